This is an optimization exercise on Yosys and OpenROAD, whose aim is small area, a short achievable clock period and few clock cycles per item, not a production implementation. The RTL was checked by simulation tests, not by an equivalence proof against the original design. Order is by start time. A run may have started before the one above it ended, and the first run may already hold edits. Some runs may be left out. An edit can pass the tests and still lose a function that they never use.

==> design/flow/design.v <==
module le_rail_update (
    input  wire               clk,
    input  wire               rst,         
    input  wire               in_valid,
    output wire               in_ready,
    input  wire [1:0]         in_rail,
    input  wire               in_first,    
    input  wire [23:0]        in_vref,     
    input  wire [21:0]        in_vsum,     
    input  wire [5:0]         in_vcnt,     
    input  wire [31:0]        in_b0,       
    input  wire [31:0]        in_b1,
    input  wire [31:0]        in_b2,
    input  wire [31:0]        in_a1,
    input  wire [31:0]        in_a2,
    input  wire [15:0]        in_irmax,    
    output reg                out_valid,
    output reg  [1:0]         out_rail,
    output reg  signed [24:0] out_e,       
    output reg  signed [24:0] out_y,       
    output reg                out_sat      
);
    localparam [1:0] S_IDLE = 2'd0,
                     S_DIV  = 2'd1,
                     S_MAC  = 2'd2,
                     S_OUT  = 2'd3;
    reg [1:0] state;
    reg [1:0]  r_rail;
    reg        r_first;
    reg [23:0] r_vref;
    reg [31:0] r_b0, r_b1, r_b2, r_a1, r_a2;
    reg [15:0] r_irmax;
    reg [31:0] div_q;      
    reg [7:0]  div_rem;
    reg [6:0]  div_d;
    reg [5:0]  div_cnt;
    reg signed [24:0] x_e0, x_e1, x_e2, x_y1, x_y2;
    reg        [2:0]  mac_step;
    reg signed [63:0] acc;
    reg signed [24:0] st_e1 [0:3];
    reg signed [24:0] st_e2 [0:3];
    reg signed [24:0] st_y1 [0:3];
    reg signed [24:0] st_y2 [0:3];
    assign in_ready = (state == S_IDLE);
    wire [8:0]  div_trial = {div_rem, div_q[31]} - {2'b00, div_d};
    wire        div_ge    = ~div_trial[8];
    wire [7:0]  div_rem_n = div_ge ? div_trial[7:0] : {div_rem[6:0], div_q[31]};
    wire [31:0] div_q_n   = {div_q[30:0], div_ge};
    wire signed [24:0] e_new = $signed({1'b0, r_vref}) - $signed({1'b0, div_q_n[23:0]});
    reg signed [31:0] m_a;
    reg signed [24:0] m_x;
    reg               m_sub;
    always @(*) begin
        case (mac_step)
            3'd0:    begin m_a = r_b0; m_x = x_e0; m_sub = 1'b0; end
            3'd1:    begin m_a = r_b1; m_x = x_e1; m_sub = 1'b0; end
            3'd2:    begin m_a = r_b2; m_x = x_e2; m_sub = 1'b0; end
            3'd3:    begin m_a = r_a1; m_x = x_y1; m_sub = 1'b1; end
            default: begin m_a = r_a2; m_x = x_y2; m_sub = 1'b1; end
        endcase
    end
    wire signed [56:0] m_p   = m_a * m_x;
    wire signed [63:0] m_p64 = {{7{m_p[56]}}, m_p};
    wire signed [63:0] acc_rnd = acc + 64'sd524288;
    wire signed [43:0] y_rnd   = acc_rnd[63:20];
    wire signed [43:0] y_lim   = $signed({20'd0, r_irmax, 8'd0});
    wire               y_hi    = y_rnd >  y_lim;
    wire               y_lo    = y_rnd < -y_lim;
    wire signed [24:0] y_cl    = y_hi ? y_lim[24:0] : y_lo ? -y_lim[24:0] : y_rnd[24:0];
    integer i;
    always @(posedge clk) begin
        if (rst) begin
            state     <= S_IDLE;
            out_valid <= 1'b0;
            out_rail  <= 2'd0;
            out_e     <= 25'sd0;
            out_y     <= 25'sd0;
            out_sat   <= 1'b0;
            for (i = 0; i < 4; i = i + 1) begin
                st_e1[i] <= 25'sd0;
                st_e2[i] <= 25'sd0;
                st_y1[i] <= 25'sd0;
                st_y2[i] <= 25'sd0;
            end
        end else begin
            out_valid <= 1'b0;
            case (state)
                S_IDLE: begin
                    if (in_valid) begin
                        r_rail  <= in_rail;
                        r_first <= in_first;
                        r_vref  <= in_vref;
                        r_b0    <= in_b0;
                        r_b1    <= in_b1;
                        r_b2    <= in_b2;
                        r_a1    <= in_a1;
                        r_a2    <= in_a2;
                        r_irmax <= in_irmax;
                        div_q   <= {in_vsum, 9'd0} + {26'd0, in_vcnt};
                        div_rem <= 8'd0;
                        div_d   <= {in_vcnt, 1'b0};
                        div_cnt <= 6'd0;
                        state   <= S_DIV;
                    end
                end
                S_DIV: begin
                    div_q   <= div_q_n;
                    div_rem <= div_rem_n;
                    div_cnt <= div_cnt + 6'd1;
                    if (div_cnt == 6'd31) begin
                        x_e0 <= e_new;
                        if (r_first) begin
                            x_e1 <= e_new;
                            x_e2 <= e_new;
                            x_y1 <= 25'sd0;
                            x_y2 <= 25'sd0;
                        end else begin
                            x_e1 <= st_e1[r_rail];
                            x_e2 <= st_e2[r_rail];
                            x_y1 <= st_y1[r_rail];
                            x_y2 <= st_y2[r_rail];
                        end
                        acc      <= 64'sd0;
                        mac_step <= 3'd0;
                        state    <= S_MAC;
                    end
                end
                S_MAC: begin
                    acc      <= m_sub ? acc - m_p64 : acc + m_p64;
                    mac_step <= mac_step + 3'd1;
                    if (mac_step == 3'd4)
                        state <= S_OUT;
                end
                default: begin  
                    st_e2[r_rail] <= x_e1;
                    st_e1[r_rail] <= x_e0;
                    st_y2[r_rail] <= x_y1;
                    st_y1[r_rail] <= y_cl;
                    out_valid <= 1'b1;
                    out_rail  <= r_rail;
                    out_e     <= x_e0;
                    out_y     <= y_cl;
                    out_sat   <= y_hi | y_lo;
                    state     <= S_IDLE;
                end
            endcase
        end
    end
endmodule
==> design/flow/run.sh <==
#!/bin/bash
# synth_recipe.tcl (not shown) runs the flow's synth.tcl, then flattens the netlist and writes it again
# the make line also repeats each setting of config.mk as NAME=value (left out here)
make -C /OpenROAD-flow-scripts/flow DESIGN_CONFIG=/design/flow/config.mk WORK_HOME=/design/flow/orfs CLKGATE_MAP_FILE= SYNTH_SCRIPT=/design/flow/synth_recipe.tcl finish
==> design/flow/config.mk <==
export PLATFORM = sky130hd
export DESIGN_NAME = le_rail_update
export DESIGN_NICKNAME = le_rail_update
export VERILOG_FILES = /design/flow/design.v
export SDC_FILE = /design/flow/constraint.sdc
export NUM_CORES = 4
export LEC_CHECK = 0
export CAP_MARGIN = 20
export CORE_MARGIN = 2
export CORE_UTILIZATION = 40
export SLEW_MARGIN = 20
==> design/flow/constraint.sdc <==
create_clock -name core_clock -period 13.0 [get_ports {clk}]
set_input_delay 2.6000 -clock core_clock [delete_from_list [all_inputs] [get_ports {clk}]]
set_output_delay 2.6000 -clock core_clock [all_outputs]
set_load 0.01 [all_outputs]
==> impl_metrics.py, run 1 <==
metrics = {
    "grt": {
        "track_usage": 0.249,
        "grt_max_degree": 126,
        "grt_pass1_vias": 53700,
        "grt_remaining_overflow": 0,
        "grt_pass1_wl_microns": 347000,
        "antenna_found_initial": 7,
    },
    "logic_synthesis": {
        "syn_inst": 6813,
        "ys_seq_area_frac": 0.363,
        "syn_area_sq_um": 73300,
        "yosysTopAreaCell": "edfxtp_1",
        "synthesis.nets": 8184,
        "synth-compound-area-share": 0.0858,
        "ys_warn_count": 1,
        "synth-simple-area-share": 0.141,
        "yosysMostFrequentCell": "inv_1",
        "ys_types": 89,
        "synthArstFlopShare": 0,
        "synth-xor-area-share": 0.0284,
        "yosysTopAreaCellShare": 0.347,
        "synthAdderAreaFrac": 0.278,
        "synth.area.top_cells": "edfxtp_1, fa_1, ha_1, inv_1, and2_1",
        "synth_edf_count": 847,
        "syn_avg_cell_area_sq_um": 10.8,
        "synth-main-ff-cell": "edfxtp_1",
        "synth_comb_area_leader": "adder cells",
        "ys_ff_latch": 905,
        "synth.mux.area_fraction": 0.0392,
        "synth_commonest_cells": "inv_1, edfxtp_1, fa_1",
    },
    "critical_path": {
        "worstPathRequired_ns": 13.46,
        "critPathBufInv": 11,
        "slowest_delay_ns": 0.57,
        "crit_arrival_ns": 13.00,
        "cp-start-kind": "register",
        "cp-end-kind": "register",
        "crit_family": "adder cells",
        "cp_max_fo": 20,
        "cp_slowest_cell": "fa_1",
        "crit_top_cell": "fa_1",
        "path_class": "reg2reg",
    },
    "sta": {
        "fin_worst_skew_ns": 0.0710,
        "finalWorstPathRequiredPeriod_ns": 12.54,
        "finalSetupTns_ns": 0,
        "slew_violations": 0,
        "finalHoldViolCount": 0,
        "fmax_ghz": 0.0797,
        "setup_viol": 0,
        "worstMarginPinSlew_ns": 1.07,
        "fin_crit_sh": 0.965,
        "maxSlewHeadroom": 0.282,
    },
    "clocking": {
        "h-tree-depth": 3,
        "cts_tree": "done",
        "clockRootBuffer": "clkbuf_16",
        "clkSinkCount": 905,
        "cts_buffer_depth": 3,
        "clkTransAtPathRegs_ns": 0.06,
        "clock_latency_ns": 0.77,
        "cts_hold_buf": 0,
        "cts_buffers": 99,
    },
    "final_layout": {
        "areaGrowthSynthToFinish_pct": 14.4,
        "nets": 8481,
        "drive_above_1_share": 0.0969,
        "fin_util": 0.459,
    },
    "route": {
        "viasPerCell": 5.48,
        "wl_per_cell_microns": 24.1,
        "drc": 0,
        "drt_wl_total_microns": 231000,
        "ant_nets": 0,
        "drt-initial-drc-count": 4762,
        "firstDrtPassIters": 6,
        "num_vias": 52500,
    },
    "floorplanning": {
        "dieHeight_microns": 432,
        "start_util": 0.402,
        "dieArea_sq_um": 187000,
        "ioPinCount": 289,
        "rows": 157,
        "die_w_microns": 432,
        "core_sq_um": 182000,
    },
    "placed_design": {
        "hpwlAfterDp_microns": 176000,
        "port_buffers": 288,
        "gp_congestion": 0.967,
    },
    "min_path": {
        "hp-class": "reg2reg",
    },
    "flow_run": {
        "drv_cap": 0,
    },
    "outcome": {
        "outcome": "finished clean",
    },
}
stage by stage:
step / cells / setup slack (ns) / area (sq um) / hold slack [ns]
after floorplan: 6813 / 0.300 / 73300 / 0.467
after global placement: 9371 / 0.0965 / 79900 / 0.431
after detailed placement: 9371 / 0.00361 / 79900 / 0.438
after CTS: 9554 / 0.0338 / 83200 / 0.456
after global routing: 9577 / -0.0298 / 83800 / 0.467
final: 9581 / 0.460 / 83800 / 0.454
cell families (layout without fill, tap and decap cells):
group                    count (synthesis)  in the layout
flip-flops                             905            905
other                                    0              4
buffers and inverters                 1256           1635
multiplexers                           157            157
AO/OA/AOI/OAI                          941            941
XOR/XNOR                               238            238
AND/OR/NAND/NOR                       2179           2179
adder cells (fa/ha/maj)               1137           1137
what timing repair did:
item / in CTS / in global routing
setup endpoints to repair: 1 / 22
resized for setup: 1 / 67
pin swaps: 0 / 11
setup buffers: 0 / 21
cloned: 0 / 2
flip-flops by register name, summed over array words and instances, names as in the netlist, 25 cells and up, named ones only:
register,flops
st_e1,100
st_e2,100
st_y1,100
st_y2,100
acc,64
div_q,32
r_a1,32
r_a2,32
r_b0,32
r_b1,32
r_b2,32
out_e,25
out_y,25
x_e0,25
x_e1,25
x_e2,25
x_y1,25
x_y2,25
placed cells by master (no fill, tap or decap), types with 111 or more instances in the layout:
cell,count
ha_1,310
a21oi_1,191
clkdlybuf4s50_1,288
buf_4,201
and2_1,440
inv_1,928
o21ai_0,143
a21o_1,136
edfxtp_1,847
xnor2_1,145
fa_1,820
nand2_1,672
a22oi_1,111
nor2_1,653
layer usage:
| metal | global-route usage | routed length (microns) |
|---|---|---|
| met5 | 0 | 10 |
| met4 | 0.0689 | 6980 |
| met3 | 0.0530 | 20300 |
| met2 | 0.383 | 103000 |
| met1 | 0.354 | 101000 |
worst reg2reg max path, delay by kind of cell, from the launching register on:
family / cells / cell delay [ns]
DFF: 1 / 0.44
AOI/OAI and AO/OA: 11 / 2.29
buffers and inverters: 11 / 1.57
adders and majority gates: 10 / 4.74
xor gates and xnor gates: 3 / 1.05
and+or+nand+nor: 13 / 2.15
layout make-up:
| cell class | instances | area [sq um] |
|---|---|---|
| tap | 2385 | 2980 |
| multi-input combinational | 4652 | 42500 |
| antenna | 4 | 10.0 |
| clock inverter | 52 | 544 |
| timing repair buffer | 518 | 4910 |
| inverter | 934 | 3510 |
| clock buffer | 131 | 2730 |
| fill | 16900 | 98700 |
| sequential | 905 | 26600 |
final timing paths:
check	startpoint	end	slack, ns	depth (start not counted)
worst min register to register	out_e[18]$_SDFFE_PP0N_	out_e[18]$_SDFFE_PP0N_	0.45	1
worst max register to register	mac_step[0]$_SDFFCE_PN0P_	acc[62]$_SDFFCE_PN0P_	0.46	48
worst max-delay path	mac_step[0]$_SDFFCE_PN0P_	acc[62]$_SDFFCE_PN0P_	0.46	48
worst min-delay path	out_e[18]$_SDFFE_PP0N_	out_e[18]$_SDFFE_PP0N_	0.45	1
Testbench counts, summed over its fixed seeds: cycles 93,608, items 2,400.
Power of run 1 is left out: the tool's default activity adds up to more than one toggle a clock period on the data nets, which glitch-free logic cannot reach.
--- run 2: outline of the changes from run 1 ---
design/flow/design.v: 149 -> 9134 lines; modules unchanged: 0
  le_rail_update: edited, 149 -> 9134 lines, shown in part
==> module le_rail_update, changes in run 2, first 41 of 9224 lines <==
@@ -20,62 +20,9097 @@
     output reg  signed [24:0] out_y,       
     output reg                out_sat      
 );
-    localparam [1:0] S_IDLE = 2'd0,
-                     S_DIV  = 2'd1,
-                     S_MAC  = 2'd2,
-                     S_OUT  = 2'd3;
-    reg [1:0] state;
-    reg [1:0]  r_rail;
-    reg        r_first;
-    reg [23:0] r_vref;
-    reg [31:0] r_b0, r_b1, r_b2, r_a1, r_a2;
-    reg [15:0] r_irmax;
-    reg [31:0] div_q;      
-    reg [7:0]  div_rem;
-    reg [6:0]  div_d;
-    reg [5:0]  div_cnt;
-    reg signed [24:0] x_e0, x_e1, x_e2, x_y1, x_y2;
-    reg        [2:0]  mac_step;
-    reg signed [63:0] acc;
+    assign in_ready = 1'b1;
+    reg [36:0] rcp;
+    reg signed [6:0] ndlt;
+    always @(*) begin
+        case (in_vcnt)
+            6'd1: begin rcp = 37'd137438953471; ndlt = 7'sd1; end
+            6'd2: begin rcp = 37'd68719476736; ndlt = -7'sd0; end
+            6'd3: begin rcp = 37'd45812984491; ndlt = -7'sd1; end
+            6'd4: begin rcp = 37'd34359738368; ndlt = -7'sd0; end
+            6'd5: begin rcp = 37'd27487790695; ndlt = -7'sd3; end
+            6'd6: begin rcp = 37'd22906492246; ndlt = -7'sd4; end
+            6'd7: begin rcp = 37'd19634136211; ndlt = -7'sd5; end
+            6'd8: begin rcp = 37'd17179869184; ndlt = -7'sd0; end
+            6'd9: begin rcp = 37'd15270994831; ndlt = -7'sd7; end
+            6'd10: begin rcp = 37'd13743895348; ndlt = -7'sd8; end
+            6'd11: begin rcp = 37'd12494450316; ndlt = -7'sd4; end
+            6'd12: begin rcp = 37'd11453246123; ndlt = -7'sd4; end
+            6'd13: begin rcp = 37'd10572227191; ndlt = -7'sd11; end
+            6'd14: begin rcp = 37'd9817068106; ndlt = -7'sd12; end
+            6'd15: begin rcp = 37'd9162596899; ndlt = -7'sd13; end
--- a/design/flow/config.mk
+++ b/design/flow/config.mk
@@ -5,6 +5,7 @@
 export SDC_FILE = /design/flow/constraint.sdc
 export NUM_CORES = 4
 export LEC_CHECK = 0
+export ABC_CLOCK_PERIOD_IN_PS = 6500
 export CAP_MARGIN = 20
 export CORE_MARGIN = 2
 export CORE_UTILIZATION = 40
==> impl_metrics.py, run 2 <==
metrics = {
    "logic_synthesis": {
        "syn_inst": 14700,
        "yosysTopAreaCellShare": 0.331,
        "syn_avg_cell_area_sq_um": 10.2,
        "yosysTopAreaCell": "fa_1",
        "synth_edf_count": 400,
        "synthesis.nets": 17800,
        "synth_commonest_cells": "fa_1, a22oi_1, xor2_1",
        "syn_area_sq_um": 150000,
        "synth.area.top_cells": "fa_1, dfxtp_1, xor2_1, edfxtp_1, a22oi_1",
        "ys_ff_latch": 1174,
        "synth-main-ff-cell": "dfxtp_1",
        "ys_warn_count": 1,
        "yosysMostFrequentCell": "fa_1",
        "synthArstFlopShare": 0,
        "ys_types": 97,
        "ys_seq_area_frac": 0.183,
    },
    "floorplanning": {
        "rows": 224,
        "dieArea_sq_um": 380000,
        "core_sq_um": 373000,
        "start_util": 0.402,
        "ioPinCount": 289,
        "dieHeight_microns": 617,
        "die_w_microns": 617,
    },
    "min_path": {
        "holdPathStages": 0,
        "hp-class": "reg2reg",
        "worstHoldStart": "s2_a1[26]$_DFF_P_",
        "whs_endpoint": "s3_a1[26]$_DFF_P_",
    },
    "clocking": {
        "cts_buffer_depth": 4,
        "cts_resized": 0,
        "post-cts-setup-buffer-count": 0,
        "clkTransAtPathRegs_ns": 0.06,
        "clkSinkCount": 1174,
        "cts_tree": "done",
        "clockRootBuffer": "clkbuf_16",
        "cts_buffers": 148,
        "h-tree-depth": 4,
        "cts_hold_buf": 0,
        "clock_latency_ns": 0.92,
    },
    "final_layout": {
        "multiInputGateArea_sq_um": 114000,
        "mostFrequentLayoutCell": "fa_1",
        "nets": 17400,
        "fillers": 35700,
        "layout_common_cells": "fa_1, a22oi_1, xor2_1",
        "seqCellArea_sq_um": 27500,
        "drive_above_1_share": 0.0756,
        "areaGrowthSynthToFinish_pct": 9.42,
        "design_area_sq_um": 164000,
    },
    "route": {
        "drt_wl_total_microns": 609000,
        "ant_nets": 0,
        "wl_per_cell_microns": 31.4,
        "viasPerCell": 6.09,
        "num_vias": 118000,
        "drc": 0,
        "drt-initial-drc-count": 13700,
        "firstDrtPassIters": 6,
    },
    "grt": {
        "grt_max_degree": 99,
        "antenna_found_initial": 18,
        "track_usage": 0.316,
        "grt_pass1_wl_microns": 874000,
        "grt_remaining_overflow": 0,
        "grt_pass1_vias": 123000,
    },
    "critical_path": {
        "cp-startpoint": "s3_hz$_DFF_P_",
        "cp_max_fo": 17,
        "cp_slowest_cell": "nor4_1",
        "crit_top_cell": "fa_1",
        "slowest_delay_ns": 0.74,
        "cp-end-kind": "register",
        "cp-start-kind": "register",
        "r2r_slack_ns": 1.03,
        "path_class": "reg2reg",
        "rr_worst_depth": 32,
        "worstPathRequired_ns": 13.61,
        "crit_arrival_ns": 12.58,
        "r2r-start": "s3_hz$_DFF_P_",
        "r2r-end": "st_y1[3][11]$_DFFE_PP_",
    },
    "placed_design": {
        "gp_congestion": 1.05,
        "port_buffers": 287,
        "placed_area_sq_um": 159000,
        "hpwlAfterDp_microns": 495000,
    },
    "sta": {
        "worstMarginPinSlew_ns": 1.28,
        "fin_worst_skew_ns": 0.0891,
        "setup_viol": 0,
        "fin_crit_sh": 0.920,
        "maxSlewHeadroom": 0.148,
        "finalWorstPathRequiredPeriod_ns": 11.97,
        "slew_violations": 0,
        "rsz0062_at_grt": "no",
        "finalHoldViolCount": 0,
        "fmax_ghz": 0.0836,
        "finalSetupTns_ns": 0,
    },
    "flow_run": {
        "drv_cap": 0,
    },
    "outcome": {
        "outcome": "finished clean",
    },
}
-- run 2: cell count changes after synthesis, moves of 234 or more --
cell,before,now
fa_1,822,2480
a22oi_1,113,1590
xor2_1,93,1444
xnor2_1,145,1005
clkbuf_1,294,1017
dfxtp_1,58,774
edfxtp_1,847,400
a21oi_1,197,450
inv_1,931,1182
buf_1,22,271
and2_1,440,192
o21ai_0,148,382
-- run 2: how the worst max path moves through the flow --
stage | cells past startpoint | slack, ns | to
final | 32 | 1.03 | st_y1[3][11]$_DFFE_PP_
after detailed placement | 32 | 1.22 | st_y1[3][11]$_DFFE_PP_
after global routing | 33 | 0.40 | st_y1[2][11]$_SDFFCE_PN0P_
after floorplan | 38 | 3.02 | st_y1[0][12]$_SDFFCE_PN0P_
after global placement | 35 | 1.30 | st_y1[2][13]$_SDFFCE_PN0P_
after CTS | 32 | 1.23 | st_y1[3][11]$_DFFE_PP_
-- run 2: kinds of logic (layout without fill, tap and decap cells) --
kind of cell             count (synthesis)  in the layout  synth area share
AO/OA/AOI/OAI                         3348           3348             0.153
adder cells (fa/ha/maj)               2879           2879             0.364
buffers and inverters                 2521           2229            0.0634
XOR/XNOR                              2450           2450             0.143
AND/OR/NAND/NOR                       2084           2084            0.0667
flip-flops                            1174           1174             0.183
multiplexers                           263            263            0.0267
other                                    1              7         0.0000250
-- run 2: area by class of cell --
cell class	instances	share of cell area
flip-flops and latches	1174	0.168
inverters	1195	0.0273
multi-input cells	11000	0.696
repair buffers	766	0.0397
clock inverters	81	0.00616
diodes	6	0.0000914
well taps	4972	0.0379
clock buffers	187	0.0248
-- run 2: metal layers --
metal | wire, microns | part of all wire | vias to the layer above | track usage
met1 | 240000 | 0.39 | 60600 | 0.411
met2 | 260000 | 0.43 | 7127 | 0.470
met4 | 33700 | 0.055 | 14 | 0.145
met3 | 75800 | 0.12 | 1546 | 0.110
li1 | - | - | 48800 | -
met5 | 99 | 0.00016 | - | 0
-- run 2: critical path, delay by kind of cell, from the launching register on --
family / cells / cell delay [ns]
AO/OA/AOI/OAI: 7 / 2.38
adder cells (fa/ha/maj): 8 / 3.57
buffers and inverters: 4 / 1.15
flip-flops: 1 / 0.63
XOR/XNOR: 1 / 0.14
multiplexers: 1 / 0.38
AND/OR/NAND/NOR: 11 / 3.39
-- run 2: stage by stage --
stage | utilization | worst slack [ns] | std cells | hold WS (ns)
after global placement | 0.426 | 1.30 | 19100 | 0.310
after detailed placement | 0.427 | 1.22 | 19100 | 0.312
after floorplan | - | 3.02 | 14700 | 0.310
after CTS | 0.440 | 1.23 | 19400 | 0.280
final | 0.440 | 1.03 | 19400 | 0.290
after global routing | 0.440 | 0.403 | 19400 | 0.279
Testbench counts for the RTL of run 2, summed over its fixed seeds: cycles 2,432, items 2,400.
Power of run 2 is left out for the same reason.
## Run 3: large edit since run 2, in outline
design/flow/design.v: 9134 -> 9854 lines; modules unchanged: 0
  le_rail_update: edited, 9134 -> 9854 lines, shown in part
==> module le_rail_update, changes in run 3, first 31 of 3840 lines <==
@@ -21,83 +21,12 @@
     output reg                out_sat      
 );
     assign in_ready = 1'b1;
-    reg [36:0] rcp;
-    reg signed [6:0] ndlt;
-    always @(*) begin
-        case (in_vcnt)
-            6'd1: begin rcp = 37'd137438953471; ndlt = 7'sd1; end
-            6'd2: begin rcp = 37'd68719476736; ndlt = -7'sd0; end
-            6'd3: begin rcp = 37'd45812984491; ndlt = -7'sd1; end
-            6'd4: begin rcp = 37'd34359738368; ndlt = -7'sd0; end
-            6'd5: begin rcp = 37'd27487790695; ndlt = -7'sd3; end
-            6'd6: begin rcp = 37'd22906492246; ndlt = -7'sd4; end
-            6'd7: begin rcp = 37'd19634136211; ndlt = -7'sd5; end
-            6'd8: begin rcp = 37'd17179869184; ndlt = -7'sd0; end
-            6'd9: begin rcp = 37'd15270994831; ndlt = -7'sd7; end
-            6'd10: begin rcp = 37'd13743895348; ndlt = -7'sd8; end
-            6'd11: begin rcp = 37'd12494450316; ndlt = -7'sd4; end
-            6'd12: begin rcp = 37'd11453246123; ndlt = -7'sd4; end
-            6'd13: begin rcp = 37'd10572227191; ndlt = -7'sd11; end
-            6'd14: begin rcp = 37'd9817068106; ndlt = -7'sd12; end
-            6'd15: begin rcp = 37'd9162596899; ndlt = -7'sd13; end
-            6'd16: begin rcp = 37'd8589934592; ndlt = -7'sd0; end
-            6'd17: begin rcp = 37'd8084644322; ndlt = -7'sd2; end
-            6'd18: begin rcp = 37'd7635497416; ndlt = -7'sd16; end
-            6'd19: begin rcp = 37'd7233629131; ndlt = -7'sd17; end
-            6'd20: begin rcp = 37'd6871947674; ndlt = -7'sd8; end
-            6'd21: begin rcp = 37'd6544712071; ndlt = -7'sd19; end
-            6'd22: begin rcp = 37'd6247225158; ndlt = -7'sd4; end
-            6'd23: begin rcp = 37'd5975606673; ndlt = -7'sd7; end
--- a/design/flow/config.mk
+++ b/design/flow/config.mk
@@ -8,5 +8,6 @@
 export ABC_CLOCK_PERIOD_IN_PS = 6500
 export CAP_MARGIN = 20
 export CORE_MARGIN = 2
-export CORE_UTILIZATION = 40
+export CORE_UTILIZATION = 55
+export SETUP_SLACK_MARGIN = 5
 export SLEW_MARGIN = 20
==> impl_metrics.py, run 3 <==
metrics = {
    "sta": {
        "timing.hold.ws_ns": 0.306,
        "fin_crit_sh": 0.625,
        "finalHoldViolCount": 0,
        "finalSetupTns_ns": 0,
        "setup_slack_ns": 4.87,
        "fin_worst_skew_ns": 0.0599,
        "fmax_ghz": 0.123,
        "worstMarginPinSlew_ns": 1.27,
        "finalWorstPathRequiredPeriod_ns": 8.13,
        "rsz0062_at_grt": "yes",
        "setup_viol": 0,
        "slew_violations": 0,
        "maxSlewHeadroom": 0.149,
    },
    "floorplanning": {
        "die_w_microns": 525,
        "dieHeight_microns": 525,
        "rows": 191,
        "dieArea_sq_um": 275000,
        "core_sq_um": 270000,
        "ioPinCount": 289,
        "start_util": 0.552,
    },
    "clocking": {
        "clock_latency_ns": 0.90,
        "cts_buffers": 140,
        "cts_buffer_depth": 4,
        "clkTransAtPathRegs_ns": 0.06,
        "clkSinkCount": 1193,
        "cts_tree": "done",
        "h-tree-depth": 4,
        "clockRootBuffer": "clkbuf_16",
        "cts_hold_buf": 0,
    },
    "flow_run": {
        "drv_cap": 0,
    },
    "critical_path": {
        "slowest_delay_ns": 1.19,
        "r2r_slack_ns": 4.87,
        "rr_worst_depth": 19,
        "cp_cell_sequence": "xor2_2, o31a_4, clkbuf_16, a22o_1, nand2_1, ha_1, a21oi_4, buf_6, xor2_1, a22o_1, ha_1, inv_1, fa_1, fa_1, fa_1, fa_1, fa_1, fa_1, inv_1",
        "r2r-end": "s3_p0[16]$_DFF_P_",
        "worstPathRequired_ns": 13.76,
        "r2r-start": "s3_rail[0]$_DFF_P_",
        "path_class": "reg2reg",
        "cp_max_fo": 39,
        "crit_top_cell": "fa_1",
        "cp_slowest_cell": "fa_1",
        "cp-end-kind": "register",
        "crit_arrival_ns": 8.89,
        "cp-start-kind": "register",
    },
    "grt": {
        "grt_pass1_wl_microns": 945000,
        "grt_pass1_vias": 126000,
        "grt_remaining_overflow": 0,
        "track_usage": 0.485,
        "antenna_found_initial": 46,
        "grt_max_degree": 88,
    },
    "route": {
        "firstDrtPassIters": 10,
        "highest_layer": "met5",
        "viasPerCell": 7.09,
        "wl_per_cell_microns": 39.0,
        "drt-initial-drc-count": 20200,
        "wl_met1_microns": 247000,
        "drt_wl_total_microns": 686000,
        "wl_met2_microns": 264000,
        "ant_nets": 0,
        "drc": 0,
        "num_vias": 125000,
        "wl_met3_microns": 125000,
    },
    "logic_synthesis": {
        "yosysTopAreaCell": "fa_1",
        "ys_seq_area_frac": 0.187,
        "synthAdderAreaFrac": 0.376,
        "syn_avg_cell_area_sq_um": 10.4,
        "synth.area.top_cells": "fa_1, dfxtp_1, xor2_1, edfxtp_1, a22oi_1",
        "synthArstFlopShare": 0,
        "synth-compound-area-share": 0.167,
        "syn_inst": 14300,
        "synth_edf_count": 400,
        "synth_commonest_cells": "fa_1, xor2_1, a22oi_1",
        "ys_warn_count": 1,
        "synth-main-ff-cell": "dfxtp_1",
        "synthesis.nets": 17500,
        "yosysTopAreaCellShare": 0.338,
        "ys_ff_latch": 1193,
        "syn_area_sq_um": 149000,
        "ys_types": 91,
        "synth-xor-area-share": 0.127,
        "synth-simple-area-share": 0.0481,
        "synth.mux.area_fraction": 0.0242,
        "synth_comb_area_leader": "adder cells",
        "yosysMostFrequentCell": "fa_1",
    },
    "min_path": {
        "holdPathStages": 0,
        "whs_endpoint": "s2_b1[12]$_DFF_P_",
        "worstHoldStart": "s1_b1[12]$_DFF_P_",
        "hp-class": "reg2reg",
    },
    "final_layout": {
        "nets": 17100,
        "fillers": 21900,
        "areaGrowthSynthToFinish_pct": 9.39,
        "drive_above_1_share": 0.0971,
        "mostFrequentLayoutCell": "fa_1",
        "layout_common_cells": "fa_1, xor2_1, a22oi_1",
        "stdcell_count": 17600,
    },
    "placed_design": {
        "place_inst": 17200,
        "hpwlAfterDp_microns": 522000,
        "gp_congestion": 1.14,
        "port_buffers": 287,
        "place_ws_ns": 3.43,
    },
    "outcome": {
        "outcome": "finished clean",
    },
}
[run 3: kinds of logic after synthesis]
logic type               count (synthesis)
buffers and inverters                 2741
flip-flops                            1193
multiplexers                           228
AO/OA/AOI/OAI                         3429
AND/OR/NAND/NOR                       1626
XOR/XNOR                              2159
other                                    1
adder cells (fa/ha/maj)               2965
[run 3: repair_timing]
item	CTS	global route
setup buffers	63	49
pin swaps	17	20
gates resized for setup	241	239
endpoints found under the setup margin	254	231
cloned	14	17
[run 3: cell type report]
| type | instances | area, sq um | area share |
|---|---|---|---|
| Sequential cell | 1193 | 28100 | 0.172 |
| Clock inverter | 74 | 897 | 0.00550 |
| Clock buffer | 175 | 3770 | 0.0231 |
| Timing Repair Buffer | 832 | 8300 | 0.0509 |
| Timing Repair inverter | 8 | 55.1 | 0.000337 |
| Multi-Input combinational cell | 10400 | 113000 | 0.690 |
| Tap cell | 3570 | 4470 | 0.0274 |
| Inverter | 1318 | 5050 | 0.0310 |
| Antenna cell | 19 | 47.5 | 0.000291 |
[run 3: worst max path at each step]
stage                                   from                     end  slack, ns  cells after the start
after floorplan           s2_rail[0]$_DFF_P_       s3_p0[28]$_DFF_P_       5.09                     22
after CTS                 s1_vsum[5]$_DFF_P_        s2_e[19]$_DFF_P_       4.87                     24
after global routing       s3_a1n[2]$_DFF_P_  st_y1[3][24]$_DFFE_PP_       4.92                     27
after global placement     s3_a1w[7]$_DFF_P_  st_y1[2][24]$_DFFE_PP_       3.46                     26
final                     s3_rail[0]$_DFF_P_       s3_p0[16]$_DFF_P_       4.87                     19
after detailed placement   s3_a1w[8]$_DFF_P_     s3_y1[8]$_SDFF_PP0_       3.43                     21
[run 3: critical path: cells and delay by family (launching register included)]
family	cells	cell delay (ns)
adder cells (fa/ha/maj)	8	4.33
buffers and inverters	4	1.13
AO/OA/AOI/OAI	4	1.09
XOR/XNOR	2	0.70
flip-flops	1	0.48
AND/OR/NAND/NOR	1	0.10
[run 3: routing by layer]
metal	vias to the layer above	GRT usage
li1	48000	-
met1	63000	0.619
met2	11100	0.644
met3	2623	0.278
met4	50	0.248
met5	-	0.0161
[run 3: per-stage QoR]
stage / utilization / cell area, sq um
floorplan: - / 149000
global placement: 0.572 / 155000
detailed placement: 0.572 / 155000
CTS: 0.596 / 161000
global route: 0.604 / 163000
finish: 0.604 / 163000
Testbench counts for the RTL of run 3, summed over its fixed seeds: cycles 2,432, items 2,400.
Power of run 3 is left out for the same reason.
==> inputs of run 4 (changes only) <==
--- a/design/flow/design.v
+++ b/design/flow/design.v
@@ -1680,8 +1680,361 @@
     s1_r0 = {ta_2232, ta_2229, ta_2226, ta_2223, ta_2220, ta_2217, ta_2214, ta_2211, ta_2208, ta_2205, ta_2202, ta_2199, ta_2196, ta_2193, ta_2190, ta_2187, ta_2184, ta_2181, ta_2178, ta_2175, ta_2172, ta_2169, ta_2166, ta_2163, ta_2160, ta_2157, ta_2154, ta_2151, ta_2148, ta_2145, ta_2142, ta_2139, ta_2136, ta_2133, ta_2130, ta_2127, ta_2124, ta_2121, ta_2118, ta_2115, ta_2112, ta_2109, ta_2106, ta_2103, ta_2100, ta_2097, ta_2094, ta_2091, ta_2088, ta_2085, ta_2082, ta_2079, ta_2077, ta_38, 1'b1, 1'b1, ~s1_ndlt[6], 1'b1, 1'b1, 1'b1, 1'b1, 1'b1, 1'b1};
     s1_r1 = {ta_2230, ta_2227, ta_2224, ta_2221, ta_2218, ta_2215, ta_2212, ta_2209, ta_2206, ta_2203, ta_2200, ta_2197, ta_2194, ta_2191, ta_2188, ta_2185, ta_2182, ta_2179, ta_2176, ta_2173, ta_2170, ta_2167, ta_2164, ta_2161, ta_2158, ta_2155, ta_2152, ta_2149, ta_2146, ta_2143, ta_2140, ta_2137, ta_2134, ta_2131, ta_2128, ta_2125, ta_2122, ta_2119, ta_2116, ta_2113, ta_2110, ta_2107, ta_2104, ta_2101, ta_2098, ta_2095, ta_2092, ta_2089, ta_2086, ta_2083, ta_2080, ta_2078, ta_2076, ta_2075, 1'b0, 1'b0, 1'b0, s1_ndlt[5], s1_ndlt[4], s1_ndlt[3], s1_ndlt[2], s1_ndlt[1], s1_ndlt[0]};
 end
-    wire [62:0] s1_sum = s1_r0 + s1_r1;
-    wire signed [24:0] s1_e = s1_sum[62:38];
+reg [24:0] s1_e;
+reg fa1_0, fa1_1, fa1_2, fa1_3, fa1_4, fa1_5, fa1_6, fa1_7, fa1_8, fa1_9, fa1_10, fa1_11, fa1_12, fa1_13, fa1_14, fa1_15;
+reg fa1_16, fa1_17, fa1_18, fa1_19, fa1_20, fa1_21, fa1_22, fa1_23, fa1_24, fa1_25, fa1_26, fa1_27, fa1_28, fa1_29, fa1_30, fa1_31;
+reg fa1_32, fa1_33, fa1_34, fa1_35, fa1_36, fa1_37, fa1_38, fa1_39, fa1_40, fa1_41, fa1_42, fa1_43, fa1_44, fa1_45, fa1_46, fa1_47;
+reg fa1_48, fa1_49, fa1_50, fa1_51, fa1_52, fa1_53, fa1_54, fa1_55, fa1_56, fa1_57, fa1_58, fa1_59, fa1_60, fa1_61, fa1_62, fa1_63;
+reg fa1_64, fa1_65, fa1_66, fa1_67, fa1_68, fa1_69, fa1_70, fa1_71, fa1_72, fa1_73, fa1_74, fa1_75, fa1_76, fa1_77, fa1_78, fa1_79;
+reg fa1_80, fa1_81, fa1_82, fa1_83, fa1_84, fa1_85, fa1_86, fa1_87, fa1_88, fa1_89, fa1_90, fa1_91, fa1_92, fa1_93, fa1_94, fa1_95;
+reg fa1_96, fa1_97, fa1_98, fa1_99, fa1_100, fa1_101, fa1_102, fa1_103, fa1_104, fa1_105, fa1_106, fa1_107, fa1_108, fa1_109, fa1_110, fa1_111;
+reg fa1_112, fa1_113, fa1_114, fa1_115, fa1_116, fa1_117, fa1_118, fa1_119, fa1_120, fa1_121, fa1_122, fa1_123, fa1_124, fa1_125, fa1_126, fa1_127;
+reg fa1_128, fa1_129, fa1_130, fa1_131, fa1_132, fa1_133, fa1_134, fa1_135, fa1_136, fa1_137, fa1_138, fa1_139, fa1_140, fa1_141, fa1_142, fa1_143;
+reg fa1_144, fa1_145, fa1_146, fa1_147, fa1_148, fa1_149, fa1_150, fa1_151, fa1_152, fa1_153, fa1_154, fa1_155, fa1_156, fa1_157, fa1_158, fa1_159;
+reg fa1_160, fa1_161, fa1_162, fa1_163, fa1_164, fa1_165, fa1_166, fa1_167, fa1_168, fa1_169, fa1_170, fa1_171, fa1_172, fa1_173, fa1_174, fa1_175;
+reg fa1_176, fa1_177, fa1_178, fa1_179, fa1_180, fa1_181, fa1_182, fa1_183, fa1_184, fa1_185, fa1_186, fa1_187, fa1_188, fa1_189, fa1_190, fa1_191;
+reg fa1_192, fa1_193, fa1_194, fa1_195, fa1_196, fa1_197, fa1_198, fa1_199, fa1_200, fa1_201, fa1_202, fa1_203, fa1_204, fa1_205, fa1_206, fa1_207;
+reg fa1_208, fa1_209, fa1_210, fa1_211, fa1_212, fa1_213, fa1_214, fa1_215, fa1_216, fa1_217, fa1_218, fa1_219, fa1_220, fa1_221, fa1_222, fa1_223;
+reg fa1_224, fa1_225, fa1_226, fa1_227, fa1_228, fa1_229, fa1_230, fa1_231, fa1_232, fa1_233, fa1_234, fa1_235, fa1_236, fa1_237, fa1_238, fa1_239;
+reg fa1_240, fa1_241, fa1_242, fa1_243, fa1_244, fa1_245, fa1_246, fa1_247, fa1_248, fa1_249, fa1_250, fa1_251, fa1_252, fa1_253, fa1_254, fa1_255;
+reg fa1_256, fa1_257, fa1_258, fa1_259, fa1_260, fa1_261, fa1_262, fa1_263, fa1_264, fa1_265, fa1_266, fa1_267, fa1_268, fa1_269, fa1_270, fa1_271;
+reg fa1_272, fa1_273, fa1_274, fa1_275, fa1_276, fa1_277, fa1_278, fa1_279, fa1_280, fa1_281, fa1_282, fa1_283, fa1_284, fa1_285, fa1_286, fa1_287;
+reg fa1_288, fa1_289, fa1_290, fa1_291, fa1_292, fa1_293, fa1_294, fa1_295, fa1_296, fa1_297, fa1_298, fa1_299, fa1_300, fa1_301, fa1_302, fa1_303;
+reg fa1_304, fa1_305, fa1_306, fa1_307, fa1_308, fa1_309, fa1_310, fa1_311, fa1_312, fa1_313, fa1_314, fa1_315, fa1_316, fa1_317, fa1_318, fa1_319;
+reg fa1_320, fa1_321, fa1_322, fa1_323, fa1_324, fa1_325, fa1_326, fa1_327, fa1_328, fa1_329;
+always @(*) begin
+    fa1_0 = s1_r0[0] & s1_r1[0];
+    fa1_1 = s1_r0[1] & s1_r1[1];
+    fa1_2 = s1_r0[2] & s1_r1[2];
+    fa1_3 = s1_r0[3] & s1_r1[3];
+    fa1_4 = s1_r0[4] & s1_r1[4];
+    fa1_5 = s1_r0[5] & s1_r1[5];
+    fa1_6 = s1_r0[6] & s1_r1[6];
+    fa1_7 = s1_r0[7] & s1_r1[7];
+    fa1_8 = s1_r0[8] & s1_r1[8];
+    fa1_9 = s1_r0[9] & s1_r1[9];
+    fa1_10 = s1_r0[10] & s1_r1[10];
+    fa1_11 = s1_r0[11] & s1_r1[11];
+    fa1_12 = s1_r0[12] & s1_r1[12];
+    fa1_13 = s1_r0[13] & s1_r1[13];
+    fa1_14 = s1_r0[14] & s1_r1[14];
+    fa1_15 = s1_r0[15] & s1_r1[15];
+    fa1_16 = s1_r0[16] & s1_r1[16];
+    fa1_17 = s1_r0[17] & s1_r1[17];
+    fa1_18 = s1_r0[18] & s1_r1[18];
+    fa1_19 = s1_r0[19] & s1_r1[19];
+    fa1_20 = s1_r0[20] & s1_r1[20];
+    fa1_21 = s1_r0[21] & s1_r1[21];
+    fa1_22 = s1_r0[22] & s1_r1[22];
+    fa1_23 = s1_r0[23] & s1_r1[23];
+    fa1_24 = s1_r0[24] & s1_r1[24];
+    fa1_25 = s1_r0[25] & s1_r1[25];
+    fa1_26 = s1_r0[26] & s1_r1[26];
+    fa1_27 = s1_r0[27] & s1_r1[27];
+    fa1_28 = s1_r0[28] & s1_r1[28];
+    fa1_29 = s1_r0[29] & s1_r1[29];
+    fa1_30 = s1_r0[30] & s1_r1[30];
+    fa1_31 = s1_r0[31] & s1_r1[31];
+    fa1_32 = s1_r0[32] & s1_r1[32];
+    fa1_33 = s1_r0[33] & s1_r1[33];
+    fa1_34 = s1_r0[34] & s1_r1[34];
+    fa1_35 = s1_r0[35] & s1_r1[35];
+    fa1_36 = s1_r0[36] & s1_r1[36];
+    fa1_37 = s1_r0[37] & s1_r1[37];
+    fa1_38 = s1_r0[38] & s1_r1[38];
+    fa1_39 = s1_r0[39] & s1_r1[39];
+    fa1_40 = s1_r0[40] & s1_r1[40];
+    fa1_41 = s1_r0[41] & s1_r1[41];
+    fa1_42 = s1_r0[42] & s1_r1[42];
+    fa1_43 = s1_r0[43] & s1_r1[43];
+    fa1_44 = s1_r0[44] & s1_r1[44];
+    fa1_45 = s1_r0[45] & s1_r1[45];
+    fa1_46 = s1_r0[46] & s1_r1[46];
+    fa1_47 = s1_r0[47] & s1_r1[47];
+    fa1_48 = s1_r0[48] & s1_r1[48];
+    fa1_49 = s1_r0[49] & s1_r1[49];
+    fa1_50 = s1_r0[50] & s1_r1[50];
+    fa1_51 = s1_r0[51] & s1_r1[51];
+    fa1_52 = s1_r0[52] & s1_r1[52];
+    fa1_53 = s1_r0[53] & s1_r1[53];
+    fa1_54 = s1_r0[54] & s1_r1[54];
+    fa1_55 = s1_r0[55] & s1_r1[55];
+    fa1_56 = s1_r0[56] & s1_r1[56];
+    fa1_57 = s1_r0[57] & s1_r1[57];
+    fa1_58 = s1_r0[58] & s1_r1[58];
+    fa1_59 = s1_r0[59] & s1_r1[59];
+    fa1_60 = s1_r0[60] & s1_r1[60];
+    fa1_61 = s1_r0[61] & s1_r1[61];
+    fa1_62 = s1_r0[62] & s1_r1[62];
+    fa1_63 = s1_r0[0] ^ s1_r1[0];
+    fa1_64 = s1_r0[1] ^ s1_r1[1];
+    fa1_65 = s1_r0[2] ^ s1_r1[2];
+    fa1_66 = s1_r0[3] ^ s1_r1[3];
+    fa1_67 = s1_r0[4] ^ s1_r1[4];
+    fa1_68 = s1_r0[5] ^ s1_r1[5];
+    fa1_69 = s1_r0[6] ^ s1_r1[6];
+    fa1_70 = s1_r0[7] ^ s1_r1[7];
+    fa1_71 = s1_r0[8] ^ s1_r1[8];
+    fa1_72 = s1_r0[9] ^ s1_r1[9];
+    fa1_73 = s1_r0[10] ^ s1_r1[10];
+    fa1_74 = s1_r0[11] ^ s1_r1[11];
+    fa1_75 = s1_r0[12] ^ s1_r1[12];
+    fa1_76 = s1_r0[13] ^ s1_r1[13];
+    fa1_77 = s1_r0[14] ^ s1_r1[14];
+    fa1_78 = s1_r0[15] ^ s1_r1[15];
+    fa1_79 = s1_r0[16] ^ s1_r1[16];
+    fa1_80 = s1_r0[17] ^ s1_r1[17];
+    fa1_81 = s1_r0[18] ^ s1_r1[18];
+    fa1_82 = s1_r0[19] ^ s1_r1[19];
+    fa1_83 = s1_r0[20] ^ s1_r1[20];
+    fa1_84 = s1_r0[21] ^ s1_r1[21];
+    fa1_85 = s1_r0[22] ^ s1_r1[22];
+    fa1_86 = s1_r0[23] ^ s1_r1[23];
+    fa1_87 = s1_r0[24] ^ s1_r1[24];
+    fa1_88 = s1_r0[25] ^ s1_r1[25];
+    fa1_89 = s1_r0[26] ^ s1_r1[26];
+    fa1_90 = s1_r0[27] ^ s1_r1[27];
+    fa1_91 = s1_r0[28] ^ s1_r1[28];
+    fa1_92 = s1_r0[29] ^ s1_r1[29];
+    fa1_93 = s1_r0[30] ^ s1_r1[30];
+    fa1_94 = s1_r0[31] ^ s1_r1[31];
+    fa1_95 = s1_r0[32] ^ s1_r1[32];
+    fa1_96 = s1_r0[33] ^ s1_r1[33];
+    fa1_97 = s1_r0[34] ^ s1_r1[34];
+    fa1_98 = s1_r0[35] ^ s1_r1[35];
+    fa1_99 = s1_r0[36] ^ s1_r1[36];
+    fa1_100 = s1_r0[37] ^ s1_r1[37];
+    fa1_101 = s1_r0[38] ^ s1_r1[38];
+    fa1_102 = s1_r0[39] ^ s1_r1[39];
+    fa1_103 = s1_r0[40] ^ s1_r1[40];
+    fa1_104 = s1_r0[41] ^ s1_r1[41];
+    fa1_105 = s1_r0[42] ^ s1_r1[42];
+    fa1_106 = s1_r0[43] ^ s1_r1[43];
+    fa1_107 = s1_r0[44] ^ s1_r1[44];
+    fa1_108 = s1_r0[45] ^ s1_r1[45];
+    fa1_109 = s1_r0[46] ^ s1_r1[46];
+    fa1_110 = s1_r0[47] ^ s1_r1[47];
+    fa1_111 = s1_r0[48] ^ s1_r1[48];
+    fa1_112 = s1_r0[49] ^ s1_r1[49];
+    fa1_113 = s1_r0[50] ^ s1_r1[50];
+    fa1_114 = s1_r0[51] ^ s1_r1[51];
+    fa1_115 = s1_r0[52] ^ s1_r1[52];
+    fa1_116 = s1_r0[53] ^ s1_r1[53];
+    fa1_117 = s1_r0[54] ^ s1_r1[54];
+    fa1_118 = s1_r0[55] ^ s1_r1[55];
+    fa1_119 = s1_r0[56] ^ s1_r1[56];
+    fa1_120 = s1_r0[57] ^ s1_r1[57];
+    fa1_121 = s1_r0[58] ^ s1_r1[58];
+    fa1_122 = s1_r0[59] ^ s1_r1[59];
+    fa1_123 = s1_r0[60] ^ s1_r1[60];
+    fa1_124 = s1_r0[61] ^ s1_r1[61];
+    fa1_125 = s1_r0[62] ^ s1_r1[62];
+    fa1_126 = fa1_1 | fa1_64 & fa1_0;
+    fa1_127 = fa1_64 & fa1_63;
+    fa1_128 = fa1_3 | fa1_66 & fa1_2;
+    fa1_129 = fa1_66 & fa1_65;
+    fa1_130 = fa1_5 | fa1_68 & fa1_4;
+    fa1_131 = fa1_68 & fa1_67;
+    fa1_132 = fa1_7 | fa1_70 & fa1_6;
+    fa1_133 = fa1_70 & fa1_69;
+    fa1_134 = fa1_9 | fa1_72 & fa1_8;
+    fa1_135 = fa1_72 & fa1_71;
+    fa1_136 = fa1_11 | fa1_74 & fa1_10;
+    fa1_137 = fa1_74 & fa1_73;
+    fa1_138 = fa1_13 | fa1_76 & fa1_12;
+    fa1_139 = fa1_76 & fa1_75;
+    fa1_140 = fa1_15 | fa1_78 & fa1_14;
+    fa1_141 = fa1_78 & fa1_77;
+    fa1_142 = fa1_17 | fa1_80 & fa1_16;
+    fa1_143 = fa1_80 & fa1_79;
+    fa1_144 = fa1_19 | fa1_82 & fa1_18;
+    fa1_145 = fa1_82 & fa1_81;
+    fa1_146 = fa1_21 | fa1_84 & fa1_20;
+    fa1_147 = fa1_84 & fa1_83;
+    fa1_148 = fa1_23 | fa1_86 & fa1_22;
+    fa1_149 = fa1_86 & fa1_85;
+    fa1_150 = fa1_25 | fa1_88 & fa1_24;
+    fa1_151 = fa1_88 & fa1_87;
+    fa1_152 = fa1_27 | fa1_90 & fa1_26;
+    fa1_153 = fa1_90 & fa1_89;
+    fa1_154 = fa1_29 | fa1_92 & fa1_28;
+    fa1_155 = fa1_92 & fa1_91;
+    fa1_156 = fa1_31 | fa1_94 & fa1_30;
+    fa1_157 = fa1_94 & fa1_93;
+    fa1_158 = fa1_33 | fa1_96 & fa1_32;
+    fa1_159 = fa1_96 & fa1_95;
+    fa1_160 = fa1_35 | fa1_98 & fa1_34;
+    fa1_161 = fa1_98 & fa1_97;
+    fa1_162 = fa1_37 | fa1_100 & fa1_36;
+    fa1_163 = fa1_100 & fa1_99;
+    fa1_164 = fa1_128 | fa1_129 & fa1_126;
+    fa1_165 = fa1_129 & fa1_127;
+    fa1_166 = fa1_132 | fa1_133 & fa1_130;
+    fa1_167 = fa1_133 & fa1_131;
+    fa1_168 = fa1_136 | fa1_137 & fa1_134;
+    fa1_169 = fa1_137 & fa1_135;
+    fa1_170 = fa1_140 | fa1_141 & fa1_138;
+    fa1_171 = fa1_141 & fa1_139;
+    fa1_172 = fa1_144 | fa1_145 & fa1_142;
+    fa1_173 = fa1_145 & fa1_143;
+    fa1_174 = fa1_148 | fa1_149 & fa1_146;
+    fa1_175 = fa1_149 & fa1_147;
+    fa1_176 = fa1_152 | fa1_153 & fa1_150;
+    fa1_177 = fa1_153 & fa1_151;
+    fa1_178 = fa1_156 | fa1_157 & fa1_154;
+    fa1_179 = fa1_157 & fa1_155;
+    fa1_180 = fa1_160 | fa1_161 & fa1_158;
+    fa1_181 = fa1_161 & fa1_159;
+    fa1_182 = fa1_166 | fa1_167 & fa1_164;
+    fa1_183 = fa1_167 & fa1_165;
+    fa1_184 = fa1_170 | fa1_171 & fa1_168;
+    fa1_185 = fa1_171 & fa1_169;
+    fa1_186 = fa1_174 | fa1_175 & fa1_172;
+    fa1_187 = fa1_175 & fa1_173;
+    fa1_188 = fa1_178 | fa1_179 & fa1_176;
+    fa1_189 = fa1_179 & fa1_177;
+    fa1_190 = fa1_162 | fa1_163 & fa1_180;
+    fa1_191 = fa1_163 & fa1_181;
+    fa1_192 = fa1_184 | fa1_185 & fa1_182;
+    fa1_193 = fa1_185 & fa1_183;
+    fa1_194 = fa1_188 | fa1_189 & fa1_186;
+    fa1_195 = fa1_189 & fa1_187;
+    fa1_196 = fa1_194 | fa1_195 & fa1_192;
+    fa1_197 = fa1_195 & fa1_193;
+    fa1_198 = fa1_190 | fa1_191 & fa1_196;
+    fa1_199 = fa1_191 & fa1_197;
+    fa1_200 = fa1_38 | fa1_101 & fa1_198;
+    fa1_201 = fa1_39 | fa1_102 & fa1_200;
+    fa1_202 = fa1_102 & 1'b0;
+    fa1_203 = fa1_41 | fa1_104 & fa1_40;
+    fa1_204 = fa1_104 & fa1_103;
+    fa1_205 = fa1_43 | fa1_106 & fa1_42;
+    fa1_206 = fa1_106 & fa1_105;
+    fa1_207 = fa1_45 | fa1_108 & fa1_44;
+    fa1_208 = fa1_108 & fa1_107;
+    fa1_209 = fa1_47 | fa1_110 & fa1_46;
+    fa1_210 = fa1_110 & fa1_109;
+    fa1_211 = fa1_49 | fa1_112 & fa1_48;
+    fa1_212 = fa1_112 & fa1_111;
+    fa1_213 = fa1_51 | fa1_114 & fa1_50;
+    fa1_214 = fa1_114 & fa1_113;
+    fa1_215 = fa1_53 | fa1_116 & fa1_52;
+    fa1_216 = fa1_116 & fa1_115;
+    fa1_217 = fa1_55 | fa1_118 & fa1_54;
+    fa1_218 = fa1_118 & fa1_117;
+    fa1_219 = fa1_57 | fa1_120 & fa1_56;
+    fa1_220 = fa1_120 & fa1_119;
+    fa1_221 = fa1_59 | fa1_122 & fa1_58;
+    fa1_222 = fa1_122 & fa1_121;
+    fa1_223 = fa1_61 | fa1_124 & fa1_60;
+    fa1_224 = fa1_124 & fa1_123;
+    fa1_225 = fa1_40 | fa1_103 & fa1_201;
+    fa1_226 = fa1_103 & fa1_202;
+    fa1_227 = fa1_203 | fa1_204 & fa1_201;
+    fa1_228 = fa1_204 & fa1_202;
+    fa1_229 = fa1_44 | fa1_107 & fa1_205;
+    fa1_230 = fa1_107 & fa1_206;
+    fa1_231 = fa1_207 | fa1_208 & fa1_205;
+    fa1_232 = fa1_208 & fa1_206;
+    fa1_233 = fa1_48 | fa1_111 & fa1_209;
+    fa1_234 = fa1_111 & fa1_210;
+    fa1_235 = fa1_211 | fa1_212 & fa1_209;
+    fa1_236 = fa1_212 & fa1_210;
+    fa1_237 = fa1_52 | fa1_115 & fa1_213;
+    fa1_238 = fa1_115 & fa1_214;
+    fa1_239 = fa1_215 | fa1_216 & fa1_213;
+    fa1_240 = fa1_216 & fa1_214;
+    fa1_241 = fa1_56 | fa1_119 & fa1_217;
+    fa1_242 = fa1_119 & fa1_218;
+    fa1_243 = fa1_219 | fa1_220 & fa1_217;
+    fa1_244 = fa1_220 & fa1_218;
+    fa1_245 = fa1_60 | fa1_123 & fa1_221;
+    fa1_246 = fa1_123 & fa1_222;
+    fa1_247 = fa1_223 | fa1_224 & fa1_221;
+    fa1_248 = fa1_224 & fa1_222;
+    fa1_249 = fa1_42 | fa1_105 & fa1_227;
+    fa1_250 = fa1_105 & fa1_228;
+    fa1_251 = fa1_205 | fa1_206 & fa1_227;
+    fa1_252 = fa1_206 & fa1_228;
+    fa1_253 = fa1_229 | fa1_230 & fa1_227;
+    fa1_254 = fa1_230 & fa1_228;
+    fa1_255 = fa1_231 | fa1_232 & fa1_227;
+    fa1_256 = fa1_232 & fa1_228;
+    fa1_257 = fa1_50 | fa1_113 & fa1_235;
+    fa1_258 = fa1_113 & fa1_236;
+    fa1_259 = fa1_213 | fa1_214 & fa1_235;
+    fa1_260 = fa1_214 & fa1_236;
+    fa1_261 = fa1_237 | fa1_238 & fa1_235;
+    fa1_262 = fa1_238 & fa1_236;
+    fa1_263 = fa1_239 | fa1_240 & fa1_235;
+    fa1_264 = fa1_240 & fa1_236;
+    fa1_265 = fa1_58 | fa1_121 & fa1_243;
+    fa1_266 = fa1_121 & fa1_244;
+    fa1_267 = fa1_221 | fa1_222 & fa1_243;
+    fa1_268 = fa1_222 & fa1_244;
+    fa1_269 = fa1_245 | fa1_246 & fa1_243;
+    fa1_270 = fa1_246 & fa1_244;
+    fa1_271 = fa1_247 | fa1_248 & fa1_243;
+    fa1_272 = fa1_248 & fa1_244;
+    fa1_273 = fa1_46 | fa1_109 & fa1_255;
+    fa1_274 = fa1_109 & fa1_256;
+    fa1_275 = fa1_209 | fa1_210 & fa1_255;
+    fa1_276 = fa1_210 & fa1_256;
+    fa1_277 = fa1_233 | fa1_234 & fa1_255;
+    fa1_278 = fa1_234 & fa1_256;
+    fa1_279 = fa1_235 | fa1_236 & fa1_255;
+    fa1_280 = fa1_236 & fa1_256;
+    fa1_281 = fa1_257 | fa1_258 & fa1_255;
+    fa1_282 = fa1_258 & fa1_256;
+    fa1_283 = fa1_259 | fa1_260 & fa1_255;
+    fa1_284 = fa1_260 & fa1_256;
+    fa1_285 = fa1_261 | fa1_262 & fa1_255;
+    fa1_286 = fa1_262 & fa1_256;
+    fa1_287 = fa1_263 | fa1_264 & fa1_255;
+    fa1_288 = fa1_264 & fa1_256;
+    fa1_289 = fa1_54 | fa1_117 & fa1_287;
+    fa1_290 = fa1_117 & fa1_288;
+    fa1_291 = fa1_217 | fa1_218 & fa1_287;
+    fa1_292 = fa1_218 & fa1_288;
+    fa1_293 = fa1_241 | fa1_242 & fa1_287;
+    fa1_294 = fa1_242 & fa1_288;
+    fa1_295 = fa1_243 | fa1_244 & fa1_287;
+    fa1_296 = fa1_244 & fa1_288;
+    fa1_297 = fa1_265 | fa1_266 & fa1_287;
+    fa1_298 = fa1_266 & fa1_288;
+    fa1_299 = fa1_267 | fa1_268 & fa1_287;
+    fa1_300 = fa1_268 & fa1_288;
+    fa1_301 = fa1_269 | fa1_270 & fa1_287;
+    fa1_302 = fa1_270 & fa1_288;
+    fa1_303 = fa1_271 | fa1_272 & fa1_287;
+    fa1_304 = fa1_272 & fa1_288;
+    fa1_305 = fa1_101 ^ fa1_198;
+    fa1_306 = fa1_102 ^ fa1_200;
+    fa1_307 = fa1_103 ^ fa1_201;
+    fa1_308 = fa1_104 ^ fa1_225;
+    fa1_309 = fa1_105 ^ fa1_227;
+    fa1_310 = fa1_106 ^ fa1_249;
+    fa1_311 = fa1_107 ^ fa1_251;
+    fa1_312 = fa1_108 ^ fa1_253;
+    fa1_313 = fa1_109 ^ fa1_255;
+    fa1_314 = fa1_110 ^ fa1_273;
+    fa1_315 = fa1_111 ^ fa1_275;
+    fa1_316 = fa1_112 ^ fa1_277;
+    fa1_317 = fa1_113 ^ fa1_279;
+    fa1_318 = fa1_114 ^ fa1_281;
+    fa1_319 = fa1_115 ^ fa1_283;
+    fa1_320 = fa1_116 ^ fa1_285;
+    fa1_321 = fa1_117 ^ fa1_287;
+    fa1_322 = fa1_118 ^ fa1_289;
+    fa1_323 = fa1_119 ^ fa1_291;
+    fa1_324 = fa1_120 ^ fa1_293;
+    fa1_325 = fa1_121 ^ fa1_295;
+    fa1_326 = fa1_122 ^ fa1_297;
+    fa1_327 = fa1_123 ^ fa1_299;
+    fa1_328 = fa1_124 ^ fa1_301;
+    fa1_329 = fa1_125 ^ fa1_303;
+    s1_e = {fa1_329, fa1_328, fa1_327, fa1_326, fa1_325, fa1_324, fa1_323, fa1_322, fa1_321, fa1_320, fa1_319, fa1_318, fa1_317, fa1_316, fa1_315, fa1_314, fa1_313, fa1_312, fa1_311, fa1_310, fa1_309, fa1_308, fa1_307, fa1_306, fa1_305};
+end
     reg        v2;
     reg [1:0]  s2_rail;
     reg        s2_first;
==> design/flow/flow/run.sh (new file) <==
#!/bin/bash
# The standard layout (standard.sh, ORFS from synthesis to finish) with one change:
# synthesis runs the reference script, but Yosys's synth runs with -noabc, so the
#  quick ABC pass inside it does not restructure the adder trees before ORFS's
#  full-adder extraction (registers, names and the later ABC mapping are unchanged);
set -euo pipefail
sed '1s/-nofsm -noshare /-nofsm -noshare -noabc /' synth_recipe.tcl > synth_noabc.tcl
grep -q -- '-noabc' synth_noabc.tcl
bash standard.sh SYNTH_SCRIPT="$PWD/synth_noabc.tcl" finish > orfs_make.log 2>&1
==> design/flow/standard.sh (new file) <==
#!/bin/bash
# synth_recipe.tcl (not shown) runs the flow's synth.tcl, then flattens the netlist and writes it again
# the make line also repeats each setting of config.mk as NAME=value (left out here)
make -C /OpenROAD-flow-scripts/flow DESIGN_CONFIG=/design/flow/config.mk WORK_HOME=/design/flow/orfs CLKGATE_MAP_FILE= SYNTH_SCRIPT=/design/flow/synth_recipe.tcl "${@:-finish}"
--- a/design/flow/config.mk
+++ b/design/flow/config.mk
@@ -8,6 +8,6 @@
 export ABC_CLOCK_PERIOD_IN_PS = 6500
 export CAP_MARGIN = 20
 export CORE_MARGIN = 2
-export CORE_UTILIZATION = 55
+export CORE_UTILIZATION = 45
 export SETUP_SLACK_MARGIN = 5
 export SLEW_MARGIN = 20
removed: design/flow/run.sh
==> impl_metrics.py, run 4 <==
metrics = {
    "grt": {
        "grt_max_degree": 110,
        "grt_pass1_vias": 118000,
        "antenna_found_initial": 33,
        "grt_pass1_wl_microns": 882000,
        "grt_remaining_overflow": 0,
        "track_usage": 0.383,
    },
    "clocking": {
        "clockRootBuffer": "clkbuf_16",
        "h-tree-depth": 4,
        "cts_hold_buf": 0,
        "cts_buffer_depth": 4,
        "clock_latency_ns": 0.91,
        "clkSinkCount": 1193,
        "cts_tree": "done",
        "cts_buffers": 144,
        "clkTransAtPathRegs_ns": 0.06,
    },
    "logic_synthesis": {
        "ys_ff_latch": 1193,
        "synth_comb_area_leader": "adder cells",
        "synth-simple-area-share": 0.0356,
        "synth_edf_count": 400,
        "ys_warn_count": 1,
        "yosysTopAreaCellShare": 0.355,
        "ys_types": 90,
        "synth-xor-area-share": 0.149,
        "synthesis.nets": 16200,
        "syn_area_sq_um": 143000,
        "synth.area.top_cells": "fa_1, xnor2_1, dfxtp_1, edfxtp_1, o22ai_1",
        "synthArstFlopShare": 0,
        "ys_seq_area_frac": 0.196,
        "syn_avg_cell_area_sq_um": 11.0,
        "synth-main-ff-cell": "dfxtp_1",
        "yosysMostFrequentCell": "fa_1",
        "synth.mux.area_fraction": 0.0212,
        "yosysTopAreaCell": "fa_1",
        "synth_commonest_cells": "fa_1, xnor2_1, o22ai_1",
        "synthAdderAreaFrac": 0.397,
        "synth-compound-area-share": 0.147,
        "syn_inst": 12900,
    },
    "final_layout": {
        "layout_common_cells": "fa_1, xnor2_1, o22ai_1",
        "nets": 15900,
        "areaGrowthSynthToFinish_pct": 10.5,
        "mostFrequentLayoutCell": "fa_1",
        "drive_above_1_share": 0.101,
        "stdcell_count": 17000,
    },
    "outcome": {
        "outcome": "finished clean",
    },
    "sta": {
        "rsz0062_at_grt": "yes",
        "timing.hold.ws_ns": 0.264,
        "setup_viol": 0,
        "worstMarginPinSlew_ns": 1.28,
        "slew_violations": 0,
        "fin_worst_skew_ns": 0.0787,
        "setup_slack_ns": 5.04,
        "finalSetupTns_ns": 0,
        "maxSlewHeadroom": 0.145,
        "fin_crit_sh": 0.612,
        "finalWorstPathRequiredPeriod_ns": 7.96,
        "finalHoldViolCount": 0,
        "fmax_ghz": 0.126,
    },
    "critical_path": {
        "r2r-start": "s2_rail[1]$_DFF_P_",
        "slowest_delay_ns": 0.68,
        "cp-start-kind": "register",
        "rr_worst_depth": 18,
        "r2r-end": "s3_p0[36]$_DFF_P_",
        "path_class": "reg2reg",
        "cp_cell_sequence": "xnor2_4, and3_4, nor2_4, clkbuf_16, a22oi_1, nor2_1, ha_4, buf_4, xor2_1, and2_1, fa_1, fa_1, fa_1, fa_1, fa_1, fa_1, fa_1, fa_1",
        "cp_max_fo": 38,
        "worstPathRequired_ns": 13.73,
        "cp_slowest_cell": "fa_1",
        "crit_top_cell": "fa_1",
        "cp-end-kind": "register",
        "crit_arrival_ns": 8.69,
        "r2r_slack_ns": 5.04,
    },
    "min_path": {
        "whs_endpoint": "s2_a2[7]$_DFF_P_",
        "holdPathStages": 0,
        "worstHoldStart": "s1_a2[7]$_DFF_P_",
        "hp-class": "reg2reg",
    },
    "placed_design": {
        "hpwlAfterDp_microns": 475000,
        "port_buffers": 287,
        "place_ws_ns": 3.01,
        "place_inst": 16600,
        "gp_congestion": 1.05,
    },
    "floorplanning": {
        "dieArea_sq_um": 321000,
        "dieHeight_microns": 567,
        "rows": 206,
        "core_sq_um": 315000,
        "start_util": 0.452,
        "ioPinCount": 289,
        "die_w_microns": 567,
    },
    "route": {
        "firstDrtPassIters": 9,
        "drc": 0,
        "viasPerCell": 6.64,
        "ant_nets": 0,
        "drt_wl_total_microns": 625000,
        "drt-initial-drc-count": 14400,
        "wl_per_cell_microns": 36.8,
        "num_vias": 113000,
    },
    "flow_run": {
        "drv_cap": 0,
    },
}
-- run 4: logic make-up after synthesis --
| kind of cell | Yosys count |
|---|---|
| AO/OA/AOI/OAI | 3140 |
| buffers and inverters | 1944 |
| adder cells (fa/ha/maj) | 3005 |
| flip-flops | 1193 |
| multiplexers | 177 |
| other | 1 |
| AND/OR/NAND/NOR | 1067 |
| XOR/XNOR | 2421 |
-- run 4: worst max-delay path by stage --
stage	slack, ns	start	end	cells past startpoint
floorplan	5.01	s1_vsum[1]$_DFF_P_	s2_e[24]$_DFF_P_	32
global placement	3.08	s1_vsum[1]$_DFF_P_	s2_e[24]$_DFF_P_	31
detailed placement	3.01	s1_vsum[1]$_DFF_P_	s2_e[24]$_DFF_P_	31
CTS	5.00	s2_rail[0]$_DFF_P_	s3_p0[33]$_DFF_P_	20
global route	4.94	s1_vsum[5]$_DFF_P_	s2_e[16]$_DFF_P_	30
finish	5.04	s2_rail[1]$_DFF_P_	s3_p0[36]$_DFF_P_	18
-- run 4: repair_timing --
| action | 4_1_cts | 5_1_grt |
|---|---|---|
| setup endpoints to repair | 267 | 173 |
| setup buffers | 82 | 44 |
| hold endpoints to repair | 0 | 0 |
| cloned | 11 | 9 |
| gates resized for setup | 246 | 219 |
| pin swaps | 39 | 42 |
-- run 4: metrics by stage --
| step | instance area [sq um] | util |
|---|---|---|
| after floorplan | 143000 | - |
| after global placement | 149000 | 0.474 |
| after detailed placement | 149000 | 0.474 |
| after CTS | 156000 | 0.495 |
| after global routing | 158000 | 0.500 |
| final | 158000 | 0.500 |
-- run 4: layout make-up --
class                           count  area (sq um)
Multi-Input combinational cell   9818        109000
Tap cell                         4160          5200
Clock buffer                      186          3990
Fill cell                       28400        158000
Antenna cell                       17          42.5
Inverter                          682          2590
Clock inverter                     68           744
Sequential cell                  1193         28000
Timing Repair Buffer              846          8340
-- run 4: per-layer routing --
| metal | routed length, microns | vias to the layer above | track usage |
|---|---|---|---|
| met5 | 241 | - | 0 |
| met4 | 60200 | 30 | 0.293 |
| met3 | 72500 | 2373 | 0.124 |
| met2 | 267000 | 8443 | 0.568 |
| met1 | 225000 | 57600 | 0.463 |
| li1 | - | 44300 | - |
-- run 4: worst max-delay path: cells and delay by family (launching register included) --
kind	cells	cell delay [ns]
AND/OR/NAND/NOR	4	1.34
XOR/XNOR	2	0.37
flip-flops	1	0.39
AO/OA/AOI/OAI	1	0.27
adder cells (fa/ha/maj)	9	4.39
buffers and inverters	2	0.90
Testbench counts for the RTL of run 4, summed over its fixed seeds: cycles 2,432, items 2,400.
Power of run 4 is left out for the same reason.
==> inputs of run 5 (changes only) <==
==> design/flow/run.sh (new file) <==
#!/bin/bash
# synth_recipe.tcl (not shown) runs the flow's synth.tcl, then flattens the netlist and writes it again
# the make line also repeats each setting of config.mk as NAME=value (left out here)
make -C /OpenROAD-flow-scripts/flow DESIGN_CONFIG=/design/flow/config.mk WORK_HOME=/design/flow/orfs CLKGATE_MAP_FILE= SYNTH_SCRIPT=/design/flow/synth_recipe.tcl finish
--- a/design/flow/config.mk
+++ b/design/flow/config.mk
@@ -8,6 +8,7 @@
 export ABC_CLOCK_PERIOD_IN_PS = 6500
 export CAP_MARGIN = 20
 export CORE_MARGIN = 2
-export CORE_UTILIZATION = 45
+export CORE_UTILIZATION = 55
+export CTS_CLUSTER_SIZE = 30
 export SETUP_SLACK_MARGIN = 5
 export SLEW_MARGIN = 20
removed: design/flow/flow/run.sh
removed: design/flow/standard.sh
==> impl_metrics.py, run 5 <==
metrics = {
    "outcome": {
        "outcome": "finished clean",
    },
    "final_layout": {
        "stdcell_count": 17600,
        "areaGrowthSynthToFinish_pct": 10.7,
        "nets": 17100,
        "mostFrequentLayoutCell": "fa_1",
        "design_area_sq_um": 165000,
        "layout_common_cells": "fa_1, xor2_1, a22oi_1",
        "drive_above_1_share": 0.115,
    },
    "placed_design": {
        "hpwlAfterDp_microns": 503000,
        "port_buffers": 287,
        "gp_congestion": 1.12,
        "placed_area_sq_um": 154000,
        "place_inst": 17100,
    },
    "flow_run": {
        "drv_cap": 0,
    },
    "logic_synthesis": {
        "yosysTopAreaCellShare": 0.340,
        "ys_ff_latch": 1193,
        "synth.mux.area_fraction": 0.0239,
        "syn_area_sq_um": 149000,
        "yosysTopAreaCell": "fa_1",
        "ys_types": 91,
        "yosysMostFrequentCell": "fa_1",
        "synth_commonest_cells": "fa_1, xor2_1, a22oi_1",
        "synthAdderAreaFrac": 0.377,
        "synth-main-ff-cell": "dfxtp_1",
        "synth-compound-area-share": 0.170,
        "synth_edf_count": 400,
        "synth-simple-area-share": 0.0470,
        "syn_avg_cell_area_sq_um": 10.4,
        "synthArstFlopShare": 0,
        "synth.area.top_cells": "fa_1, dfxtp_1, xor2_1, edfxtp_1, a22oi_1",
        "synth_comb_area_leader": "adder cells",
        "syn_inst": 14300,
        "ys_warn_count": 1,
        "synth-xor-area-share": 0.123,
        "ys_seq_area_frac": 0.187,
        "synthesis.nets": 17500,
    },
    "route": {
        "ant_nets": 0,
        "drt-initial-drc-count": 20700,
        "num_vias": 125000,
        "drc": 0,
        "firstDrtPassIters": 14,
        "drt_wl_total_microns": 666000,
        "wl_per_cell_microns": 37.9,
        "viasPerCell": 7.13,
    },
    "clocking": {
        "clock_latency_ns": 0.91,
        "clockRootBuffer": "clkbuf_16",
        "clkTransAtPathRegs_ns": 0.06,
        "cts_buffers": 141,
        "clkSinkCount": 1193,
        "cts_buffer_depth": 4,
        "cts_hold_buf": 0,
        "cts_tree": "done",
        "h-tree-depth": 4,
    },
    "critical_path": {
        "cp-end-kind": "register",
        "slowest_delay_ns": 0.58,
        "crit_arrival_ns": 8.96,
        "path_class": "reg2reg",
        "cp_max_fo": 7,
        "r2r_slack_ns": 4.80,
        "worstPathRequired_ns": 13.76,
        "cp-start-kind": "register",
        "cp_slowest_cell": "fa_1",
    },
    "min_path": {
        "hp-class": "reg2reg",
    },
    "grt": {
        "grt_max_degree": 102,
        "grt_pass1_vias": 125000,
        "track_usage": 0.478,
        "grt_pass1_wl_microns": 929000,
        "grt_remaining_overflow": 0,
        "antenna_found_initial": 50,
    },
    "floorplanning": {
        "ioPinCount": 289,
        "core_sq_um": 268000,
        "start_util": 0.554,
        "dieArea_sq_um": 275000,
        "dieHeight_microns": 524,
        "die_w_microns": 524,
        "rows": 190,
    },
    "sta": {
        "setup_viol": 0,
        "fin_crit_sh": 0.631,
        "finalSetupTns_ns": 0,
        "slew_violations": 0,
        "finalWorstPathRequiredPeriod_ns": 8.20,
        "finalHoldViolCount": 0,
        "fmax_ghz": 0.122,
        "maxSlewHeadroom": 0.122,
        "fin_worst_skew_ns": 0.0754,
        "worstMarginPinSlew_ns": 1.32,
        "rsz0062_at_grt": "yes",
    },
}
run 5: cell count changes after synthesis, sizes merged, moves of 242 or more:
cell / previous run / this run
a221o: 3 / 245
a22o: 474 / 104
a22oi: 60 / 1402
clkbuf: 777 / 1118
inv: 678 / 1308
nand2: 285 / 668
o22ai: 1699 / 204
xnor2: 1923 / 557
xor2: 498 / 1532
run 5: final cells by class:
type,instances,area (sq um)
multi-input combinational,10300,113000
fill,21700,104000
sequential,1193,28100
timing repair buffer,928,9360
inverter,1327,5220
tap,3552,4440
clock buffer,184,4060
clock inverter,69,727
antenna,25,62.6
timing repair inverter,9,60.1
run 5: final timing paths:
check	from	to	depth (start not counted)
setup reg to reg	s1_vsum[1]$_DFF_P_	s2_e[23]$_DFF_P_	35
hold / removal	s2_irmax[6]$_DFF_P_	s3_irmax[6]$_DFF_P_	0
setup / recovery	s1_vsum[1]$_DFF_P_	s2_e[23]$_DFF_P_	35
hold reg to reg	s2_irmax[6]$_DFF_P_	s3_irmax[6]$_DFF_P_	0
run 5: metrics by stage:
step | util | setup WS (ns) | hold WS, ns
5_1_grt | 0.613 | 4.56 | 0.317
3_5_place_dp | 0.576 | 2.57 | 0.312
3_3_place_gp | 0.575 | 2.47 | 0.310
6_report | 0.614 | 4.80 | 0.307
4_1_cts | 0.608 | 4.76 | 0.306
2_1_floorplan | - | 5.00 | 0.310
run 5: worst max-delay path: cells and delay by family, from the launching register on:
kind            cells  cell delay (ns)
compound gates     12             2.67
buf+inv             7             0.86
flops               1             0.35
fa+ha+maj           9             3.32
xor+xnor            2             0.33
simple gates        5             0.56
run 5: logic make-up (layout without fill, tap and decap cells):
kind of cell | count (synthesis) | after routing
AO/OA/AOI/OAI | 3423 | 3425
XOR/XNOR | 2089 | 2089
adder cells (fa/ha/maj) | 2969 | 2969
buffers and inverters | 2789 | 2517
flip-flops | 1193 | 1193
multiplexers | 225 | 225
other | 1 | 26
AND/OR/NAND/NOR | 1586 | 1591
run 5: timing repair:
action	CTS	global route
endpoints found under the setup margin	268	217
pin swaps	84	42
setup buffers	172	44
gates cloned	25	7
gates resized for setup	467	266
endpoints found under the hold margin	0	0
run 5: layer usage:
layer,routed length (microns),GRT usage,up-vias
li1,-,-,48000
met1,242000,0.614,63000
met2,255000,0.627,11500
met3,120000,0.274,2688
met4,44600,0.232,88
met5,4550,0.112,-
Power of run 5 is left out for the same reason.

-- separate check: timing with driven ports --
The results above use ideal ports. As a check the final layouts listed here were re-extracted and re-timed, cells and wires unchanged. Step 1, drivers: a clkbuf_16 drives clk and a buf_2 each remaining input, both assumed. Step 2 moves the port delays by t, midway between the first and last clock arrival at a register: inputs arrive t later, outputs are due t later. That takes back most of the time a late clock gives input paths. a / b / c = ideal / step 1 / step 2; a / b = the first two.
run | t (ns) | setup WS [ns] | worst hold slack (ns) | worst register clock-pin slew, ns | worst data-port slew with drivers (ns)
run 1 | 0.815 | 0.460 / 0.460 / 0.460 | 0.454 / 0.454 / 0.454 | 0.07 / 0.07 | 0.09
run 2 | 0.976 | 1.034 / 1.034 / 1.034 | 0.290 / 0.290 / 0.290 | 0.07 / 0.07 | 0.11
run 3 | 0.988 | 4.869 / 4.869 / 4.869 | 0.306 / 0.306 / 0.306 | 0.08 / 0.08 | 0.11
run 4 | 0.985 | 5.040 / 5.040 / 5.040 | 0.264 / 0.264 / 0.264 | 0.07 / 0.07 | 0.15
run 5 | 0.989 | 4.795 / 4.795 / 4.795 | 0.307 / 0.307 / 0.307 | 0.07 / 0.07 | 0.13
After both steps every run listed still meets setup and hold.
